Context: an optimization exercise on an open-source flow, tuned for small area, a short achievable clock period and few clock cycles. The choices shown serve that exercise and are no tape-out recipe. Function was checked by simulation only, so behaviour that the tests miss may differ from the original. Runs are listed by start time; runs that overlapped did not see each other's results, and the first one shown may already differ from the original design. Some runs may be left out. An edit can pass the tests and still lose a function that they never use. Power is estimated from default activity; no workload was simulated.

`flow/design.v`:
```
module ssu_sort (
    input  wire        clk,
    input  wire        rst,
    input  wire        cfg_valid,
    output wire        cfg_ready,
    input  wire [9:0]  cfg_n,
    input  wire [9:0]  cfg_k,
    input  wire        cfg_desc,
    input  wire        key_valid,
    output wire        key_ready,
    input  wire [31:0] key_data,
    output wire        out_valid,
    input  wire        out_ready,
    output wire [6:0]  out_pos,
    output wire        out_last,
    output wire        out_fault
);
    localparam NMAX = 128;
    localparam LCAP = 132;           
    integer c;
    reg  [7:0] jq_n [0:3];
    reg  [7:0] jq_k [0:3];
    reg  [3:0] jq_desc, jq_bad, jq_nan, jq_rdy;
    reg  [2:0] wr, kp, op;           
    reg        cfg_ready_r;
    reg        key_ready_r;
    reg  [6:0] ki;                   
    reg  [8:0] occ;                  
    reg  [31:0] k_key;  reg k_v, k_last, k_nan;  reg [6:0] k_idx; reg [1:0] k_job;
    reg  [31:0] store [0:NMAX-1];
    reg         nan_acc;
    reg  [NMAX-1:0] c_vec; reg c_v, c_last; reg [6:0] c_idx; reg [1:0] c_job;
    reg  [4:0] g_cnt [0:7];   reg g_v, g_last; reg [6:0] g_idx; reg [1:0] g_job;
    reg  [7:0] p_x;     reg p_v, p_last; reg [6:0] p_idx; reg [1:0] p_job;
    reg        pop_q;                
    reg  [6:0] lc [0:LCAP-1];        
    reg  [7:0] bse;                  
    reg        h_on;                 
    reg        h_flt;                
    reg  [7:0] h_em;                 
    reg  [7:0] h_ds;                 
    reg  [8:0] s0, s1;               
    reg  [1:0] sk_cnt;
    function [31:0] ord_key;
        input [31:0] x;
        begin
            if (x[30:0] == 31'd0)
                ord_key = 32'h8000_0000;
            else if (x[31])
                ord_key = ~x;
            else
                ord_key = {1'b1, x[30:0]};
        end
    endfunction
    function le32;
        input [31:0] s, k;
        integer b;
        reg gt;
        begin
            gt = 1'b0;
            for (b = 0; b < 32; b = b + 1)
                gt = (s[b] & ~k[b]) | (s[b] & gt) | (~k[b] & gt);
            le32 = ~gt;
        end
    endfunction
    wire [9:0] k_eff   = (cfg_k == 10'd0) ? cfg_n : cfg_k;
    wire       cfg_bad = (cfg_n == 10'd0) || (cfg_n > NMAX) || (cfg_k > cfg_n);
    wire       cfg_fire = cfg_valid & cfg_ready_r;
    wire [1:0] kpi      = kp[1:0];
    wire       kjob     = (kp != wr);
    wire       kbad     = jq_bad[kpi];
    wire       klast    = ({1'b0, ki} == jq_n[kpi] - 8'd1);
    wire       key_fire = key_valid & key_ready_r;
    wire [2:0] kp_nx    = kp + {2'b00, (kjob & kbad) | (key_fire & klast)};
    wire       sk_space = ~sk_cnt[1];
    wire       em_nz    = (h_em != 8'd0);
    wire       ds_nz    = (h_ds != 8'd0);
    wire       push     = h_on & em_nz & sk_space;
    wire       drop     = h_on & ~em_nz & ds_nz;
    wire       pop      = (push & ~h_flt) | drop;
    wire [7:0] em_nx    = h_em - {7'd0, push};
    wire [7:0] ds_nx    = h_ds - {7'd0, drop};
    wire       hdone    = h_on & (em_nx == 8'd0) & (ds_nx == 8'd0);
    wire [2:0] op_nx    = op + {2'b00, hdone};
    wire [1:0] ci       = op_nx[1:0];
    wire       c_rdy    = jq_rdy[ci] | (p_v & p_last & (p_job == ci));
    wire       load     = (~h_on | hdone) & (op_nx != wr) & c_rdy;
    wire       c_flt    = jq_bad[ci] | jq_nan[ci];
    wire [8:0] pdata    = h_flt ? 9'b0000000_1_1 : {lc[0], (h_em == 8'd1), 1'b0};
    wire [2:0] wr_nx    = wr + {2'b00, cfg_fire};
    assign cfg_ready = cfg_ready_r;
    assign key_ready = key_ready_r;
    assign out_valid = (sk_cnt != 2'd0);
    assign out_pos   = s0[8:2];
    assign out_last  = s0[1];
    assign out_fault = s0[0];
    wire   ofire     = out_valid & out_ready;
    wire nan_acc_nx = ((k_idx == 7'd0) ? 1'b0 : nan_acc) | k_nan;
    wire [8:0] occ_nx = occ + {8'd0, key_fire} - {8'd0, pop};
    wire [7:0] adj    = (p_v && p_last) ? {1'b0, p_idx} + 8'd1 : 8'd0;
    always @(posedge clk) begin
        if (rst) begin
            wr <= 3'd0; kp <= 3'd0; op <= 3'd0;
            cfg_ready_r <= 1'b0;
            key_ready_r <= 1'b0;
            ki <= 7'd0;
            occ <= 9'd0;
            bse <= 8'd0;
            h_on <= 1'b0;
            sk_cnt <= 2'd0;
        end else begin
            wr <= wr_nx;
            kp <= kp_nx;
            op <= op_nx;
            cfg_ready_r <= ((wr_nx - op) != 3'd4);
            key_ready_r <= (kp_nx != wr) && !jq_bad[kp_nx[1:0]] && (occ_nx < LCAP);
            if (key_fire)
                ki <= klast ? 7'd0 : ki + 7'd1;
            occ <= occ_nx;
            bse <= bse - {7'd0, pop} + adj;
            h_on <= load | (h_on & ~hdone);
            sk_cnt <= sk_cnt + {1'b0, push} - {1'b0, ofire};
        end
    end
    always @(posedge clk) begin
        if (load) begin
            h_flt <= c_flt;
            h_em  <= c_flt ? 8'd1 : jq_k[ci];
            h_ds  <= jq_bad[ci] ? 8'd0 : (jq_nan[ci] ? jq_n[ci] : jq_n[ci] - jq_k[ci]);
        end else begin
            h_em  <= em_nx;
            h_ds  <= ds_nx;
        end
    end
    always @(posedge clk) begin
        if (cfg_fire) begin
            jq_n[wr[1:0]]    <= cfg_n[7:0];
            jq_k[wr[1:0]]    <= k_eff[7:0];
            jq_desc[wr[1:0]] <= cfg_desc;
            jq_bad[wr[1:0]]  <= cfg_bad;
        end
        if (k_v && k_last)
            jq_nan[k_job] <= nan_acc_nx;
        else if (cfg_fire)
            jq_nan[wr[1:0]] <= 1'b0;
        if (cfg_fire)
            jq_rdy[wr[1:0]] <= cfg_bad;
        if (p_v && p_last)
            jq_rdy[p_job] <= 1'b1;
    end
    always @(posedge clk) begin
        if ((sk_cnt == 2'd0 && push) || (sk_cnt == 2'd1 && ofire && push) || (sk_cnt == 2'd2 && ofire))
            s0 <= (sk_cnt == 2'd2) ? s1 : pdata;
        if (sk_cnt == 2'd1 && !ofire && push)
            s1 <= pdata;
    end
    always @(posedge clk) begin
        k_key  <= ord_key(key_data) ^ {32{jq_desc[kpi]}};
        k_nan  <= (key_data[30:23] == 8'hFF) && (key_data[22:0] != 23'd0);
        k_v    <= key_fire & ~rst;
        k_idx  <= ki;
        k_last <= klast;
        k_job  <= kpi;
    end
    reg [NMAX-1:0] prec;
    always @(*) begin
        for (c = 0; c < NMAX; c = c + 1)
            prec[c] = (c < k_idx) && le32(store[c], k_key);
    end
    always @(posedge clk) begin
        if (k_v) begin
            store[k_idx] <= k_key;
            nan_acc <= nan_acc_nx;
        end
        c_vec  <= prec;
        c_v    <= k_v & ~rst;
        c_idx  <= k_idx;
        c_last <= k_last;
        c_job  <= k_job;
    end
    function [4:0] cnt16;
        input [15:0] v;
        integer b;
        begin
            cnt16 = 5'd0;
            for (b = 0; b < 16; b = b + 1)
                cnt16 = cnt16 + {4'd0, v[b]};
        end
    endfunction
    always @(posedge clk) begin
        for (c = 0; c < 8; c = c + 1)
            g_cnt[c] <= cnt16(c_vec[c*16 +: 16]);
        g_v    <= c_v & ~rst;
        g_idx  <= c_idx;
        g_last <= c_last;
        g_job  <= c_job;
    end
    always @(posedge clk) begin
        p_x    <= (({3'd0, g_cnt[0]} + {3'd0, g_cnt[1]}) + ({3'd0, g_cnt[2]} + {3'd0, g_cnt[3]})) +
                  (({3'd0, g_cnt[4]} + {3'd0, g_cnt[5]}) + ({3'd0, g_cnt[6]} + {3'd0, g_cnt[7]})) +
                  (bse + adj);
        pop_q  <= pop;
        p_v    <= g_v & ~rst;
        p_idx  <= g_idx;
        p_last <= g_last;
        p_job  <= g_job;
    end
    wire [1:0] ofs = {1'b0, pop_q} + {1'b0, pop};
    reg  [LCAP+1:0] ln_a, ln_e;      
    always @(*) begin
        for (c = 0; c < LCAP + 2; c = c + 1) begin
            ln_a[c] = (p_x > c);
            ln_e[c] = (p_x == c);
        end
    end
    reg a_c, e_c;
    always @(posedge clk) begin
        for (c = 0; c < LCAP; c = c + 1) begin
            a_c = (ofs == 2'd0) ? ln_a[c] : (ofs == 2'd1) ? ln_a[c+1] : ln_a[c+2];
            e_c = (ofs == 2'd0) ? ln_e[c] : (ofs == 2'd1) ? ln_e[c+1] : ln_e[c+2];
            if (!p_v || a_c) begin
                if (pop)
                    lc[c] <= (c < LCAP-1) ? lc[c+1] : 7'd0;
            end else if (e_c) begin
                lc[c] <= p_idx;
            end else if (!pop) begin
                lc[c] <= lc[(c > 0) ? c-1 : 0];
            end
        end
    end
endmodule
```
`flow/run.sh`:
```
#!/bin/bash
# synth_recipe.tcl (not shown) runs the flow's synth.tcl, then flattens the netlist and writes it again
# the make line also repeats each setting of config.mk as NAME=value (left out here)
make -C /OpenROAD-flow-scripts/flow DESIGN_CONFIG=/design/flow/config.mk WORK_HOME=/design/flow/orfs CLKGATE_MAP_FILE= SYNTH_SCRIPT=/design/flow/synth_recipe.tcl finish
```
`flow/config.mk`:
```
export PLATFORM = sky130hd
export DESIGN_NAME = ssu_sort
export DESIGN_NICKNAME = ssu_sort
export VERILOG_FILES = /design/flow/design.v
export SDC_FILE = /design/flow/constraint.sdc
export NUM_CORES = 4
export LEC_CHECK = 0
export CAP_MARGIN = 20
export CORE_MARGIN = 2
export CORE_UTILIZATION = 40
export SLEW_MARGIN = 20
```
`flow/constraint.sdc`:
```
create_clock -name core_clock -period 8.0 [get_ports {clk}]
set_input_delay 1.6000 -clock core_clock [delete_from_list [all_inputs] [get_ports {clk}]]
set_output_delay 1.6000 -clock core_clock [all_outputs]
set_load 0.01 [all_outputs]
```
==> flow_metrics.env, run 1 <==
export IMPL_cts_tree="built"
export IMPL_fillers=57920
export IMPL_grt_pass1_vias=180000
export IMPL_avgSynthCellArea_um2=11.38
export IMPL_clock_sinks=5394
export IMPL_ys_flop_type="edfxtp_1"
export IMPL_synthCells=22490
export IMPL_die_area_mm2=0.6461
export IMPL_min_period_ns=6.590
export IMPL_ios=70
export IMPL_ir_worst_vdd_mv=0.3126
export IMPL_track_usage_pct=24.56
export IMPL_portBuffers=69
export IMPL_whs_ns=0.3214
export IMPL_synth_warnings=3
export IMPL_synth_async_reset_ratio_pct=0
export IMPL_synth_edff_count=4174
export IMPL_drt_iter0_drc=22210
export IMPL_slowest_stage="or4_1"
export IMPL_initial_core_util_pct=40.16
export IMPL_stdcell_count=31180
export IMPL_worst_pin_slew_ns=1.216
export IMPL_drive_gt1_share_pct=8.744
export IMPL_clock_latency_ns=1.12
export IMPL_met1_usage_pct=31.56
export IMPL_fin_crit_sh_pct=82.37
export IMPL_drc=0
export IMPL_cts_root_buffer="clkbuf_16"
export IMPL_crit_fanout=11
export IMPL_setup_ws_ns=1.410
export IMPL_antenna_left=0
export IMPL_slew_violations=0
export IMPL_nNetsFinal=22600
export IMPL_arrival_ns=7.59
export IMPL_synth_cell_type_count=102
export IMPL_critical_path_endpoint_type="flip-flop"
export IMPL_gp_congestion=0.9143
export IMPL_cts_buffer_depth=4
export IMPL_numCtsBuffers=581
export IMPL_pre_cts_ws_ns=1.454
export IMPL_post_drt_wl_per_cell_um=26.59
export IMPL_finalSetupViolations=0
export IMPL_overflow=0
export IMPL_startpoint_type="flip-flop"
export IMPL_status="no timing/DRC/antenna violations"
export IMPL_synth_area_mm2=0.2559
export IMPL_top_usage_layer="met2"
export IMPL_drt_first_pass_iters=10
export IMPL_hold_class="flip-flop to flip-flop"
export IMPL_cpPeakStageDelay_ns=0.56
export IMPL_power_density_mw_per_mm2=316.4
export IMPL_vias_per_cell=6.047
export IMPL_max_slew_margin_pct=18.76
export IMPL_clock_skew_final_ns=0.08504
export IMPL_power_mw=90.66
export IMPL_crit_type="flip-flop to flip-flop"
export IMPL_finalHoldViolCount=0
export IMPL_ctsResizeCount=0
export IMPL_ys_seq_area_share_pct=58.53
export IMPL_synth_seq_cells=5394
export IMPL_dpl_hpwl_um=531600
export IMPL_die_w_um=803.8
export IMPL_syn2layout_area_growth_pct=11.99
export IMPL_post_cts_buffers=0
export IMPL_use_met2_pct=40.90
export IMPL_hold_buffers=0
export IMPL_htree_levels=6
export IMPL_final_cell_mix="edfxtp_1, nor2_1, a21oi_1, dfxtp_1, mux2i_1"
export IMPL_core_area_mm2=0.6372
export IMPL_leakage_nw=98.58
export IMPL_antenna_found_initial=43
export IMPL_cap_violations=0
export IMPL_grt_max_degree=155
export IMPL_wl_um=829200
export IMPL_grt_pass1_wl_um=1201000
export IMPL_path_common_cell="a21oi_1"
export IMPL_clock_fmax_ghz=0.1518
export IMPL_cp_required_ns=9.00
export IMPL_die_height_um=803.8
export IMPL_placed_cells_incl_taps=30110
export IMPL_use_met3_pct=3.513
export IMPL_rsz0062_at_grt="false"
export IMPL_final_common_cell="edfxtp_1"
export IMPL_fin_setup_tns_ns=0
export IMPL_vias=188600
export IMPL_clk_transition_reported_paths_ns=0.06
export IMPL_rows=293
==> critical path, delay by kind of cell, from the launching register on <==
kind | cells | cell delay (ns)
AO/OA/AOI/OAI | 11 | 1.58
AND/OR/NAND/NOR | 8 | 2.27
multiplexers | 1 | 0.53
XOR/XNOR | 1 | 0.16
flip-flops | 1 | 0.35
buffers and inverters | 3 | 0.46
adder cells (fa/ha/maj) | 4 | 1.16
==> logic make-up after synthesis <==
kind of cell | share of synthesized area, %
DFF | 58.53
and+or+nand+nor | 10.05
buffers and inverters | 3.696
adders and majority gates | 5.441
AOI/OAI and AO/OA | 16.97
muxes | 4.788
xor gates and xnor gates | 0.5340
==> area by class of cell <==
cell class	count	area (µm²)	area share (%)
clock inverters	219	1936	0.6755
well taps	8407	10520	3.671
clock buffers	817	16140	5.631
flip-flops and latches	5394	149900	52.32
inverters	868	3491	1.218
diodes	27	67.56	0.02358
repair buffers	765	6794	2.371
multi-input cells	14690	97690	34.09
==> sequential cells by signal (all words and copies together), names as in the netlist, 4 cells and up <==
| signal | flops |
|---|---|
| jq_desc | 4 |
| jq_n | 32 |
| ki | 7 |
| store | 4064 |
| lc | 924 |
| s0 | 9 |
| h_em | 8 |
| c_idx | 7 |
| k_idx | 7 |
| jq_nan | 4 |
| jq_bad | 4 |
| h_ds | 8 |
| c_vec | 127 |
| jq_rdy | 4 |
| occ | 9 |
| p_idx | 7 |
| bse | 8 |
| g_cnt | 39 |
| jq_k | 32 |
| g_idx | 7 |
| s1 | 9 |
| k_key | 32 |
| p_x | 8 |
==> path summary, 6_finish.rpt <==
path	from	endpoint	slack, ns	cells past startpoint
max reg2reg	h_em[3]	h_ds[7]	1.41	28
max	h_em[3]	h_ds[7]	1.41	28
min	c_idx[3]	g_idx[3]	0.32	0
min reg2reg	c_idx[3]	g_idx[3]	0.32	0
==> cell usage after synthesis (all sizes together), types with 85 or more instances <==
library cell / instances / area share (%)
a2111oi: 85 / 0.30
a211oi: 392 / 1.2
a21o: 142 / 0.42
a21oi: 2135 / 4.2
a221oi: 146 / 0.50
a222oi: 270 / 1.1
a22o: 230 / 0.79
a22oi: 291 / 0.85
a31oi: 171 / 0.42
buf: 514 / 0.91
clkbuf: 1028 / 1.5
dfxtp: 1220 / 9.5
edfxtp: 4174 / 49
fa: 119 / 0.93
ha: 124 / 0.61
inv: 860 / 1.3
maj3: 984 / 3.9
mux2i: 1117 / 4.4
nand2: 1103 / 1.6
nand2b: 736 / 1.8
nand3: 178 / 0.35
nor2: 2417 / 3.5
nor2b: 574 / 1.4
nor3: 198 / 0.39
o2111ai: 159 / 0.55
o211ai: 108 / 0.32
o21ai: 893 / 1.7
o221ai: 305 / 1.0
o22ai: 594 / 1.5
xnor2: 95 / 0.33
==> power breakdown <==
group          internal [mW]  switching (mW)  leakage (nW)
registers               33.9            1.44          47.4
clock network           14.8            11.3          8.78
logic                   8.35            20.8          42.4
==> through the flow <==
step           utilization [%]  cell area [µm²]
6_report                 44.97           286600
5_1_grt                  44.97           286500
4_1_cts                  44.91           286100
3_5_place_dp             42.07           268100
3_3_place_gp             42.06           268000
2_1_floorplan                -           255900
==> metal layers <==
| metal | wire [µm] | vias up |
|---|---|---|
| li1 | - | 84810 |
| met1 | 330800 | 93450 |
| met2 | 386500 | 8485 |
| met3 | 66810 | 1813 |
| met4 | 45000 | 10 |
| met5 | 57 | - |
Testbench counts, summed over its fixed seeds: cycles 15,320.
==> inputs of run 2 (changes only) <==
==> flow/design.v (replaced) <==
module ssu_sort (
    input  wire        clk,
    input  wire        rst,
    input  wire        cfg_valid,
    output wire        cfg_ready,
    input  wire [9:0]  cfg_n,
    input  wire [9:0]  cfg_k,
    input  wire        cfg_desc,
    input  wire        key_valid,
    output wire        key_ready,
    input  wire [31:0] key_data,
    output wire        out_valid,
    input  wire        out_ready,
    output wire [6:0]  out_pos,
    output wire        out_last,
    output wire        out_fault
);
    localparam NMAX = 128;
    localparam LCAP = 132;           
    localparam NKC  = 4;             
    localparam KSPAN = NMAX / NKC;
    localparam [32*NKC-1:0] KPAT = {32'hAAAA_AAAA, 32'h5555_5555, 32'hFFFF_FFFF, 32'h0000_0000};
    integer c;
    reg  [7:0] jq_n [0:3];
    reg  [7:0] jq_k [0:3];
    reg  [7:0] jq_d [0:3];
    reg  [3:0] jq_k1, jq_n1, jq_d0, jq_d1;
    reg  [3:0] jq_desc, jq_bad, jq_nan, jq_rdy;
    reg  [2:0] wr, kp, op;           
    reg        cfg_ready_r;
    reg        key_ready_r;
    reg        kact;                 
    reg  [6:0] ki;                   
    reg  [6:0] kn1;                  
    reg        klast;                
    reg        kdesc;
    reg  [8:0] occ;                  
    reg  [31:0] k_key [0:NKC-1];
    reg         k_v, k_last, k_nan; reg [6:0] k_idx; reg [1:0] k_job;
    reg  [31:0] store [0:NMAX-1];
    reg         nan_acc;
    reg  [NMAX-1:0] l_vec; reg l_v, l_last; reg [6:0] l_idx; reg [1:0] l_job;
    reg  [15:0] l_kh [0:NKC-1];
    reg  [NMAX-1:0] c_vec; reg c_v, c_last; reg [6:0] c_idx; reg [1:0] c_job;
    reg  [4:0] g_cnt [0:7];   reg g_v, g_last; reg [6:0] g_idx; reg [1:0] g_job;
    reg  [6:0] p_a;     reg p_v, p_last; reg [6:0] p_idx; reg [1:0] p_job;
    reg  [6:0] lc [0:LCAP-1];        
    reg  [7:0] rd;                   
    reg        h_on;                 
    reg        h_flt;                
    reg  [7:0] h_em;                 
    reg  [7:0] h_ds;                 
    reg        h_emz, h_em1, h_dsz, h_ds1;
    reg  [8:0] s0, s1;               
    reg        v0, v1;
    function [31:0] ord_key;
        input [31:0] x;
        begin
            if (x[30:0] == 31'd0)
                ord_key = 32'h8000_0000;
            else if (x[31])
                ord_key = ~x;
            else
                ord_key = {1'b1, x[30:0]};
        end
    endfunction
    function gt16;
        input [15:0] s, k;
        input        cin;
        integer b;
        reg gt;
        begin
            gt = cin;
            for (b = 0; b < 16; b = b + 1)
                gt = (s[b] & ~k[b]) | (s[b] & gt) | (~k[b] & gt);
            gt16 = gt;
        end
    endfunction
    wire [9:0] k_eff    = (cfg_k == 10'd0) ? cfg_n : cfg_k;
    wire       cfg_bad  = (cfg_n == 10'd0) || (cfg_n > NMAX) || (cfg_k > cfg_n);
    wire       cfg_fire = cfg_valid & cfg_ready_r;
    reg        q_fire;               
    reg  [1:0] q_w;                  
    wire [7:0] q_d      = jq_n[q_w] - jq_k[q_w];
    wire       key_fire = key_valid & key_ready_r;
    wire       kfin     = key_fire & klast;
    wire [2:0] kc       = (kact & ~kfin) ? kp : kp + {2'b00, kact};    
    wire       kfree    = ~kact | kfin;
    wire       kstart   = kfree & (kc != wr) & ~jq_bad[kc[1:0]];
    wire       kskip    = kfree & (kc != wr) &  jq_bad[kc[1:0]];
    wire [2:0] kp_nx    = kc + {2'b00, kskip};
    wire [7:0] kc_n1    = jq_n[kc[1:0]] - 8'd1;
    wire       push     = h_on & ~h_emz & ~v1;
    wire       drop     = h_on &  h_emz & ~h_dsz;
    wire       pop      = (push & ~h_flt) | drop;
    wire       hdone    = (push & h_em1 & h_dsz) | (drop & h_ds1);
    wire [2:0] op_nx    = op + {2'b00, hdone};
    wire [1:0] ci       = op_nx[1:0];
    wire       c_rdy    = jq_rdy[ci] | (p_v & p_last & (p_job == ci));
    wire       load     = (~h_on | hdone) & (op_nx != wr) & c_rdy;
    wire       c_flt    = jq_bad[ci] | jq_nan[ci];
    wire [8:0] pdata    = h_flt ? 9'b0000000_1_1 : {lc[rd], h_em1, 1'b0};
    wire [2:0] wr_nx    = wr + {2'b00, cfg_fire};
    assign cfg_ready = cfg_ready_r;
    assign key_ready = key_ready_r;
    assign out_valid = v0;
    assign out_pos   = s0[8:2];
    assign out_last  = s0[1];
    assign out_fault = s0[0];
    wire   ofire     = v0 & out_ready;
    wire       nan_acc_nx = ((k_idx == 7'd0) ? 1'b0 : nan_acc) | k_nan;
    wire [7:0] em_nx  = h_em - {7'd0, push};
    wire [7:0] ds_nx  = h_ds - {7'd0, drop};
    always @(posedge clk) begin
        if (rst) begin
            wr <= 3'd0; kp <= 3'd0; op <= 3'd0;
            cfg_ready_r <= 1'b0;
            key_ready_r <= 1'b0;
            kact <= 1'b0;
            occ <= 9'd0;
            rd <= 8'hFF;
            h_on <= 1'b0;
            v0 <= 1'b0;
            v1 <= 1'b0;
        end else begin
            wr <= wr_nx;
            kp <= kp_nx;
            op <= op_nx;
            cfg_ready_r <= ((wr_nx - op) != 3'd4);
            kact <= kstart | (kact & ~kfin);
            key_ready_r <= (kstart | (kact & ~kfin)) && (occ < LCAP - 1);
            occ <= occ + {8'd0, key_fire} - {8'd0, pop};
            rd <= rd + {7'd0, p_v} - {7'd0, pop};
            h_on <= load | (h_on & ~hdone);
            if (ofire || !v0) begin
                v0 <= v1 | push;
                v1 <= 1'b0;
            end else if (push) begin
                v1 <= 1'b1;
            end
        end
    end
    always @(posedge clk) begin
        if (kstart) begin
            ki    <= 7'd0;
            kn1   <= kc_n1[6:0];
            klast <= (kc_n1 == 8'd0);
            kdesc <= jq_desc[kc[1:0]];
        end else if (key_fire) begin
            ki    <= ki + 7'd1;
            klast <= (ki + 7'd1 == kn1);
        end
    end
    always @(posedge clk) begin
        if (load) begin
            h_flt <= c_flt;
            h_em  <= c_flt ? 8'd1 : jq_k[ci];
            h_emz <= 1'b0;
            h_em1 <= c_flt | jq_k1[ci];
            h_ds  <= jq_bad[ci] ? 8'd0 : jq_nan[ci] ? jq_n[ci] : jq_d[ci];
            h_dsz <= jq_bad[ci] | (~jq_nan[ci] & jq_d0[ci]);
            h_ds1 <= ~jq_bad[ci] & (jq_nan[ci] ? jq_n1[ci] : jq_d1[ci]);
        end else begin
            h_em  <= em_nx;
            h_emz <= (em_nx == 8'd0);
            h_em1 <= (em_nx == 8'd1);
            h_ds  <= ds_nx;
            h_dsz <= (ds_nx == 8'd0);
            h_ds1 <= (ds_nx == 8'd1);
        end
    end
    always @(posedge clk) begin
        q_fire <= cfg_fire & ~rst;
        q_w    <= wr[1:0];
        if (cfg_fire) begin
            jq_n[wr[1:0]]    <= cfg_n[7:0];
            jq_k[wr[1:0]]    <= k_eff[7:0];
            jq_desc[wr[1:0]] <= cfg_desc;
            jq_bad[wr[1:0]]  <= cfg_bad;
        end
        if (q_fire) begin
            jq_d[q_w]  <= q_d;
            jq_k1[q_w] <= (jq_k[q_w] == 8'd1);
            jq_n1[q_w] <= (jq_n[q_w] == 8'd1);
            jq_d0[q_w] <= (q_d == 8'd0);
            jq_d1[q_w] <= (q_d == 8'd1);
        end
        if (k_v && k_last)
            jq_nan[k_job] <= nan_acc_nx;
        else if (cfg_fire)
            jq_nan[wr[1:0]] <= 1'b0;
        if (cfg_fire)
            jq_rdy[wr[1:0]] <= cfg_bad;
        if (p_v && p_last)
            jq_rdy[p_job] <= 1'b1;
    end
    always @(posedge clk) begin
        if (ofire || !v0)
            s0 <= v1 ? s1 : pdata;
        if (push && v0 && !ofire && !v1)
            s1 <= pdata;
    end
    always @(posedge clk) begin
        for (c = 0; c < NKC; c = c + 1)
            k_key[c] <= ord_key(key_data) ^ {32{kdesc}} ^ KPAT[32*c +: 32];
        k_nan  <= (key_data[30:23] == 8'hFF) && (key_data[22:0] != 23'd0);
        k_v    <= key_fire & ~rst;
        k_idx  <= ki;
        k_last <= klast;
        k_job  <= kp[1:0];
    end
    reg [NMAX-1:0] lo_gt;
    always @(*) begin
        for (c = 0; c < NMAX; c = c + 1)
            lo_gt[c] = gt16(store[c][15:0], k_key[c / KSPAN][15:0] ^ KPAT[32*(c / KSPAN) +: 16], 1'b0);
    end
    always @(posedge clk) begin
        if (k_v) begin
            store[0] <= k_key[0];
            for (c = 1; c < NMAX; c = c + 1)
                store[c] <= store[c-1];
            nan_acc <= nan_acc_nx;
        end
        for (c = 0; c < NKC; c = c + 1)
            l_kh[c] <= k_key[c][31:16];
        l_vec  <= lo_gt;
        l_v    <= k_v & ~rst;
        l_idx  <= k_idx;
        l_last <= k_last;
        l_job  <= k_job;
    end
    reg [NMAX-1:0] after;
    always @(*) begin
        for (c = 0; c < NMAX; c = c + 1)
            after[c] = (c < l_idx) &&
                       gt16(store[(c < NMAX-1) ? c+1 : c][31:16], l_kh[c / KSPAN] ^ KPAT[32*(c / KSPAN) + 16 +: 16], l_vec[c]);
    end
    always @(posedge clk) begin
        c_vec  <= after;
        c_v    <= l_v & ~rst;
        c_idx  <= l_idx;
        c_last <= l_last;
        c_job  <= l_job;
    end
    function [4:0] cnt16;
        input [15:0] v;
        integer b;
        begin
            cnt16 = 5'd0;
            for (b = 0; b < 16; b = b + 1)
                cnt16 = cnt16 + {4'd0, v[b]};
        end
    endfunction
    always @(posedge clk) begin
        for (c = 0; c < 8; c = c + 1)
            g_cnt[c] <= cnt16(c_vec[c*16 +: 16]);
        g_v    <= c_v & ~rst;
        g_idx  <= c_idx;
        g_last <= c_last;
        g_job  <= c_job;
    end
    always @(posedge clk) begin
        p_a    <= (({2'd0, g_cnt[0]} + {2'd0, g_cnt[1]}) + ({2'd0, g_cnt[2]} + {2'd0, g_cnt[3]})) +
                  (({2'd0, g_cnt[4]} + {2'd0, g_cnt[5]}) + ({2'd0, g_cnt[6]} + {2'd0, g_cnt[7]}));
        p_v    <= g_v & ~rst;
        p_idx  <= g_idx;
        p_last <= g_last;
        p_job  <= g_job;
    end
    always @(posedge clk) begin
        if (p_v) begin
            for (c = 0; c < LCAP; c = c + 1) begin
                if (c == p_a)
                    lc[c] <= p_idx;
                else if (c > p_a)
                    lc[c] <= lc[(c > 0) ? c-1 : 0];
            end
        end
    end
endmodule
--- a/flow/config.mk
+++ b/flow/config.mk
@@ -8,4 +8,5 @@
 export CAP_MARGIN = 20
 export CORE_MARGIN = 2
 export CORE_UTILIZATION = 40
+export SETUP_SLACK_MARGIN = 4.5
 export SLEW_MARGIN = 20
==> flow_metrics.env, run 2 <==
export IMPL_clock_sinks=5675
export IMPL_fillers=56470
export IMPL_syn2layout_area_growth_pct=19.01
export IMPL_die_w_um=810.5
export IMPL_die_area_mm2=0.6570
export IMPL_regArea_mm2=0.1655
export IMPL_vias_per_cell=6.285
export IMPL_regMostFlops="store"
export IMPL_p_switching_mw=32.67
export IMPL_internal_power_mw=60.34
export IMPL_track_usage_pct=30.50
export IMPL_wl_um=1054000
export IMPL_startpoint_type="flip-flop"
export IMPL_ys_flop_type="edfxtp_1"
export IMPL_drt_first_pass_iters=10
export IMPL_multi_input_area_mm2=0.09790
export IMPL_synth_edff_count=5157
export IMPL_fin_util_pct=47.73
export IMPL_nNetsFinal=20820
export IMPL_reg_largest_list="store (4080), lc (924)"
export IMPL_crit_fanout=8
export IMPL_hold_class="flip-flop to flip-flop"
export IMPL_power_frac_seq_pct=39.0
export IMPL_power_density_mw_per_mm2=300.3
export IMPL_cts_buffer_depth=4
export IMPL_rsz0062_at_grt="true"
export IMPL_yosys_area_top_type="edfxtp_1"
export IMPL_finalSetupViolations=0
export IMPL_yosys_top_cells_area="edfxtp_1, maj3_1, dfxtp_1"
export IMPL_p_clk_share_pct=31.7
export IMPL_core_area_mm2=0.6489
export IMPL_setup_ws_ns=3.821
export IMPL_cp_required_ns=8.83
export IMPL_combPwrFrac_pct=29.3
export IMPL_ys_seq_area_share_pct=63.50
export IMPL_clock_latency_ns=1.15
export IMPL_drc=0
export IMPL_final_common_cell="edfxtp_1"
export IMPL_overflow=0
export IMPL_gp_congestion=1.163
export IMPL_clock_fmax_ghz=0.2393
export IMPL_dpl_hpwl_um=728200
export IMPL_netSwitchingFraction_pct=35.12
export IMPL_drt_iter0_drc=22020
export IMPL_synth_async_reset_ratio_pct=0
export IMPL_synth_cell_type_count=87
export IMPL_synth_warnings=6
export IMPL_clk_transition_reported_paths_ns=0.06
export IMPL_crit_type="flip-flop to flip-flop"
export IMPL_stdcell_count=29800
export IMPL_arrival_ns=5.01
export IMPL_drive_gt1_share_pct=23.77
export IMPL_antenna_left=0
export IMPL_synth_area_mm2=0.2602
export IMPL_htree_levels=6
export IMPL_max_slew_margin_pct=11.81
export IMPL_critical_path_endpoint_type="flip-flop"
export IMPL_rows=296
export IMPL_whs_ns=0.3237
export IMPL_grt_pass1_vias=174200
export IMPL_avgSynthCellArea_um2=12.98
export IMPL_netlist_top_cells_count="edfxtp_1, nor2_1, nand2_1, maj3_1, a21oi_1"
export IMPL_fin_setup_tns_ns=0
export IMPL_numCtsBuffers=628
export IMPL_grt_max_degree=189
export IMPL_yosysMostFrequentCell="edfxtp_1"
export IMPL_cts_root_buffer="clkbuf_16"
export IMPL_cap_violations=0
export IMPL_post_drt_wl_per_cell_um=35.35
export IMPL_yosysTopAreaCellShare_pct=59.51
export IMPL_placed_cells_incl_taps=28130
export IMPL_min_period_ns=4.179
export IMPL_fin_crit_sh_pct=52.24
export IMPL_clock_skew_final_ns=0.08934
export IMPL_synthCells=20040
export IMPL_pre_cts_ws_ns=2.505
export IMPL_largest_reg_flops=4080
export IMPL_synth_seq_cells=5675
export IMPL_ios=70
export IMPL_ir_worst_vdd_mv=0.3596
export IMPL_die_height_um=810.5
export IMPL_grt_pass1_wl_um=1419000
export IMPL_finalHoldViolCount=0
export IMPL_status="no timing/DRC/antenna violations"
export IMPL_worst_pin_slew_ns=1.319
export IMPL_leakage_nw=94.03
export IMPL_portBuffers=69
export IMPL_initial_core_util_pct=40.10
export IMPL_slew_violations=0
export IMPL_antenna_found_initial=124
export IMPL_cts_tree="built"
export IMPL_final_cell_mix="edfxtp_1, nand2_1, nor2_1, mux2_2, a21oi_1"
export IMPL_vias=187300
==> run 2: cell types whose count changed after synthesis, sizes merged, moves of 186 or more <==
cell | previous run | this run
buf | 514 | 194
dfxtp | 1220 | 518
a222oi | 270 | 61
mux2i | 1117 | 20
edfxtp | 4174 | 5157
nand2b | 736 | 430
a21oi | 2135 | 974
nand3 | 178 | 433
mux2 | 37 | 893
a211oi | 392 | 206
a221oi | 146 | 347
nor2 | 2417 | 1154
==> run 2: layer usage <==
layer / GRT usage [%] / vias to the layer above / share of wire, %
li1: - / 79470 / -
met1: 37.81 / 96380 / 39
met3: 6.630 / 2559 / 7.6
met4: 22.60 / 38 / 9.1
met2: 47.07 / 8847 / 45
met5: 0 / - / 0.022
==> run 2: final timing paths <==
| kind | from | endpoint | slack (ns) | depth (start not counted) |
|---|---|---|---|---|
| worst max-delay path | rd[7] | s0[7] | 3.82 | 14 |
| worst min-delay path | g_idx[3] | p_idx[3] | 0.32 | 0 |
| worst max register to register | rd[7] | s0[7] | 3.82 | 14 |
| worst min register to register | g_idx[3] | p_idx[3] | 0.32 | 0 |
==> run 2: logic make-up (layout without fill, tap and decap cells) <==
logic type,after synthesis,after routing,synth area share [%]
other cells,0,111,0
flops,5675,5675,63.50
simple gates,4613,4614,8.719
compound gates,5292,5292,14.19
xor+xnor,144,144,0.4847
fa+ha+maj,1352,1352,5.767
buf+inv,1996,3002,2.899
mux,970,970,4.435
==> run 2: through the flow <==
step,instance area (µm²),total power [mW]
after floorplan,260200,51.99
after global placement,272100,57.18
after detailed placement,272400,57.55
after CTS,301700,90.46
after global routing,309500,96.60
final,309700,93.01
==> run 2: final cells by class <==
cell class,instances,area share [%]
diodes,111,0.08970
clock inverters,294,1.061
well taps,8642,3.492
flip-flops and latches,5675,53.43
inverters,869,1.098
repair buffers,974,3.588
multi-input cells,12370,31.61
clock buffers,865,5.624
==> run 2: what timing repair did <==
action                     4_1_cts  5_1_grt
gates cloned                    35       23
setup endpoints to repair      655      478
setup buffers                  187      155
hold buffers                     0        0
gates resized for setup       1493     1352
pin swaps                      531     1086
==> run 2: critical path, stage by stage (launching register included) <==
cell and delay, ns:
dfxtp_2 0.35, inv_4 0.05, ha_4 0.19, buf_12 0.16, nand3_4 0.17, nor2_2 0.05, buf_4 0.27, a22oi_2 0.45
nand4_1 0.25, nor3_4 0.60, buf_4 0.21, nand4_1 0.11, nor3_4 0.46, a41oi_2 0.22, mux2_4 0.30
==> run 2: power by group through the flow <==
stage | logic, mW | clock network, mW | registers, mW
final | 27.3 | 29.5 | 36.2
after global routing | 29.2 | 31.1 | 36.3
after CTS | 24.3 | 29.9 | 36.2
after detailed placement | 20.5 | 0 | 37.1
after global placement | 20.1 | 0 | 37.0
after floorplan | 14.3 | 0 | 37.7
Testbench counts for the RTL of run 2, summed over its fixed seeds: cycles 15,350.
==> inputs of run 3 (changes only) <==
--- a/flow/design.v
+++ b/flow/design.v
@@ -39,13 +39,13 @@
     reg         k_v, k_last, k_nan; reg [6:0] k_idx; reg [1:0] k_job;
     reg  [31:0] store [0:NMAX-1];
     reg         nan_acc;
-    reg  [NMAX-1:0] l_vec; reg l_v, l_last; reg [6:0] l_idx; reg [1:0] l_job;
+    reg  [NMAX-1:0] l_vec, l_mask; reg l_v, l_last; reg [6:0] l_idx; reg [1:0] l_job;
     reg  [15:0] l_kh [0:NKC-1];
     reg  [NMAX-1:0] c_vec; reg c_v, c_last; reg [6:0] c_idx; reg [1:0] c_job;
     reg  [4:0] g_cnt [0:7];   reg g_v, g_last; reg [6:0] g_idx; reg [1:0] g_job;
     reg  [6:0] p_a;     reg p_v, p_last; reg [6:0] p_idx; reg [1:0] p_job;
     reg  [6:0] lc [0:LCAP-1];        
-    reg  [7:0] rd;                   
+    reg  [LCAP:0] rsel;              
     reg        h_on;                 
     reg        h_flt;                
     reg  [7:0] h_em;                 
@@ -99,7 +99,13 @@
     wire       c_rdy    = jq_rdy[ci] | (p_v & p_last & (p_job == ci));
     wire       load     = (~h_on | hdone) & (op_nx != wr) & c_rdy;
     wire       c_flt    = jq_bad[ci] | jq_nan[ci];
-    wire [8:0] pdata    = h_flt ? 9'b0000000_1_1 : {lc[rd], h_em1, 1'b0};
+    reg  [6:0] back;                 
+    always @(*) begin
+        back = 7'd0;
+        for (c = 0; c < LCAP; c = c + 1)
+            back = back | (lc[c] & {7{rsel[c+1]}});
+    end
+    wire [8:0] pdata    = h_flt ? 9'b0000000_1_1 : {back, h_em1, 1'b0};
     wire [2:0] wr_nx    = wr + {2'b00, cfg_fire};
     assign cfg_ready = cfg_ready_r;
     assign key_ready = key_ready_r;
@@ -118,7 +124,7 @@
             key_ready_r <= 1'b0;
             kact <= 1'b0;
             occ <= 9'd0;
-            rd <= 8'hFF;
+            rsel <= {{LCAP{1'b0}}, 1'b1};
             h_on <= 1'b0;
             v0 <= 1'b0;
             v1 <= 1'b0;
@@ -130,7 +136,10 @@
             kact <= kstart | (kact & ~kfin);
             key_ready_r <= (kstart | (kact & ~kfin)) && (occ < LCAP - 1);
             occ <= occ + {8'd0, key_fire} - {8'd0, pop};
-            rd <= rd + {7'd0, p_v} - {7'd0, pop};
+            if (p_v && !pop)
+                rsel <= {rsel[LCAP-1:0], 1'b0};
+            else if (pop && !p_v)
+                rsel <= {1'b0, rsel[LCAP:1]};
             h_on <= load | (h_on & ~hdone);
             if (ofire || !v0) begin
                 v0 <= v1 | push;
@@ -224,6 +233,8 @@
         for (c = 0; c < NKC; c = c + 1)
             l_kh[c] <= k_key[c][31:16];
         l_vec  <= lo_gt;
+        for (c = 0; c < NMAX; c = c + 1)
+            l_mask[c] <= (c < k_idx);
         l_v    <= k_v & ~rst;
         l_idx  <= k_idx;
         l_last <= k_last;
@@ -232,7 +243,7 @@
     reg [NMAX-1:0] after;
     always @(*) begin
         for (c = 0; c < NMAX; c = c + 1)
-            after[c] = (c < l_idx) &&
+            after[c] = l_mask[c] &&
                        gt16(store[(c < NMAX-1) ? c+1 : c][31:16], l_kh[c / KSPAN] ^ KPAT[32*(c / KSPAN) + 16 +: 16], l_vec[c]);
     end
     always @(posedge clk) begin
--- a/flow/config.mk
+++ b/flow/config.mk
@@ -8,5 +8,7 @@
 export CAP_MARGIN = 20
 export CORE_MARGIN = 2
 export CORE_UTILIZATION = 40
-export SETUP_SLACK_MARGIN = 4.5
+export CTS_CLUSTER_DIAMETER = 90
+export CTS_CLUSTER_SIZE = 22
+export SETUP_SLACK_MARGIN = 4.7
 export SLEW_MARGIN = 20
==> flow_metrics.env, run 3 <==
export IMPL_status="no timing/DRC/antenna violations"
export IMPL_cts_buffer_depth=4
export IMPL_portBuffers=69
export IMPL_nNetsFinal=19620
export IMPL_fin_crit_sh_pct=50.26
export IMPL_numCtsBuffers=331
export IMPL_netSwitchingFraction_pct=34.64
export IMPL_synthCells=19330
export IMPL_finalHoldViolCount=0
export IMPL_combPwrFrac_pct=29.6
export IMPL_cp_required_ns=8.91
export IMPL_drt_first_pass_iters=9
export IMPL_crit_type="flip-flop to flip-flop"
export IMPL_crit_family="adder cells"
export IMPL_cpPeakStageDelay_ns=0.44
export IMPL_grt_pass1_vias=158800
export IMPL_ir_worst_vdd_mv=0.2810
export IMPL_wl_um=959200
export IMPL_vias_per_cell=6.106
export IMPL_max_slew_margin_pct=11.96
export IMPL_overflow=0
export IMPL_slew_violations=0
export IMPL_hold_buffers=0
export IMPL_finalSetupViolations=0
export IMPL_leakage_nw=88.51
export IMPL_crit_cells=13
export IMPL_yosysMostFrequentCell="edfxtp_1"
export IMPL_cap_violations=0
export IMPL_clk_transition_reported_paths_ns=0.09
export IMPL_synth_edff_count=5157
export IMPL_clock_sinks=5926
export IMPL_crit_fanout=8
export IMPL_drive_gt1_share_pct=26.02
export IMPL_gp_congestion=1.076
export IMPL_fin_setup_tns_ns=0
export IMPL_r2r_slack_ns=3.98
export IMPL_cts_tree="built"
export IMPL_drc=0
export IMPL_synth_cell_type_count=84
export IMPL_core_area_mm2=0.6456
export IMPL_regMostFlops="store"
export IMPL_synth_seq_cells=5926
export IMPL_min_period_ns=4.021
export IMPL_dpl_hpwl_um=666500
export IMPL_yosys_top_cells_area="edfxtp_1, dfxtp_1, maj3_1"
export IMPL_slowest_stage="dfxtp_4"
export IMPL_htree_levels=5
export IMPL_final_common_cell="edfxtp_1"
export IMPL_r2r_start="l_kh[2][0]"
export IMPL_clock_fmax_ghz=0.2487
export IMPL_power_mw=80.17
export IMPL_p_clk_share_pct=23.9
export IMPL_track_usage_pct=27.99
export IMPL_arrival_ns=4.93
export IMPL_r2r_end="c_vec[82]"
export IMPL_die_area_mm2=0.6546
export IMPL_synth_area_mm2=0.2592
export IMPL_critical_path_endpoint_type="flip-flop"
export IMPL_crit_end="c_vec[82]"
export IMPL_yosys_area_top_type="edfxtp_1"
export IMPL_post_drt_wl_per_cell_um=33.95
export IMPL_avgSynthCellArea_um2=13.41
export IMPL_largest_reg_flops=4080
export IMPL_worstRegToRegCells=13
export IMPL_crit_chain="buf_6 -> maj3_2 -> maj3_2 -> maj3_2 -> maj3_2 -> maj3_2 -> maj3_2 -> maj3_2 -> maj3_2 -> o21ai_2 -> a211o_1 -> maj3_1 -> nor2b_1"
export IMPL_power_density_mw_per_mm2=269.5
export IMPL_grt_pass1_wl_um=1306000
export IMPL_p_switching_mw=27.77
export IMPL_rsz0062_at_grt="true"
export IMPL_ys_seq_area_share_pct=65.67
export IMPL_cts_root_buffer="clkbuf_16"
export IMPL_initial_core_util_pct=40.16
export IMPL_antenna_left=0
export IMPL_netlist_top_cells_count="edfxtp_1, nor2_1, nand2_1, maj3_1, clkbuf_1"
export IMPL_ys_flop_type="edfxtp_1"
export IMPL_yosysTopAreaCellShare_pct=59.73
export IMPL_clock_latency_ns=1.08
export IMPL_clock_skew_final_ns=0.08954
export IMPL_vias=172500
export IMPL_ios=70
export IMPL_syn2layout_area_growth_pct=14.75
export IMPL_startpoint_type="flip-flop"
export IMPL_synth_warnings=6
export IMPL_synth_async_reset_ratio_pct=0
export IMPL_antenna_found_initial=122
export IMPL_worst_pin_slew_ns=1.321
export IMPL_die_height_um=809.1
export IMPL_placed_cells_incl_taps=27240
export IMPL_drt_iter0_drc=22540
export IMPL_internal_power_mw=52.40
export IMPL_rows=295
export IMPL_final_cell_mix="edfxtp_1, nor2_1, maj3_2, nand2_1, mux2_2"
export IMPL_power_frac_seq_pct=46.5
export IMPL_hold_class="flip-flop to flip-flop"
export IMPL_stdcell_count=28250
export IMPL_die_w_um=809.1
export IMPL_path_common_cell="maj3_2"
export IMPL_grt_max_degree=178
export IMPL_crit_buf_inv=1
export IMPL_reg_largest_list="store (4080), lc (924), rsel (133)"
export IMPL_crit_start="l_kh[2][0]"
[run 3: final cells by class]
cell class | count | area [µm²]
inverters | 865 | 3352
clock buffers | 497 | 9235
clock inverters | 81 | 959.7
multi-input cells | 11340 | 92340
diodes | 55 | 137.6
well taps | 8613 | 10780
flip-flops and latches | 5926 | 170600
repair inverters | 2 | 17.52
repair buffers | 876 | 10100
fillers | 56470 | 348100
[run 3: metrics by stage]
stage	utilization, %	setup slack [ns]	hold slack (ns)	cell area (µm²)
after floorplan	-	-24.44	0.3096	259300
after global placement	41.85	1.866	0.3094	270200
after detailed placement	41.86	1.949	0.3118	270200
after CTS	45.20	3.917	0.3021	291800
after global routing	46.06	3.914	0.3228	297400
final	46.08	3.979	0.3102	297500
[run 3: logic make-up (layout without fill, tap and decap cells)]
kind of cell	after synthesis	count (layout)	share of synthesized area (%)
DFF	5926	5926	65.67
AOI/OAI and AO/OA	4497	4497	11.69
and+or+nand+nor	3926	3928	7.035
buffers and inverters	2068	2321	3.015
adders and majority gates	1670	1670	7.148
muxes	1099	1099	4.952
xor gates and xnor gates	144	144	0.4865
other	0	55	0
[run 3: power by group through the flow]
stage / registers (mW) / clock network (mW) / logic (mW)
2_1_floorplan: 38.9 / 0 / 12.0
3_3_place_gp: 38.2 / 0 / 16.3
3_5_place_dp: 38.2 / 0 / 16.5
4_1_cts: 37.2 / 19.6 / 21.6
5_1_grt: 37.4 / 20.5 / 25.4
6_report: 37.3 / 19.2 / 23.7
[run 3: worst min path at each step]
stage / start / endpoint / slack [ns] / cells past startpoint
final: k_key[2][20] / l_kh[2][4] / 0.31 / 0
after global routing: k_key[2][20] / l_kh[2][4] / 0.32 / 0
after CTS: l_idx[0] / c_idx[0] / 0.30 / 0
after detailed placement: g_idx[3] / p_idx[3] / 0.31 / 0
after global placement: k_key[3][19] / l_kh[3][3] / 0.31 / 0
after floorplan: l_idx[0] / c_idx[0] / 0.31 / 0
[run 3: per-layer routing]
metal | routed length, µm | share of wire, % | GRT usage (%) | up-vias
met2 | 412600 | 43 | 41.13 | 7447
met4 | 49150 | 5.1 | 11.81 | 66
met5 | 582 | 0.061 | 0.1753 | -
met3 | 86240 | 9.0 | 6.279 | 1462
li1 | - | - | - | 73910
met1 | 410700 | 43 | 39.95 | 89650
[run 3: repair_timing]
item | 4_1_cts | 5_1_grt
setup buffers | 218 | 106
endpoints found under the hold margin | 0 | 0
resized for setup | 2560 | 1061
setup endpoints to repair | 1128 | 596
cloned | 40 | 14
pin swaps | 1375 | 1411
Testbench counts for the RTL of run 3, summed over its fixed seeds: cycles 15,350.
==> inputs of run 4 (changes only) <==
--- a/flow/design.v
+++ b/flow/design.v
@@ -218,11 +218,18 @@
         k_last <= klast;
         k_job  <= kp[1:0];
     end
-    reg [NMAX-1:0] lo_gt;
-    always @(*) begin
-        for (c = 0; c < NMAX; c = c + 1)
-            lo_gt[c] = gt16(store[c][15:0], k_key[c / KSPAN][15:0] ^ KPAT[32*(c / KSPAN) +: 16], 1'b0);
-    end
+    wire [NMAX-1:0] lo_gt;
+    genvar gi;
+    generate
+        for (gi = 0; gi < NMAX; gi = gi + 1) begin : g_lo
+            ssu_sort_gt16 u_lo (
+                .s(store[gi][15:0]),
+                .k(k_key[gi / KSPAN][15:0] ^ KPAT[32*(gi / KSPAN) +: 16]),
+                .cin(1'b0),
+                .gt(lo_gt[gi])
+            );
+        end
+    endgenerate
     always @(posedge clk) begin
         if (k_v) begin
             store[0] <= k_key[0];
@@ -240,11 +247,21 @@
         l_last <= k_last;
         l_job  <= k_job;
     end
-    reg [NMAX-1:0] after;
+    wire [NMAX-1:0] hi_gt;
+    reg  [NMAX-1:0] after;
+    generate
+        for (gi = 0; gi < NMAX; gi = gi + 1) begin : g_hi
+            ssu_sort_gt16 u_hi (
+                .s(store[(gi < NMAX-1) ? gi+1 : gi][31:16]),
+                .k(l_kh[gi / KSPAN] ^ KPAT[32*(gi / KSPAN) + 16 +: 16]),
+                .cin(l_vec[gi]),
+                .gt(hi_gt[gi])
+            );
+        end
+    endgenerate
     always @(*) begin
         for (c = 0; c < NMAX; c = c + 1)
-            after[c] = l_mask[c] &&
-                       gt16(store[(c < NMAX-1) ? c+1 : c][31:16], l_kh[c / KSPAN] ^ KPAT[32*(c / KSPAN) + 16 +: 16], l_vec[c]);
+            after[c] = l_mask[c] && hi_gt[c];
     end
     always @(posedge clk) begin
         c_vec  <= after;
@@ -289,3 +306,19 @@
         end
     end
 endmodule
+module ssu_sort_gt16 (
+    input  wire [15:0] s,
+    input  wire [15:0] k,
+    input  wire        cin,
+    output wire        gt
+);
+    wire [16:0] g;
+    assign g[0] = cin;
+    genvar b;
+    generate
+        for (b = 0; b < 16; b = b + 1) begin : g_b
+            assign g[b+1] = (s[b] & ~k[b]) | (s[b] & g[b]) | (~k[b] & g[b]);
+        end
+    endgenerate
+    assign gt = g[16];
+endmodule
--- a/flow/config.mk
+++ b/flow/config.mk
@@ -12,3 +12,4 @@
 export CTS_CLUSTER_SIZE = 22
 export SETUP_SLACK_MARGIN = 4.7
 export SLEW_MARGIN = 20
+export SYNTH_HIERARCHICAL = 1
==> flow_metrics.env, run 4 <==
export IMPL_critical_path_endpoint_type="flip-flop"
export IMPL_hold_buffers=0
export IMPL_hold_class="flip-flop to flip-flop"
export IMPL_crit_chain="buf_12 -> a22oi_2 -> nand4_1 -> nor4_2 -> nand4_1 -> nor4_2 -> a31oi_1 -> mux2_2"
export IMPL_grt_max_degree=188
export IMPL_power_mw=77.86
export IMPL_finalHoldViolCount=0
export IMPL_cts_tree="built"
export IMPL_die_height_um=826.9
export IMPL_rsz0062_at_grt="true"
export IMPL_yosys_area_top_type="edfxtp_1"
export IMPL_cts_buffer_depth=4
export IMPL_min_period_ns=3.714
export IMPL_stdcell_count=31340
export IMPL_htree_levels=5
export IMPL_combPwrFrac_pct=27.2
export IMPL_dpl_hpwl_um=736300
export IMPL_cp_required_ns=8.79
export IMPL_gp_congestion=1.079
export IMPL_yosys_top_cells_area="edfxtp_1, inv_1, dfxtp_1"
export IMPL_crit_fanout=10
export IMPL_ys_flop_type="edfxtp_1"
export IMPL_synth_async_reset_ratio_pct=0
export IMPL_fin_crit_sh_pct=46.42
export IMPL_synth_area_mm2=0.2708
export IMPL_syn2layout_area_growth_pct=10.26
export IMPL_placed_cells_incl_taps=30600
export IMPL_avgSynthCellArea_um2=12.63
export IMPL_max_slew_margin_pct=8.405
export IMPL_synth_edff_count=5157
export IMPL_wl_um=1022000
export IMPL_synth_seq_cells=5926
export IMPL_numCtsBuffers=337
export IMPL_drc=0
export IMPL_track_usage_pct=28.87
export IMPL_r2r_end="s0[7]"
export IMPL_core_area_mm2=0.6756
export IMPL_clock_latency_ns=1.10
export IMPL_worst_pin_slew_ns=1.374
export IMPL_grt_pass1_wl_um=1398000
export IMPL_grt_pass1_vias=174900
export IMPL_p_switching_mw=27.76
export IMPL_vias=186500
export IMPL_r2r_slack_ns=4.29
export IMPL_fillers=61080
export IMPL_status="no timing/DRC/antenna violations"
export IMPL_arrival_ns=4.51
export IMPL_ir_worst_vdd_mv=0.2788
export IMPL_whs_path_depth=0
export IMPL_drt_iter0_drc=24150
export IMPL_clock_skew_final_ns=0.1080
export IMPL_drive_gt1_share_pct=14.94
export IMPL_internal_power_mw=50.10
export IMPL_startpoint_type="flip-flop"
export IMPL_portBuffers=69
export IMPL_synth_cell_type_count=71
export IMPL_power_density_mw_per_mm2=260.7
export IMPL_yosysTopAreaCellShare_pct=57.18
export IMPL_cap_violations=0
export IMPL_vias_per_cell=5.949
export IMPL_die_area_mm2=0.6837
export IMPL_synthCells=21440
export IMPL_clock_sinks=5926
export IMPL_regArea_mm2=0.1705
export IMPL_worstRegToRegCells=8
export IMPL_ys_seq_area_share_pct=62.86
export IMPL_drt_first_pass_iters=8
export IMPL_cpPeakStageDelay_ns=0.81
export IMPL_post_drt_wl_per_cell_um=32.61
export IMPL_finalInstanceArea_mm2=0.2986
export IMPL_regMostFlops="store"
export IMPL_multi_input_area_mm2=0.08556
export IMPL_leakage_nw=106.2
export IMPL_hold_end="g_idx[3]"
export IMPL_overflow=0
export IMPL_p_clk_share_pct=25.2
export IMPL_hp_start="c_idx[3]"
export IMPL_largest_reg_flops=4080
export IMPL_yosysMostFrequentCell="edfxtp_1"
export IMPL_reg_largest_list="store (4080), lc (924), rsel (133)"
export IMPL_rows=302
export IMPL_clk_transition_reported_paths_ns=0.10
export IMPL_cts_root_buffer="clkbuf_16"
export IMPL_final_cell_mix="edfxtp_1, inv_1, o22ai_1, a22oi_1, nand2b_1"
export IMPL_final_common_cell="edfxtp_1"
export IMPL_finalSetupViolations=0
export IMPL_slowest_stage="nand4_1"
export IMPL_antenna_left=0
export IMPL_synth_warnings=17
export IMPL_fin_setup_tns_ns=0
export IMPL_ios=70
export IMPL_netlist_top_cells_count="edfxtp_1, inv_1, a22oi_1, o22ai_1, nand2b_1"
export IMPL_clock_fmax_ghz=0.2693
export IMPL_initial_core_util_pct=40.09
export IMPL_place_area_mm2=0.2858
export IMPL_slew_violations=0
export IMPL_netSwitchingFraction_pct=35.65
export IMPL_nNetsFinal=22290
export IMPL_r2r_start="rsel[31]"
export IMPL_antenna_found_initial=200
export IMPL_power_frac_seq_pct=47.6
export IMPL_die_w_um=826.9
export IMPL_crit_type="flip-flop to flip-flop"
-- run 4: worst max-delay path by stage --
stage	from	endpoint	slack [ns]	depth (start not counted)
after CTS	g_cnt[5][2]	p_a[3]	4.36	8
after global routing	g_cnt[3][2]	p_a[3]	4.26	8
after floorplan	k_v	jq_nan[0]	-24.44	2
after detailed placement	key_valid	occ[8]	3.26	15
after global placement	cfg_n[3]	jq_bad[0]	3.17	11
final	rsel[31]	s0[7]	4.29	8
-- run 4: per-module statistics from Yosys (local to each module, per instance) --
module	times used	area, µm²
ssu_sort	1	202800
ssu_sort_gt16	254	267.8
-- run 4: critical path, delay by kind of cell (launching register included) --
family / cells / cell delay (ns)
buffers and inverters: 1 / 0.17
muxes: 1 / 0.28
DFF: 1 / 0.34
and+or+nand+nor: 4 / 1.91
AOI/OAI and AO/OA: 2 / 0.70
-- run 4: power groups by stage --
stage	Clock, mW	Sequential, mW	Combinational, mW
2_1_floorplan	0	40.4	12.5
3_3_place_gp	0	37.8	20.5
3_5_place_dp	0	37.8	20.8
4_1_cts	20.0	37.1	21.0
5_1_grt	21.0	37.2	23.0
6_report	19.6	37.1	21.2
-- run 4: metrics by stage --
stage               util (%)  setup slack (ns)  hold slack (ns)
floorplan                  -            -24.44           0.3096
global placement       42.27             3.171           0.3108
detailed placement     42.30             3.262           0.3118
CTS                    44.05             4.357           0.3273
global route           44.17             4.256           0.3275
finish                 44.20             4.286           0.3254
-- run 4: cells by family after synthesis --
logic type      count (synthesis)  share of synthesized area (%)
mux                          1106                          4.755
compound gates               5767                          16.13
other cells                     1                       0.001385
simple gates                 3212                          6.057
flops                        5926                          62.86
buf+inv                      4561                          6.326
xor+xnor                      136                         0.4398
fa+ha+maj                     728                          3.433
-- run 4: repair_timing --
action	4_1_cts	5_1_grt
gates cloned	4	0
gates resized for setup	301	134
setup endpoints to repair	734	430
setup buffers	22	16
pin swaps	71	73
-- run 4: per-layer routing --
layer	global-route usage, %	vias up	part of all wire, %
met4	14.16	74	5.7
met3	6.812	1898	9.1
met1	39.65	95650	42
li1	-	80290	-
met2	43.00	8554	43
met5	0	-	0.052
-- run 4: layout make-up --
cell class                 instances  area share, %
clock buffer                     512          3.159
antenna                           95        0.07961
clock inverter                    95         0.3796
timing repair buffer             523          1.652
inverter                        4148          5.243
tap                             8968          3.757
multi-input combinational      11080          28.65
sequential                      5926          57.08
Testbench counts for the RTL of run 4, summed over its fixed seeds: cycles 15,350.
==> inputs of run 5 (changes only) <==
--- a/flow/design.v
+++ b/flow/design.v
@@ -26,7 +26,7 @@
     reg  [7:0] jq_d [0:3];
     reg  [3:0] jq_k1, jq_n1, jq_d0, jq_d1;
     reg  [3:0] jq_desc, jq_bad, jq_nan, jq_rdy;
-    reg  [2:0] wr, kp, op;           
+    reg  [2:0] wr, wv, kp, op;       
     reg        cfg_ready_r;
     reg        key_ready_r;
     reg        kact;                 
@@ -42,7 +42,8 @@
     reg  [NMAX-1:0] l_vec, l_mask; reg l_v, l_last; reg [6:0] l_idx; reg [1:0] l_job;
     reg  [15:0] l_kh [0:NKC-1];
     reg  [NMAX-1:0] c_vec; reg c_v, c_last; reg [6:0] c_idx; reg [1:0] c_job;
-    reg  [4:0] g_cnt [0:7];   reg g_v, g_last; reg [6:0] g_idx; reg [1:0] g_job;
+    reg  [3:0] f_cnt [0:15];  reg f_v, f_last; reg [6:0] f_idx; reg [1:0] f_job;
+    reg  [5:0] g_cnt [0:3];   reg g_v, g_last; reg [6:0] g_idx; reg [1:0] g_job;
     reg  [6:0] p_a;     reg p_v, p_last; reg [6:0] p_idx; reg [1:0] p_job;
     reg  [6:0] lc [0:LCAP-1];        
     reg  [LCAP:0] rsel;              
@@ -76,8 +77,12 @@
             gt16 = gt;
         end
     endfunction
-    wire [9:0] k_eff    = (cfg_k == 10'd0) ? cfg_n : cfg_k;
-    wire       cfg_bad  = (cfg_n == 10'd0) || (cfg_n > NMAX) || (cfg_k > cfg_n);
+    reg        a_fire;
+    reg  [1:0] a_w;
+    reg  [9:0] a_n, a_k;
+    reg        a_desc;
+    wire [9:0] k_eff    = (a_k == 10'd0) ? a_n : a_k;
+    wire       cfg_bad  = (a_n == 10'd0) || (a_n > NMAX) || (a_k > a_n);
     wire       cfg_fire = cfg_valid & cfg_ready_r;
     reg        q_fire;               
     reg  [1:0] q_w;                  
@@ -86,8 +91,8 @@
     wire       kfin     = key_fire & klast;
     wire [2:0] kc       = (kact & ~kfin) ? kp : kp + {2'b00, kact};    
     wire       kfree    = ~kact | kfin;
-    wire       kstart   = kfree & (kc != wr) & ~jq_bad[kc[1:0]];
-    wire       kskip    = kfree & (kc != wr) &  jq_bad[kc[1:0]];
+    wire       kstart   = kfree & (kc != wv) & ~jq_bad[kc[1:0]];
+    wire       kskip    = kfree & (kc != wv) &  jq_bad[kc[1:0]];
     wire [2:0] kp_nx    = kc + {2'b00, kskip};
     wire [7:0] kc_n1    = jq_n[kc[1:0]] - 8'd1;
     wire       push     = h_on & ~h_emz & ~v1;
@@ -97,7 +102,7 @@
     wire [2:0] op_nx    = op + {2'b00, hdone};
     wire [1:0] ci       = op_nx[1:0];
     wire       c_rdy    = jq_rdy[ci] | (p_v & p_last & (p_job == ci));
-    wire       load     = (~h_on | hdone) & (op_nx != wr) & c_rdy;
+    wire       load     = (~h_on | hdone) & (op_nx != wv) & c_rdy;
     wire       c_flt    = jq_bad[ci] | jq_nan[ci];
     reg  [6:0] back;                 
     always @(*) begin
@@ -119,7 +124,7 @@
     wire [7:0] ds_nx  = h_ds - {7'd0, drop};
     always @(posedge clk) begin
         if (rst) begin
-            wr <= 3'd0; kp <= 3'd0; op <= 3'd0;
+            wr <= 3'd0; wv <= 3'd0; kp <= 3'd0; op <= 3'd0;
             cfg_ready_r <= 1'b0;
             key_ready_r <= 1'b0;
             kact <= 1'b0;
@@ -130,6 +135,7 @@
             v1 <= 1'b0;
         end else begin
             wr <= wr_nx;
+            wv <= wv + {2'b00, a_fire};
             kp <= kp_nx;
             op <= op_nx;
             cfg_ready_r <= ((wr_nx - op) != 3'd4);
@@ -179,13 +185,20 @@
         end
     end
     always @(posedge clk) begin
-        q_fire <= cfg_fire & ~rst;
-        q_w    <= wr[1:0];
+        a_fire <= cfg_fire & ~rst;
+        a_w    <= wr[1:0];
         if (cfg_fire) begin
-            jq_n[wr[1:0]]    <= cfg_n[7:0];
-            jq_k[wr[1:0]]    <= k_eff[7:0];
-            jq_desc[wr[1:0]] <= cfg_desc;
-            jq_bad[wr[1:0]]  <= cfg_bad;
+            a_n    <= cfg_n;
+            a_k    <= cfg_k;
+            a_desc <= cfg_desc;
+        end
+        q_fire <= a_fire & ~rst;
+        q_w    <= a_w;
+        if (a_fire) begin
+            jq_n[a_w]    <= a_n[7:0];
+            jq_k[a_w]    <= k_eff[7:0];
+            jq_desc[a_w] <= a_desc;
+            jq_bad[a_w]  <= cfg_bad;
         end
         if (q_fire) begin
             jq_d[q_w]  <= q_d;
@@ -196,10 +209,10 @@
         end
         if (k_v && k_last)
             jq_nan[k_job] <= nan_acc_nx;
-        else if (cfg_fire)
-            jq_nan[wr[1:0]] <= 1'b0;
-        if (cfg_fire)
-            jq_rdy[wr[1:0]] <= cfg_bad;
+        else if (a_fire)
+            jq_nan[a_w] <= 1'b0;
+        if (a_fire)
+            jq_rdy[a_w] <= cfg_bad;
         if (p_v && p_last)
             jq_rdy[p_job] <= 1'b1;
     end
@@ -270,26 +283,31 @@
         c_last <= l_last;
         c_job  <= l_job;
     end
-    function [4:0] cnt16;
-        input [15:0] v;
-        integer b;
+    function [3:0] cnt8;
+        input [7:0] v;
         begin
-            cnt16 = 5'd0;
-            for (b = 0; b < 16; b = b + 1)
-                cnt16 = cnt16 + {4'd0, v[b]};
+            cnt8 = (({3'd0, v[0]} + {3'd0, v[1]}) + ({3'd0, v[2]} + {3'd0, v[3]})) +
+                   (({3'd0, v[4]} + {3'd0, v[5]}) + ({3'd0, v[6]} + {3'd0, v[7]}));
         end
     endfunction
     always @(posedge clk) begin
-        for (c = 0; c < 8; c = c + 1)
-            g_cnt[c] <= cnt16(c_vec[c*16 +: 16]);
-        g_v    <= c_v & ~rst;
-        g_idx  <= c_idx;
-        g_last <= c_last;
-        g_job  <= c_job;
+        for (c = 0; c < 16; c = c + 1)
+            f_cnt[c] <= cnt8(c_vec[c*8 +: 8]);
+        f_v    <= c_v & ~rst;
+        f_idx  <= c_idx;
+        f_last <= c_last;
+        f_job  <= c_job;
+    end
+    always @(posedge clk) begin
+        for (c = 0; c < 4; c = c + 1)
+            g_cnt[c] <= ({2'd0, f_cnt[4*c]} + {2'd0, f_cnt[4*c+1]}) + ({2'd0, f_cnt[4*c+2]} + {2'd0, f_cnt[4*c+3]});
+        g_v    <= f_v & ~rst;
+        g_idx  <= f_idx;
+        g_last <= f_last;
+        g_job  <= f_job;
     end
     always @(posedge clk) begin
-        p_a    <= (({2'd0, g_cnt[0]} + {2'd0, g_cnt[1]}) + ({2'd0, g_cnt[2]} + {2'd0, g_cnt[3]})) +
-                  (({2'd0, g_cnt[4]} + {2'd0, g_cnt[5]}) + ({2'd0, g_cnt[6]} + {2'd0, g_cnt[7]}));
+        p_a    <= ({1'b0, g_cnt[0]} + {1'b0, g_cnt[1]}) + ({1'b0, g_cnt[2]} + {1'b0, g_cnt[3]});
         p_v    <= g_v & ~rst;
         p_idx  <= g_idx;
         p_last <= g_last;
==> flow_metrics.env, run 5 <==
export IMPL_startpoint_type="flip-flop"
export IMPL_post_drt_wl_per_cell_um=30.21
export IMPL_track_usage_pct=26.72
export IMPL_cap_violations=0
export IMPL_clock_sinks=6012
export IMPL_synth_fa_ha_area_share_pct=3.534
export IMPL_netlist_top_cells_count="edfxtp_1, inv_1, a22oi_1, o22ai_1, nand2b_1"
export IMPL_crit_fanout=30
export IMPL_arrival_ns=4.20
export IMPL_setup_ws_ns=4.457
export IMPL_drive_gt1_share_pct=14.05
export IMPL_yosysMostFrequentCell="edfxtp_1"
export IMPL_wl_um=954900
export IMPL_nNetsFinal=22540
export IMPL_synth_comb_area_leader="compound AO/OA/AOI/OAI gates"
export IMPL_ios=70
export IMPL_leakage_nw=107.2
export IMPL_placed_cells_incl_taps=30850
export IMPL_hp_start="c_idx[4]"
export IMPL_synthXorXnorAreaFrac_pct=0.4803
export IMPL_finalSetupViolations=0
export IMPL_fin_util_pct=44.16
export IMPL_power_density_mw_per_mm2=260.6
export IMPL_syn2layout_area_growth_pct=9.970
export IMPL_die_area_mm2=0.6905
export IMPL_grt_max_degree=194
export IMPL_hold_class="flip-flop to flip-flop"
export IMPL_vias=184800
export IMPL_rsz0062_at_grt="true"
export IMPL_ir_worst_vdd_mv=0.6216
export IMPL_dpl_hpwl_um=690900
export IMPL_drt_iter0_drc=21310
export IMPL_finalHoldViolCount=0
export IMPL_clk_transition_reported_paths_ns=0.10
export IMPL_synth_compound_area_share_pct=15.98
export IMPL_max_slew_margin_pct=10.11
export IMPL_multi_input_area_mm2=0.08560
export IMPL_ys_flop_type="edfxtp_1"
export IMPL_core_area_mm2=0.6813
export IMPL_synth_async_reset_ratio_pct=0
export IMPL_r2r_start="p_a[3]"
export IMPL_power_mw=78.38
export IMPL_vias_per_cell=5.846
export IMPL_rows=303
export IMPL_critical_path_endpoint_type="flip-flop"
export IMPL_pre_cts_ws_ns=3.018
export IMPL_crit_chain="buf_4 -> nand2_1 -> nor2_1 -> a21oi_1"
export IMPL_synthCells=21680
export IMPL_ys_seq_area_share_pct=62.95
export IMPL_clock_latency_ns=1.07
export IMPL_slew_violations=0
export IMPL_yosysTopAreaCellShare_pct=56.84
export IMPL_final_common_cell="edfxtp_1"
export IMPL_reg_largest_list="store (4080), lc (924), rsel (133)"
export IMPL_stdcell_count=31610
export IMPL_fillers=61230
export IMPL_overflow=0
export IMPL_synth_cell_type_count=73
export IMPL_crit_start="p_a[3]"
export IMPL_drt_first_pass_iters=7
export IMPL_portBuffers=69
export IMPL_yosys_area_top_type="edfxtp_1"
export IMPL_numCtsBuffers=347
export IMPL_final_cell_mix="edfxtp_1, inv_1, o22ai_1, a22oi_1, nand2b_1"
export IMPL_cts_buffer_depth=4
export IMPL_synth_seq_cells=6012
export IMPL_regMostFlops="store"
export IMPL_avgSynthCellArea_um2=12.62
export IMPL_largest_reg_flops=4080
export IMPL_grt_pass1_wl_um=1328000
export IMPL_cts_tree="built"
export IMPL_drc=0
export IMPL_place_area_mm2=0.2882
export IMPL_whs_ns=0.2301
export IMPL_synthSimpleGateAreaFrac_pct=6.134
export IMPL_gp_congestion=1.095
export IMPL_htree_levels=5
export IMPL_cpPeakStageDelay_ns=1.05
export IMPL_die_w_um=831.0
export IMPL_regArea_mm2=0.1724
export IMPL_cts_root_buffer="clkbuf_16"
export IMPL_slowest_stage="nor2_1"
export IMPL_synth_area_mm2=0.2735
export IMPL_finalInstanceArea_mm2=0.3008
export IMPL_crit_type="flip-flop to flip-flop"
export IMPL_grt_pass1_vias=177000
export IMPL_yosys_top_cells_area="edfxtp_1, dfxtp_1, inv_1"
export IMPL_antenna_left=0
export IMPL_min_period_ns=3.543
export IMPL_cp_required_ns=8.66
export IMPL_synth_edff_count=5178
export IMPL_clock_skew_final_ns=0.1170
export IMPL_fin_setup_tns_ns=0
export IMPL_synth_mux_area_share_pct=4.612
export IMPL_fin_crit_sh_pct=44.29
export IMPL_status="no timing/DRC/antenna violations"
export IMPL_die_height_um=831.0
export IMPL_antenna_found_initial=133
export IMPL_clock_fmax_ghz=0.2823
export IMPL_synth_warnings=19
export IMPL_worst_pin_slew_ns=1.348
export IMPL_initial_core_util_pct=40.15
[run 5: cell count changes after synthesis, moves of 16 or more]
cell and change:
o21bai_1 -20, ha_1 +31, dfxtp_1 +65, inv_1 +22
edfxtp_1 +21, o21ai_0 +22, a21oi_1 +38, nand3_1 +32
nand2_1 +19, o21a_1 -16
[run 5: worst max-delay path, delay by kind of cell, from the launching register on]
family | cells | cell delay [ns]
buf+inv | 1 | 0.51
compound gates | 1 | 0.66
flops | 1 | 0.35
simple gates | 2 | 1.56
[run 5: what timing repair did]
item	in CTS	in global routing
gates resized for setup	202	90
gates cloned	1	1
setup endpoints to repair	683	258
pin swaps	11	14
hold buffers	0	0
setup buffers	13	14
[run 5: final cells by class]
class	count	area share, %
clock buffers	544	3.252
inverters	4174	5.243
clock inverters	103	0.4372
multi-input cells	11210	28.46
repair buffers	494	1.504
well taps	8997	3.742
diodes	81	0.06738
flip-flops and latches	6012	57.30
[run 5: power by group]
| group | leakage (nW) | switching, mW | internal (mW) | total (mW) |
|---|---|---|---|---|
| Sequential | 45.0 | 2.24 | 35.3 | 37.5 |
| Combinational | 56.9 | 14.1 | 6.61 | 20.7 |
| Clock | 5.34 | 11.2 | 8.92 | 20.1 |
[run 5: per-module statistics from Yosys (local to each module, per instance)]
module         flops+latches  cell area [µm²]  times used
ssu_sort_gt16              0            267.8         254
ssu_sort                6012           205500           1
[run 5: final timing paths]
check	endpoint	slack (ns)	cells past startpoint
max	lc[60][4]	4.46	4
min	f_idx[4]	0.23	0
max reg2reg	lc[60][4]	4.46	4
min reg2reg	f_idx[4]	0.23	0
[run 5: kinds of logic (layout without fill, tap and decap cells)]
family,after synthesis,count (layout)
xor+xnor,150,150
simple gates,3289,3289
compound gates,5792,5792
buf+inv,4591,5315
flops,6012,6012
fa+ha+maj,758,758
other cells,1,208
mux,1089,1089
[run 5: routing by layer]
layer	part of all wire, %	track usage [%]	wire length, µm	vias up
met5	0.023	0	219	-
met4	6.8	14.88	65300	30
met3	7.6	4.767	72740	1701
met2	44	41.59	424100	7617
met1	41	35.46	392500	94430
li1	-	-	-	81010
Testbench counts for the RTL of run 5, summed over its fixed seeds: cycles 15,377.
==> inputs of run 6 (changes only) <==
--- a/flow/design.v
+++ b/flow/design.v
@@ -44,7 +44,9 @@
     reg  [NMAX-1:0] c_vec; reg c_v, c_last; reg [6:0] c_idx; reg [1:0] c_job;
     reg  [3:0] f_cnt [0:15];  reg f_v, f_last; reg [6:0] f_idx; reg [1:0] f_job;
     reg  [5:0] g_cnt [0:3];   reg g_v, g_last; reg [6:0] g_idx; reg [1:0] g_job;
-    reg  [6:0] p_a;     reg p_v, p_last; reg [6:0] p_idx; reg [1:0] p_job;
+    reg  [7:0] p_he, p_hl;           
+    reg  [15:0] p_le, p_ll;          
+    reg        p_v, p_last; reg [6:0] p_idx; reg [1:0] p_job;
     reg  [6:0] lc [0:LCAP-1];        
     reg  [LCAP:0] rsel;              
     reg        h_on;                 
@@ -306,19 +308,39 @@
         g_last <= f_last;
         g_job  <= f_job;
     end
+    wire [6:0] g_sum = ({1'b0, g_cnt[0]} + {1'b0, g_cnt[1]}) + ({1'b0, g_cnt[2]} + {1'b0, g_cnt[3]});
     always @(posedge clk) begin
-        p_a    <= ({1'b0, g_cnt[0]} + {1'b0, g_cnt[1]}) + ({1'b0, g_cnt[2]} + {1'b0, g_cnt[3]});
+        for (c = 0; c < 8; c = c + 1) begin
+            p_he[c] <= (g_sum[6:4] == c);
+            p_hl[c] <= (g_sum[6:4] < c);
+        end
+        for (c = 0; c < 16; c = c + 1) begin
+            p_le[c] <= (g_sum[3:0] == c);
+            p_ll[c] <= (g_sum[3:0] < c);
+        end
         p_v    <= g_v & ~rst;
         p_idx  <= g_idx;
         p_last <= g_last;
         p_job  <= g_job;
     end
+    reg [LCAP-1:0] ins_at, ins_past;
+    always @(*) begin
+        for (c = 0; c < LCAP; c = c + 1) begin
+            if (c < NMAX) begin
+                ins_at[c]   = p_he[c / 16] & p_le[c % 16];
+                ins_past[c] = p_hl[c / 16] | (p_he[c / 16] & p_ll[c % 16]);
+            end else begin
+                ins_at[c]   = 1'b0;
+                ins_past[c] = 1'b1;
+            end
+        end
+    end
     always @(posedge clk) begin
         if (p_v) begin
             for (c = 0; c < LCAP; c = c + 1) begin
-                if (c == p_a)
+                if (ins_at[c])
                     lc[c] <= p_idx;
-                else if (c > p_a)
+                else if (ins_past[c])
                     lc[c] <= lc[(c > 0) ? c-1 : 0];
             end
         end
==> flow_metrics.env, run 6 <==
export IMPL_netlist_top_cells_count="edfxtp_1, inv_1, a22oi_1, o22ai_1, nand2b_1"
export IMPL_yosysMostFrequentCell="edfxtp_1"
export IMPL_fin_util_pct=43.84
export IMPL_reg_largest_list="store (4080), lc (924), rsel (133)"
export IMPL_leakage_nw=107.4
export IMPL_nNetsFinal=22460
export IMPL_regMostFlops="store"
export IMPL_crit_type="flip-flop to flip-flop"
export IMPL_post_drt_wl_per_cell_um=29.53
export IMPL_antenna_left=0
export IMPL_cpPeakStageDelay_ns=0.87
export IMPL_synth_edff_count=5178
export IMPL_crit_chain="a22o_1 -> a221oi_1 -> nand4_1 -> nor4_1 -> a31oi_1 -> mux2_2"
export IMPL_overflow=0
export IMPL_syn2layout_area_growth_pct=9.320
export IMPL_antenna_found_initial=106
export IMPL_grt_max_degree=193
export IMPL_cts_buffer_depth=4
export IMPL_worst_pin_slew_ns=1.370
export IMPL_grt_pass1_wl_um=1305000
export IMPL_crit_start="lc[109][3]"
export IMPL_cts_tree="built"
export IMPL_synthCells=21710
export IMPL_dpl_hpwl_um=662100
export IMPL_vias_per_cell=5.851
export IMPL_rows=304
export IMPL_clock_sinks=6051
export IMPL_clk_transition_reported_paths_ns=0.10
export IMPL_fin_setup_tns_ns=0
export IMPL_synth_cell_type_count=63
export IMPL_yosysTopAreaCellShare_pct=56.63
export IMPL_drc=0
export IMPL_synth_warnings=19
export IMPL_initial_core_util_pct=40.10
export IMPL_max_slew_margin_pct=8.693
export IMPL_ys_flop_type="edfxtp_1"
export IMPL_clock_fmax_ghz=0.2836
export IMPL_vias=184600
export IMPL_yosys_top_cells_area="edfxtp_1, dfxtp_1, inv_1"
export IMPL_final_common_cell="edfxtp_1"
export IMPL_yosys_area_top_type="edfxtp_1"
export IMPL_slowest_stage="a221oi_1"
export IMPL_wl_um=931600
export IMPL_portBuffers=69
export IMPL_track_usage_pct=25.93
export IMPL_synth_area_mm2=0.2746
export IMPL_cts_root_buffer="clkbuf_16"
export IMPL_drt_iter0_drc=21490
export IMPL_synth_seq_cells=6051
export IMPL_drive_gt1_share_pct=13.43
export IMPL_arrival_ns=4.39
export IMPL_ir_worst_vdd_mv=0.4313
export IMPL_numCtsBuffers=343
export IMPL_largest_reg_flops=4080
export IMPL_clock_skew_final_ns=0.1223
export IMPL_status="no timing/DRC/antenna violations"
export IMPL_die_w_um=832.5
export IMPL_startpoint_type="flip-flop"
export IMPL_critical_path_endpoint_type="flip-flop"
export IMPL_r2r_start="lc[109][3]"
export IMPL_drt_first_pass_iters=8
export IMPL_dr_wl_met3_um=74310
export IMPL_htree_levels=5
export IMPL_synth_async_reset_ratio_pct=0
export IMPL_avgSynthCellArea_um2=12.64
export IMPL_cp_required_ns=8.86
export IMPL_setup_ws_ns=4.474
export IMPL_hold_class="flip-flop to flip-flop"
export IMPL_grt_pass1_vias=176500
export IMPL_gp_congestion=1.122
export IMPL_rsz0062_at_grt="true"
export IMPL_final_cell_mix="edfxtp_1, inv_1, o22ai_1, a22oi_1, nand2b_1"
export IMPL_highest_layer="met5"
export IMPL_ys_seq_area_share_pct=63.00
export IMPL_finalHoldViolCount=0
export IMPL_ios=70
export IMPL_die_area_mm2=0.6930
export IMPL_min_period_ns=3.526
export IMPL_hold_buffers=0
export IMPL_power_density_mw_per_mm2=261.0
export IMPL_core_area_mm2=0.6847
export IMPL_crit_buf_inv=0
export IMPL_wl_met2_um=414300
export IMPL_slew_violations=0
export IMPL_wl_met1_um=381100
export IMPL_hp_start="l_idx[2]"
export IMPL_power_mw=78.33
export IMPL_crit_family="compound AO/OA/AOI/OAI gates"
export IMPL_cap_violations=0
export IMPL_clock_latency_ns=1.11
export IMPL_finalSetupViolations=0
export IMPL_die_height_um=832.5
export IMPL_crit_fanout=2
export IMPL_fin_crit_sh_pct=44.07
export IMPL_pre_cts_ws_ns=2.708
==> run 6: cell count changes after synthesis, moves of 12 or more <==
cell and delta:
a21oi_1 +33, a31oi_1 -20, and2_1 -14, clkbuf_1 +37
dfxtp_1 +39, inv_1 -26, nand2_1 +15, nand3_1 -37
nand4_1 -12, nor2_1 -99, nor2b_1 +114, o21bai_1 +14
or2_2 +13
==> run 6: final cells by class <==
cell class                 instances  area (µm²)
tap                             9027       11290
clock buffer                     539        9625
inverter                        4143       15630
multi-input combinational      11200       85350
timing repair buffer             418        3724
antenna                           73       182.7
sequential                      6051      173200
clock inverter                    97        1189
fill                           61940      384500
==> run 6: report_power, final <==
group          switching [mW]  internal, mW  leakage, nW
clock                    11.1          8.76         5.21
sequential               2.12          35.6         45.3
combinational            14.2          6.62         56.9
total                    27.4          51.0          107
==> run 6: layer usage <==
layer / vias up / global-route usage (%)
li1: 80800 / -
met1: 93740 / 34.28
met2: 8099 / 40.29
met3: 1897 / 4.949
met4: 32 / 14.45
met5: - / 0
==> run 6: worst paths after layout <==
check        slack, ns  cells after the start       end
max               4.47                      6     s0[5]
min               0.30                      0  c_idx[2]
max reg2reg       4.47                      6     s0[5]
min reg2reg       0.30                      0  c_idx[2]
==> run 6: through the flow <==
stage | cell area (µm²) | hold slack, ns | std cells
global route | 300000 | 0.3008 | 31480
floorplan | 275000 | 0.3096 | 21840
CTS | 299700 | 0.2966 | 31460
detailed placement | 288300 | 0.3121 | 30800
finish | 300100 | 0.3030 | 31540
global placement | 288300 | 0.3095 | 30800
==> run 6: repair_timing <==
item | in CTS | in global routing
setup buffers | 14 | 10
gates cloned | 4 | 0
endpoints found under the setup margin | 229 | 109
pin swaps | 10 | 8
gates resized for setup | 130 | 51
==> run 6: cells by family (layout without fill, tap and decap cells) <==
logic type | Yosys count | after routing | share of synthesized area, %
DFF | 6051 | 6051 | 63.00
and+or+nand+nor | 3259 | 3261 | 6.132
xor gates and xnor gates | 149 | 149 | 0.4753
muxes | 1106 | 1106 | 4.662
other | 1 | 200 | 0.001366
buffers and inverters | 4596 | 5197 | 6.299
AOI/OAI and AO/OA | 5794 | 5795 | 15.91
adders and majority gates | 758 | 758 | 3.521
==> run 6: per-module statistics from Yosys, one instance, submodules excluded <==
module / cells inside / copies in the design / flip-flops and latches / cell area [µm²]
ssu_sort_gt16: 44 / 254 / 0 / 267.8
ssu_sort: 10540 / 1 / 6051 / 206500
==> run 6: worst reg2reg max path, cell delays in order (launching register included) <==
cell and delay, ns:
edfxtp_1 0.70, a22o_1 0.35, a221oi_1 0.87, nand4_1 0.40
nor4_1 0.29, a31oi_1 0.31, mux2_2 0.38
Testbench counts for the RTL of run 6, summed over its fixed seeds: cycles 15,377.
==> inputs of run 7 (changes only) <==
--- a/flow/config.mk
+++ b/flow/config.mk
@@ -7,7 +7,7 @@
 export LEC_CHECK = 0
 export CAP_MARGIN = 20
 export CORE_MARGIN = 2
-export CORE_UTILIZATION = 40
+export CORE_UTILIZATION = 50
 export CTS_CLUSTER_DIAMETER = 90
 export CTS_CLUSTER_SIZE = 22
 export SETUP_SLACK_MARGIN = 4.7
==> flow_metrics.env, run 7 <==
export IMPL_status="no timing/DRC/antenna violations"
export IMPL_gp_congestion=1.066
export IMPL_clock_latency_ns=1.06
export IMPL_cts_root_buffer="clkbuf_16"
export IMPL_antenna_found_initial=132
export IMPL_drt_first_pass_iters=6
export IMPL_fin_crit_sh_pct=44.80
export IMPL_ios=70
export IMPL_crit_family="simple AND/OR/NAND/NOR gates"
export IMPL_ys_seq_area_share_pct=63.00
export IMPL_vias=185100
export IMPL_portBuffers=69
export IMPL_htree_levels=5
export IMPL_numCtsBuffers=323
export IMPL_hold_class="flip-flop to flip-flop"
export IMPL_synthSimpleGateAreaFrac_pct=6.132
export IMPL_r2r_start="rsel[4]"
export IMPL_synth_seq_cells=6051
export IMPL_ir_worst_vdd_mv=0.5413
export IMPL_critical_path_endpoint_type="flip-flop"
export IMPL_crit_buf_inv=1
export IMPL_slew_violations=0
export IMPL_drc=0
export IMPL_clk_transition_reported_paths_ns=0.10
export IMPL_slowest_stage="nor3_1"
export IMPL_core_area_mm2=0.5479
export IMPL_initial_core_util_pct=50.11
export IMPL_synth_cell_type_count=63
export IMPL_drt_iter0_drc=22850
export IMPL_nNetsFinal=22460
export IMPL_hp_start="g_idx[6]"
export IMPL_crit_chain="buf_4 -> a22oi_1 -> nand3_1 -> nor3_1 -> a31oi_1 -> mux2_2"
export IMPL_die_area_mm2=0.5551
export IMPL_cts_buffer_depth=4
export IMPL_crit_type="flip-flop to flip-flop"
export IMPL_whs_path_depth=0
export IMPL_fillers=45640
export IMPL_crit_cells=6
export IMPL_wl_um=968800
export IMPL_overflow=0
export IMPL_regMostFlops="store"
export IMPL_cp_required_ns=8.82
export IMPL_finalHoldViolCount=0
export IMPL_synth_fa_ha_area_share_pct=3.521
export IMPL_final_cell_mix="edfxtp_1, inv_1, o22ai_1, a22oi_1, nand2b_1"
export IMPL_min_period_ns=3.584
export IMPL_rsz0062_at_grt="true"
export IMPL_synth_warnings=19
export IMPL_r2r_slack_ns=4.42
export IMPL_synth_async_reset_ratio_pct=0
export IMPL_vias_per_cell=6.223
export IMPL_synth_edff_count=5178
export IMPL_netlist_top_cells_count="edfxtp_1, inv_1, a22oi_1, o22ai_1, nand2b_1"
export IMPL_rows=272
export IMPL_grt_pass1_wl_um=1339000
export IMPL_grt_pass1_vias=173500
export IMPL_fin_util_pct=54.27
export IMPL_clock_sinks=6051
export IMPL_synth_compound_area_share_pct=15.91
export IMPL_post_drt_wl_per_cell_um=32.57
export IMPL_hold_buffers=0
export IMPL_cts_tree="built"
export IMPL_grt_max_degree=185
export IMPL_ys_flop_type="edfxtp_1"
export IMPL_startpoint_type="flip-flop"
export IMPL_cpPeakStageDelay_ns=1.04
export IMPL_antenna_left=0
export IMPL_worst_pin_slew_ns=1.339
export IMPL_clock_fmax_ghz=0.2790
export IMPL_reg_largest_list="store (4080), lc (924), rsel (133)"
export IMPL_synthCells=21710
export IMPL_dpl_hpwl_um=701600
export IMPL_clock_skew_final_ns=0.08022
export IMPL_crit_fanout=9
export IMPL_drive_gt1_share_pct=13.14
export IMPL_arrival_ns=4.40
export IMPL_syn2layout_area_growth_pct=8.298
export IMPL_max_slew_margin_pct=10.74
export IMPL_synth_area_mm2=0.2746
export IMPL_regArea_mm2=0.1732
export IMPL_hold_end="p_idx[6]"
export IMPL_largest_reg_flops=4080
export IMPL_synth_comb_area_leader="compound AO/OA/AOI/OAI gates"
export IMPL_die_w_um=745.0
export IMPL_multi_input_area_mm2=0.08531
export IMPL_avgSynthCellArea_um2=12.64
export IMPL_power_density_mw_per_mm2=261.8
export IMPL_fin_setup_tns_ns=0
export IMPL_r2r_end="s0[3]"
export IMPL_die_height_um=745.0
export IMPL_yosys_top_cells_area="edfxtp_1, dfxtp_1, inv_1"
export IMPL_synthXorXnorAreaFrac_pct=0.4753
export IMPL_yosys_area_top_type="edfxtp_1"
export IMPL_yosysTopAreaCellShare_pct=56.63
export IMPL_finalSetupViolations=0
export IMPL_yosysMostFrequentCell="edfxtp_1"
export IMPL_worstRegToRegCells=6
export IMPL_cap_violations=0
export IMPL_synth_mux_area_share_pct=4.662
export IMPL_leakage_nw=107.0
export IMPL_final_common_cell="edfxtp_1"
export IMPL_track_usage_pct=34.11
==> run 7: changes by cell type in the layout (fill, tap and decap cells not counted), moves of 10 or more <==
cell,change
buf_12,+18
clkbuf_16,-16
clkbuf_8,-10
inv_6,-10
clkinv_4,-12
diode_2,-10
clkbuf_1,+46
==> run 7: how the worst max path moves through the flow <==
stage                         start   endpoint  slack [ns]
after floorplan                 k_v  jq_nan[0]      -24.55
after global placement    key_valid     occ[8]        3.15
after detailed placement  key_valid     occ[8]        3.15
after CTS                 lc[14][2]      s0[4]        4.41
after global routing      lc[55][2]      s0[4]        4.47
final                       rsel[4]      s0[3]        4.42
==> run 7: through the flow <==
| step | hold slack, ns | total power, mW | cell area [µm²] | setup slack (ns) | std cells |
|---|---|---|---|---|---|
| 3_3_place_gp | 0.3102 | 59.31 | 286400 | 3.147 | 29050 |
| 3_5_place_dp | 0.3118 | 59.69 | 286500 | 3.148 | 29060 |
| 2_1_floorplan | 0.3096 | 53.69 | 275000 | -24.55 | 21840 |
| 5_1_grt | 0.3226 | 81.22 | 297200 | 4.474 | 29690 |
| 4_1_cts | 0.3222 | 78.15 | 296900 | 4.412 | 29670 |
| 6_report | 0.3165 | 77.85 | 297300 | 4.416 | 29740 |
==> run 7: cell type report <==
cell class              instances  share of cell area [%]
diodes                         63                 0.05302
clock buffers                 555                   3.093
clock inverters                42                  0.1986
inverters                    4143                   5.260
multi-input cells           11190                   28.69
flip-flops and latches       6051                   58.24
well taps                    7261                   3.055
repair buffers                436                   1.413
==> run 7: what timing repair did <==
| action | 4_1_cts | 5_1_grt |
|---|---|---|
| gates cloned | 2 | 2 |
| endpoints found under the hold margin | 0 | 0 |
| pin swaps | 14 | 15 |
| gates resized for setup | 150 | 52 |
| setup endpoints to repair | 275 | 93 |
| setup buffers | 12 | 10 |
==> run 7: routing by layer <==
metal  track usage (%)  wire [µm]  vias to the layer above
li1                  -          -                    80770
met1             46.07     395700                    93940
met2             51.96     426500                     8525
met5                 0        452                        -
met3             6.854      82840                     1800
met4             18.67      63390                       66
==> run 7: cells by family (layout without fill, tap and decap cells) <==
family	count (synthesis)	after routing
AOI/OAI and AO/OA	5794	5794
xor gates and xnor gates	149	149
adders and majority gates	758	758
buffers and inverters	4596	5176
DFF	6051	6051
muxes	1106	1106
other	1	190
and+or+nand+nor	3259	3259
==> run 7: power by group <==
part           leakage, nW  switching [mW]  internal, mW
registers             45.3            2.28          35.6
clock network         4.67            10.6          8.13
logic                 57.1            14.6          6.71
total                  107            27.4          50.4
==> run 7: modules after synthesis, one instance, submodules excluded <==
| module | area, µm² | cells | copies in the design |
|---|---|---|---|
| ssu_sort | 206500 | 10540 | 1 |
| ssu_sort_gt16 | 267.8 | 44 | 254 |
==> run 7: worst register-to-register path, delay by kind of cell (launching register included) <==
family	cells	cell delay (ns)
AND/OR/NAND/NOR	2	1.47
AO/OA/AOI/OAI	2	0.99
flip-flops	1	0.33
multiplexers	1	0.33
buffers and inverters	1	0.23

-- re-timing with driven ports --
In the flow no input, the clock included, has a driving cell. The finished layouts below were timed again as built, in two steps. Step 1: set_driving_cell puts a clkbuf_16 on clk and a buf_2 on each other input, an assumption about the parent block. Step 2, shift: input delay + t, output delay - t, t = (earliest + latest rising clock arrival at the registers) / 2. This alone moves slack from input paths to output paths. Slacks: ideal / step 1 / step 2; pairs: ideal / step 1.
run	t (ns)	setup WS [ns]	worst setup path at the end
run 1	1.208	1.410 / 1.410 / 1.410	register to register
run 2	1.248	3.821 / 3.821 / 3.515	input to register
run 3	1.154	3.979 / 3.979 / 3.414	input to register
run 4	1.171	4.286 / 4.286 / 3.653	input to register
run 5	1.163	4.457 / 4.342 / 3.530	input to register
run 6	1.182	4.474 / 4.474 / 3.826	input to register
run 7	1.143	4.416 / 4.416 / 3.652	input to register
After both steps every run listed still meets setup and hold. The setup slack of run 5, which loses most, moves by -0.115 ns with the drivers and by -0.927 ns with both steps.
